What follows belongs to an exercise in optimizing a design on an open flow for small area; a production flow would make more cautious choices. In this exercise RTL edits were held to simulation tests only and were not proved equivalent to the original. Runs are listed by start time; runs that overlapped did not see each other's results, and the first one shown may already differ from the original design. Some runs may be left out. An edit can pass the tests and still lose a function that they never use. Power figures rest on the tool's default switching activity, not on a simulated workload.

$ cat design/flow/config.mk
export PLATFORM = sky130hd
export DESIGN_NAME = etcher
export DESIGN_NICKNAME = etcher
export VERILOG_FILES = /design/flow/design.v
export SDC_FILE = /design/flow/constraint.sdc
export NUM_CORES = 4
export LEC_CHECK = 0
export CAP_MARGIN = 20
export CORE_MARGIN = 2
export CORE_UTILIZATION = 40
export SLEW_MARGIN = 20
$ cat design/flow/constraint.sdc
create_clock -name core_clock -period 20.0 [get_ports {clk}]
set_input_delay 4.0000 -clock core_clock [delete_from_list [all_inputs] [get_ports {clk}]]
set_output_delay 4.0000 -clock core_clock [all_outputs]
set_load 0.01 [all_outputs]
$ cat design/flow/design.v
module etcher (
    input  wire         clk,
    input  wire         rst,
    output wire [10:0]  pc_o,
    input  wire [31:0]  instr_i,
    input  wire [9:0]   lo_i,
    input  wire [9:0]   hi_i,
    input  wire         errhalt_i,
    input  wire         start_i,
    input  wire [9:0]   start_addr_i,
    input  wire         stop_i,
    input  wire [62:0]  ev_i,
    input  wire [23:0]  st_i,
    input  wire [239:0] ch_v_i,
    input  wire [9:0]   ch_new_i,
    input  wire [9:0]   ch_warm_i,
    input  wire         acc_smp_i,
    output reg          bus_req_o,
    output reg  [1:0]   bus_op_o,
    output reg  [15:0]  bus_addr_o,
    output reg  [2:0]   bus_mb_o,
    output reg  [2:0]   bus_len_o,
    output reg  [63:0]  bus_data_o,
    input  wire         bus_ack_i,
    input  wire         bus_err_i,
    input  wire [15:0]  bus_rdata_i,
    output reg          level_o,
    output reg          pulse_o,
    output reg          kick_o,
    output reg          kick_stop_o,
    output reg  [2:0]   kick_etch_o,
    output reg  [9:0]   kick_addr_o,
    output reg  [1:0]   state_o,
    output reg          pend_o,
    output reg          stopping_o,
    output reg          halt_o,
    output reg          rej_o,
    output reg          err_o,
    output reg  [2:0]   err_code_o,
    output reg  [10:0]  err_pc_o,
    output wire [63:0]  cnt_o,
    output wire [24:0]  it0_o,
    output wire [24:0]  it1_o
);
    localparam S_IDLE  = 2'd0;
    localparam S_RUN   = 2'd1;
    localparam S_WAIT  = 2'd2;
    localparam S_STALL = 2'd3;
    localparam OP_REG = 2'd0;
    localparam OP_LDR = 2'd1;
    localparam OP_MBX = 2'd2;
    reg [10:0] pc;
    reg [15:0] cnt   [0:3];
    reg [5:0]  evb  [0:3];
    reg [23:0] tval  [0:1];
    reg        texp  [0:1];
    reg [1:0]  tunit [0:1];
    reg        trun  [0:1];
    reg [15:0] tpre  [0:1];
    reg [1:0]  acc_cn;
    reg [9:0]  pend_addr;
    assign pc_o  = pc;
    assign cnt_o = {cnt[3], cnt[2], cnt[1], cnt[0]};
    assign it0_o = {texp[0], tval[0]};
    assign it1_o = {texp[1], tval[1]};
    wire [31:0] w     = instr_i;
    wire [2:0]  cls   = w[31:29];
    wire [2:0]  var_  = w[28:26];
    wire        toen  = w[25];
    wire        tsel  = w[24];
    wire [63:0] ev_all = {1'b0, ev_i};
    function ch_legal(input [3:0] ch);
        ch_legal = (ch <= 4'd9);
    endfunction
    function [23:0] chval(input [3:0] ch);
        chval = ch_v_i[ch * 24 +: 24];
    endfunction
    wire [1:0] texp_v = {texp[1], texp[0]};
    reg illegal;
    always @* begin
        illegal = 1'b0;
        case (cls)
            3'd0: illegal = (var_ != 3'd0);
            3'd1: case (var_)
                      3'd0: illegal = 1'b0;
                      3'd1: illegal = (w[4:0] > 5'd23);
                      3'd2: illegal = 1'b0;
                      3'd3: illegal = !ch_legal(w[23:20]);
                      3'd4: illegal = 1'b0;
                      default: illegal = 1'b1;
                  endcase
            3'd2: case (var_)
                      3'd0: illegal = (w[2:0] > 3'd4);
                      3'd1: illegal = 1'b0;
                      3'd2: illegal = (w[10:8] > 3'd4);
                      3'd3: illegal = 1'b0;
                      default: illegal = 1'b1;
                  endcase
            3'd3: case (var_)
                      3'd0, 3'd1, 3'd3, 3'd4: illegal = 1'b0;
                      3'd2: illegal = (w[20:16] > 5'd23);
                      3'd5: illegal = !ch_legal(w[25:22]);
                      default: illegal = 1'b1;
                  endcase
            3'd4: illegal = (var_ > 3'd3);
            3'd5: case (var_)
                      3'd0, 3'd1, 3'd2, 3'd3: illegal = 1'b0;
                      3'd4: illegal = !ch_legal(w[23:20]);
                      default: illegal = 1'b1;
                  endcase
            default: illegal = 1'b1;
        endcase
    end
    reg [1:0]  n_state;
    reg [10:0] n_pc;
    reg [15:0] n_cnt  [0:3];
    reg [5:0]  n_evb [0:3];
    reg [23:0] n_tval [0:1];
    reg        n_texp [0:1];
    reg [1:0]  n_tunit[0:1];
    reg        n_trun [0:1];
    reg [15:0] n_tpre [0:1];
    reg        n_level, n_pulse;
    reg        n_kick, n_kick_stop;
    reg [2:0]  n_kick_etch;
    reg [9:0]  n_kick_addr;
    reg        n_req;
    reg [1:0]  n_op;
    reg [15:0] n_addr;
    reg [2:0]  n_mb, n_len;
    reg [63:0] n_data;
    reg [1:0]  n_acc_cn;
    reg        n_pend, n_stopping;
    reg [9:0]  n_pend_addr;
    reg        n_err;
    reg [2:0]  n_err_code;
    reg [10:0] n_err_pc;
    reg        n_rej;
    reg        exec;
    reg        in_region;
    reg        cond;
    reg        stall_done;
    reg        bad;
    reg        start_ok;
    reg [15:0] tlim;
    reg [23:0] v;
    reg [15:0] ca, cb;
    integer    i;
    always @* begin
        n_state     = state_o;
        n_pc        = pc;
        for (i = 0; i < 4; i = i + 1) begin
            n_cnt[i]  = cnt[i];
            n_evb[i] = evb[i];
        end
        n_level     = level_o;
        n_pulse     = 1'b0;
        n_kick      = 1'b0;
        n_kick_stop = kick_stop_o;
        n_kick_etch = kick_etch_o;
        n_kick_addr = kick_addr_o;
        n_req       = bus_req_o;
        n_op        = bus_op_o;
        n_addr      = bus_addr_o;
        n_mb        = bus_mb_o;
        n_len       = bus_len_o;
        n_data      = bus_data_o;
        n_acc_cn    = acc_cn;
        n_pend      = pend_o;
        n_pend_addr = pend_addr;
        n_stopping  = stopping_o;
        n_err       = 1'b0;
        n_err_code  = err_code_o;
        n_err_pc    = err_pc_o;
        n_rej       = 1'b0;
        cond        = 1'b0;
        bad         = 1'b0;
        v           = 24'd0;
        ca          = 16'd0;
        cb          = 16'd0;
        for (i = 0; i < 2; i = i + 1) begin
            n_tval[i]  = tval[i];
            n_texp[i]  = texp[i];
            n_tunit[i] = tunit[i];
            n_trun[i]  = trun[i];
            n_tpre[i]  = tpre[i];
            case (tunit[i])
                2'd0:    tlim = 16'd0;
                2'd1:    tlim = 16'd47;
                default: tlim = 16'd47999;
            endcase
            if (trun[i] && !texp[i]) begin
                if (tunit[i] == 2'd3) begin
                    if (acc_smp_i) begin
                        n_tval[i] = tval[i] - 24'd1;
                        if (tval[i] == 24'd1)
                            n_texp[i] = 1'b1;
                    end
                end else if (tpre[i] == tlim) begin
                    n_tpre[i] = 16'd0;
                    n_tval[i] = tval[i] - 24'd1;
                    if (tval[i] == 24'd1)
                        n_texp[i] = 1'b1;
                end else begin
                    n_tpre[i] = tpre[i] + 16'd1;
                end
            end
        end
        exec      = (state_o == S_RUN) || (state_o == S_WAIT);
        in_region = (pc >= {1'b0, lo_i}) && (pc <= {1'b0, hi_i});
        if (exec) begin
            n_state = S_RUN;
            n_pc    = pc + 11'd1;
            if (!in_region) begin
                n_err      = 1'b1;
                n_err_code = 3'd3;
                n_err_pc   = pc;
                n_state    = S_IDLE;
                n_pc       = pc;
            end else if (illegal) begin
                n_err      = 1'b1;
                n_err_code = 3'd2;
                n_err_pc   = pc;
                n_state    = S_IDLE;
                n_pc       = pc;
            end else begin
                case (cls)
                    3'd0: begin
                        n_state = S_IDLE;
                        n_pc    = pc;
                        if (w[0])
                            n_level = 1'b0;
                    end
                    3'd1: begin
                        case (var_)
                            3'd0: cond = ev_all[w[5:0]] || ev_all[w[13:8]];
                            3'd1: cond = (st_i[w[4:0]] == w[8]);
                            3'd2: cond = texp_v[w[0]];
                            3'd3: begin
                                v = chval(w[23:20]);
                                if (ch_new_i[w[23:20]] && !(w[18] && ch_warm_i[w[23:20]])) begin
                                    if (w[19] == 1'b0)
                                        cond = $signed(v) >= $signed({w[15:0], 8'd0});
                                    else
                                        cond = $signed(v) < $signed({w[15:0], 8'd0});
                                end
                            end
                            default: cond = (cnt[w[17:16]] >= w[15:0]);
                        endcase
                        if (cond)
                            n_pc = pc + 11'd1;
                        else if (var_ != 3'd2 && toen && texp_v[tsel])
                            n_pc = pc + 11'd2;
                        else begin
                            n_pc    = pc;
                            n_state = S_WAIT;
                        end
                    end
                    3'd2: begin
                        case (var_)
                            3'd0: begin
                                case (w[2:0])
                                    3'd1: n_pulse = 1'b1;
                                    3'd2: begin
                                        n_level = 1'b1;
                                        n_pulse = 1'b1;
                                    end
                                    3'd3: n_level = 1'b0;
                                    3'd4: begin
                                        n_level = !level_o;
                                        n_pulse = !level_o;
                                    end
                                    default: ;
                                endcase
                            end
                            3'd1: begin
                                if (w[15:8] == 8'h16 || w[15:8] == 8'h17) begin
                                    n_err      = 1'b1;
                                    n_err_code = 3'd4;
                                    n_err_pc   = pc;
                                    if (errhalt_i) begin
                                        n_state = S_IDLE;
                                        n_pc    = pc;
                                    end
                                end else begin
                                    n_state  = S_STALL;
                                    n_pc     = pc;
                                    n_req    = 1'b1;
                                    n_op     = OP_REG;
                                    n_addr   = w[15:0];
                                    n_mb     = 3'd0;
                                    n_len    = 3'd0;
                                    n_data   = {48'd0, cnt[w[17:16]]};
                                    n_acc_cn = w[17:16];
                                end
                            end
                            3'd2: begin
                                n_state  = S_STALL;
                                n_pc     = pc;
                                n_req    = 1'b1;
                                n_op     = OP_MBX;
                                n_addr   = 16'd0;
                                n_mb     = w[18:16];
                                n_len    = w[10:8];
                                n_data[15:0]  = (w[10:8] > 3'd0) ? cnt[0] : 16'd0;
                                n_data[31:16] = (w[10:8] > 3'd1) ? cnt[1] : 16'd0;
                                n_data[47:32] = (w[10:8] > 3'd2) ? cnt[2] : 16'd0;
                                n_data[63:48] = (w[10:8] > 3'd3) ? cnt[3] : 16'd0;
                                n_acc_cn = 2'd0;
                            end
                            default: begin
                                n_kick      = 1'b1;
                                n_kick_stop = w[4];
                                n_kick_etch = w[2:0];
                                n_kick_addr = w[25:16];
                            end
                        endcase
                    end
                    3'd3: begin
                        case (var_)
                            3'd0: cond = 1'b1;
                            3'd1: cond = ev_all[w[21:16]];
                            3'd2: cond = (st_i[w[20:16]] == w[22]);
                            3'd3: begin
                                ca = cnt[w[23:22]];
                                cb = cnt[w[21:20]];
                                case (w[25:24])
                                    2'd0: cond = (ca == 16'd0);
                                    2'd1: cond = (ca != 16'd0);
                                    2'd2: cond = (ca == cb);
                                    default: cond = (ca < cb);
                                endcase
                            end
                            3'd4: cond = (texp_v[w[16]] != w[17]);
                            default: begin
                                v = chval(w[25:22]);
                                if (w[21] == 1'b0)
                                    cond = $signed(v) >= $signed({cnt[w[20:19]], 8'd0});
                                else
                                    cond = $signed(v) < $signed({cnt[w[20:19]], 8'd0});
                            end
                        endcase
                        if (cond)
                            n_pc = {1'b0, w[9:0]};
                    end
                    3'd4: begin
                        case (var_)
                            3'd0: n_cnt[w[17:16]] = cnt[w[17:16]] + 16'd1;
                            3'd1: n_cnt[w[17:16]] = (cnt[w[17:16]] == 16'd0) ? 16'd0
                                                    : cnt[w[17:16]] - 16'd1;
                            3'd2: n_cnt[w[17:16]] = cnt[w[17:16]] + w[15:0];
                            default: n_evb[w[17:16]] = w[5:0];
                        endcase
                    end
                    default: begin
                        case (var_)
                            3'd0: n_cnt[w[17:16]] = w[15:0];
                            3'd1, 3'd2: begin
                                n_tval[var_[1]]  = w[23:0];
                                n_texp[var_[1]]  = (w[23:0] == 24'd0);
                                n_tunit[var_[1]] = w[25:24];
                                n_trun[var_[1]]  = 1'b1;
                                n_tpre[var_[1]]  = 16'd0;
                            end
                            3'd3: begin
                                if (w[15:8] == 8'h16 || w[15:8] == 8'h17) begin
                                    n_err      = 1'b1;
                                    n_err_code = 3'd4;
                                    n_err_pc   = pc;
                                    if (errhalt_i) begin
                                        n_state = S_IDLE;
                                        n_pc    = pc;
                                    end
                                end else begin
                                    n_state  = S_STALL;
                                    n_pc     = pc;
                                    n_req    = 1'b1;
                                    n_op     = OP_LDR;
                                    n_addr   = w[15:0];
                                    n_mb     = 3'd0;
                                    n_len    = 3'd0;
                                    n_data   = 64'd0;
                                    n_acc_cn = w[17:16];
                                end
                            end
                            default: begin
                                v = chval(w[23:20]);
                                n_cnt[w[17:16]] = v[23:8];
                            end
                        endcase
                    end
                endcase
            end
        end
        stall_done = (state_o == S_STALL) && bus_ack_i;
        if (stall_done) begin
            bad   = bus_err_i;
            n_req = 1'b0;
            if (bus_op_o == OP_LDR && !stopping_o)
                n_cnt[acc_cn] = bad ? 16'd0 : bus_rdata_i;
            if (bad) begin
                n_err      = 1'b1;
                n_err_code = 3'd1;
                n_err_pc   = pc;
            end
            if (pend_o) begin
                n_pend     = 1'b0;
                n_stopping = 1'b0;
                n_state    = S_RUN;
                n_pc       = {1'b0, pend_addr};
                for (i = 0; i < 2; i = i + 1) begin
                    n_tval[i] = 24'd0;
                    n_texp[i] = 1'b1;
                    n_trun[i] = 1'b0;
                    n_tpre[i] = 16'd0;
                end
                for (i = 0; i < 4; i = i + 1)
                    n_evb[i] = 6'd63;
            end else if (stopping_o || (bad && errhalt_i)) begin
                n_stopping = 1'b0;
                n_state    = S_IDLE;
            end else begin
                n_state = S_RUN;
                n_pc    = pc + 11'd1;
            end
        end
        for (i = 0; i < 4; i = i + 1)
            if (ev_all[evb[i]])
                n_cnt[i] = n_cnt[i] + 16'd1;
        start_ok = ({1'b0, lo_i} <= {1'b0, hi_i}) &&
                   (start_addr_i >= lo_i) && (start_addr_i <= hi_i);
        if (stop_i) begin
            if (n_state == S_STALL) begin
                n_stopping = 1'b1;
                n_pend     = 1'b0;
            end else if (n_state != S_IDLE) begin
                n_state = S_IDLE;
            end
        end else if (start_i) begin
            if (!start_ok) begin
                n_rej = 1'b1;
            end else if (n_state == S_STALL) begin
                n_pend      = 1'b1;
                n_pend_addr = start_addr_i;
                n_stopping  = 1'b0;
            end else begin
                n_state = S_RUN;
                n_pc    = {1'b0, start_addr_i};
                for (i = 0; i < 2; i = i + 1) begin
                    n_tval[i] = 24'd0;
                    n_texp[i] = 1'b1;
                    n_trun[i] = 1'b0;
                    n_tpre[i] = 16'd0;
                end
                for (i = 0; i < 4; i = i + 1)
                    n_evb[i] = 6'd63;
            end
        end
        if (n_state == S_IDLE) begin
            n_trun[0] = 1'b0;
            n_trun[1] = 1'b0;
        end
    end
    always @(posedge clk) begin
        if (rst) begin
            state_o     <= S_IDLE;
            pc          <= 11'd0;
            for (i = 0; i < 4; i = i + 1) begin
                cnt[i]  <= 16'd0;
                evb[i] <= 6'd63;
            end
            for (i = 0; i < 2; i = i + 1) begin
                tval[i]  <= 24'd0;
                texp[i]  <= 1'b1;
                tunit[i] <= 2'd0;
                trun[i]  <= 1'b0;
                tpre[i]  <= 16'd0;
            end
            level_o     <= 1'b0;
            pulse_o     <= 1'b0;
            kick_o      <= 1'b0;
            kick_stop_o <= 1'b0;
            kick_etch_o <= 3'd0;
            kick_addr_o <= 10'd0;
            bus_req_o   <= 1'b0;
            bus_op_o    <= 2'd0;
            bus_addr_o  <= 16'd0;
            bus_mb_o    <= 3'd0;
            bus_len_o   <= 3'd0;
            bus_data_o  <= 64'd0;
            acc_cn      <= 2'd0;
            pend_o      <= 1'b0;
            pend_addr   <= 10'd0;
            stopping_o  <= 1'b0;
            halt_o      <= 1'b0;
            rej_o       <= 1'b0;
            err_o       <= 1'b0;
            err_code_o  <= 3'd0;
            err_pc_o    <= 11'd0;
        end else begin
            state_o     <= n_state;
            pc          <= n_pc;
            for (i = 0; i < 4; i = i + 1) begin
                cnt[i]  <= n_cnt[i];
                evb[i] <= n_evb[i];
            end
            for (i = 0; i < 2; i = i + 1) begin
                tval[i]  <= n_tval[i];
                texp[i]  <= n_texp[i];
                tunit[i] <= n_tunit[i];
                trun[i]  <= n_trun[i];
                tpre[i]  <= n_tpre[i];
            end
            level_o     <= n_level;
            pulse_o     <= n_pulse;
            kick_o      <= n_kick;
            kick_stop_o <= n_kick_stop;
            kick_etch_o <= n_kick_etch;
            kick_addr_o <= n_kick_addr;
            bus_req_o   <= n_req;
            bus_op_o    <= n_op;
            bus_addr_o  <= n_addr;
            bus_mb_o    <= n_mb;
            bus_len_o   <= n_len;
            bus_data_o  <= n_data;
            acc_cn      <= n_acc_cn;
            pend_o      <= n_pend;
            pend_addr   <= n_pend_addr;
            stopping_o  <= n_stopping;
            halt_o      <= (state_o != S_IDLE) && (n_state == S_IDLE);
            rej_o       <= n_rej;
            err_o       <= n_err;
            err_code_o  <= n_err_code;
            err_pc_o    <= n_err_pc;
        end
    end
endmodule
$ cat design/flow/run.sh
#!/bin/bash
# synth_recipe.tcl (not shown) runs the flow's synth.tcl, then flattens the netlist and writes it again
# the make line also repeats each setting of config.mk as NAME=value (left out here)
make -C /OpenROAD-flow-scripts/flow DESIGN_CONFIG=/design/flow/config.mk WORK_HOME=/design/flow/orfs CLKGATE_MAP_FILE= SYNTH_SCRIPT=/design/flow/synth_recipe.tcl finish
==> metrics.md, run 1 <==
| Metric | Value |
|---|---|
| Worst vdd rail ir drop | 0.0455 mV |
| Final Setup Violations | 0 |
| Max-slew violations | 0 |
| Top FF cell, synth | dfxtp_1 |
| Critical Path, Cell by Cell | buf_4 -> buf_4 -> mux4_2 -> a22oi_1 -> o21ai_0 -> ha_1 -> a21o_1 -> a211oi_1 -> a41oi_1 -> a311oi_1 -> o22ai_1 -> nor3_1 -> o221ai_1 -> a21oi_2 -> buf_4 -> nand2_1 -> a211oi_1 |
| Synth warnings | 15 |
| Tot Pwr | 0.00199 W |
| DRT iter0 DRCs | 5727 |
| CP peak stage delay | 1.02 ns |
| Die H | 294 µm |
| Net Sw Power | 0.000637 W |
| Clk buf depth | 3 |
| Clock Pin Slew Worst Setup and Hold Paths | 0.06 ns |
| Final Instance Count excl. Fillers | 5825 |
| Final core utilization | 51.8% |
| Syn Area/Cell | 8.06 µm² |
| Critical path arrival | 11.16 ns |
| Ys async rst share | 0% |
| Slew @ Worst Pin | 1.35 ns |
| Total gr overflow | 0 |
| Min-Delay Startpoint | err_pc_o[8]$_SDFF_PP0_ |
| RSZ-0062 raised after global routing | no |
| Clock root cell | clkbuf_16 |
| Worst-Skew Late Latency | 0.60 ns |
| # DRC | 0 |
| Comb pwr share | 25.8% |
| Most frequent cells in the layout | clkdlybuf4s50_1, nor2_1, nand2_1 |
| Int Pwr | 0.00135 W |
| GRT Overall Usage | 48.0% |
| Core ar. | 0.0834 mm² |
| Syn_nets | 4750 |
| Crit path max fanout | 47 |
| Post-Syn Area | 0.0336 mm² |
| Synthesis-stage register bit count | 326 |
| Area growth syn-to-layout | 28.6% |
| Dominant cell type by count on the critical path | buf_4 |
| Run status | finished clean |
| Setup crit start | instr_i[20] |
| Dpl cells | 5743 |
| Kind of critical path | primary input to flip-flop |
| Clock share of power | 41.3% |
| CTS H-tree depth | 2 |
| Die Span X | 294 µm |
| Die ar. | 0.0863 mm² |
| Share of layout cells above drive strength 1 | 12.2% |
| Most common cell after layout, fill and taps aside | clkdlybuf4s50_1 |
| Unique masters post-synth | 98 |
| Initial core utilization | 40.3% |
| P_leak | 15.7 nW |
| Synth Instances | 4169 |
| Critical Path End Type | flip-flop |
| IO Port Bufs | 684 |
| Row count | 106 |
| DR pass1 iterations | 6 |
| NumNets Final | 5286 |
| Worst rel slew slack | 9.00% |
| Post-CTS Hold Buffers | 0 |
| IO Pins | 685 |
| Pin count of the biggest net entering global routing | 89 |
| Drt via density | 7.02 |
| Cts repair resizes | 0 |
| Critical path's slowest cell | o21ai_0 |
| Final Hold Violating Endpoints | 0 |
| Reg power frac | 32.9% |
| Min cycle time layout | 10.66 ns |
| Post-CTS Setup Inserts | 0 |
| # clock sinks | 326 |
| Drt total wl | 215000 µm |
| Number of global-route vias before repair | 38300 |
| CTS buffer count | 39 |
| Via count | 40900 |
| CTS tree | built |
| Period utilisation layout | 53.3% |
| Top delay family on crit path | compound AO/OA/AOI/OAI gates |
| Global-route wire length before repair | 295000 µm |
| Critical Path Start Type | primary input |
| Gpl congestion | 1.11 |
| Number of synthesized flops with an enable pin | 0 |
| Sequential share of the synthesized area | 19.4% |
| ANT nets after route | 0 |
| Clk_skew | 0.0196 ns |
| FMAX | 0.0938 GHz |
| FILL cells | 7971 |
| Sw frac | 32.0% |
| Setup TNS | 0 ns |
| Initial antenna violation count | 17 |
| CP bufs+invs | 3 |
| Reg2Reg Launch Point | pc[5]$_SDFF_PP0_ |
| Max cap viols | 0 |
| Power density cells | 46.0 mW/mm² |
| Worst Hold Class | flip-flop to flip-flop |
| Avg WL per Cell | 36.9 µm |
| Data required, critical path | 20.50 ns |
| DP HPWL | 162000 µm |
==> cell families after synthesis <==
| family | count (synthesis) | share of synthesized area [%] |
|---|---|---|
| flip-flops | 326 | 19.4 |
| multiplexers | 398 | 21.0 |
| buffers and inverters | 488 | 5.65 |
| XOR/XNOR | 128 | 3.34 |
| adder cells (fa/ha/maj) | 148 | 5.53 |
| AND/OR/NAND/NOR | 1534 | 22.1 |
| AO/OA/AOI/OAI | 1147 | 23.0 |
==> flip-flops by register name (all words and copies together), names as in the netlist, 3 cells and up <==
register,cells
bus_data_o,64
cnt,64
tval,48
tpre,32
evb,24
bus_addr_o,16
err_pc_o,11
pc,11
kick_addr_o,10
pend_addr,10
tunit,4
bus_len_o,3
bus_mb_o,3
err_code_o,3
kick_etch_o,3
==> worst register-to-register path, stage by stage (launching register included) <==
cell	delay [ns]
dfxtp_1	0.81
ha_1	0.35
and4_1	0.20
a2111oi_0	0.35
o21ai_0	0.18
o22ai_1	0.56
nand4_1	0.78
buf_4	0.53
buf_4	0.35
or4_1	0.63
nand2_1	0.13
nor4bb_1	0.79
nand3_1	0.39
or4_1	0.55
a21oi_1	0.15
==> stage by stage <==
stage	worst slack, ns	hold WS (ns)	area, µm²
2_1_floorplan	10.24	0.450	33600
3_3_place_gp	9.22	0.438	41700
3_5_place_dp	9.02	0.445	41700
4_1_cts	9.63	0.453	43100
5_1_grt	9.10	0.466	43200
6_report	9.34	0.450	43200
==> cell usage after synthesis (all sizes together) (11+ instances only) <==
master	instances	area, µm²
o22ai	48	300
or4	22	173
a22oi	68	510
nand4	65	407
ha	147	1840
nor3b	21	158
nor2	455	1710
mux4	240	5420
and2	21	131
o211ai	63	473
o21a	14	105
nand3	146	731
xor2	58	508
a2111oi	16	140
nand2b	47	297
a211oi	91	688
a21o	31	233
a31oi	55	344
or3	34	213
a311oi	12	105
a21oi	253	1270
nor2b	47	294
nor4	70	444
mux2	33	372
xnor2	70	613
clkbuf	270	1010
and4	19	166
and3	40	250
o2111ai	15	131
dfxtp	326	6530
o31ai	23	173
mux2i	125	1250
nor3	112	566
a211o	16	140
buf	77	354
nand2	375	1410
a221oi	43	377
or2	18	113
o21ai	226	1130
nand3b	11	82.6
inv	136	510
o221ai	37	324
==> power groups by stage <==
stage	Combinational [W]	Sequential, W	Clock, W
6_report	0.000512	0.000654	0.000822
4_1_cts	0.000487	0.000653	0.000827
3_5_place_dp	0.000484	0.000668	0
2_1_floorplan	0.000231	0.000666	0
3_3_place_gp	0.000485	0.000668	0
5_1_grt	0.000522	0.000653	0.000851
==> routing by layer <==
metal | vias up | global-route usage (%) | wire (µm)
li1 | 17000 | - | -
met1 | 19900 | 60.0 | 79400
met2 | 3195 | 68.4 | 87700
met3 | 817 | 17.5 | 29900
met4 | 10 | 33.1 | 17600
met5 | - | 0.170 | 177
==> layout make-up <==
cell class	instances	area [µm²]	share of cell area (%)
well taps	1080	1350	3.13
flip-flops and latches	326	6530	15.1
clock inverters	23	420	0.973
inverters	141	529	1.23
multi-input cells	3355	25300	58.6
repair buffers	842	7990	18.5
clock buffers	46	1040	2.41
diodes	12	30.0	0.0695
==> final timing paths <==
check | end | slack [ns] | cells past startpoint
worst max-delay path | tpre[1][12]$_SDFF_PP0_ | 9.34 | 17
worst min-delay path | err_pc_o[8]$_SDFF_PP0_ | 0.45 | 2
worst min register to register | err_pc_o[8]$_SDFF_PP0_ | 0.45 | 2
worst max register to register | cnt[1][15]$_SDFF_PP0_ | 13.19 | 14
==> run 2, diff against run 1 <==
==> design/flow/design.v (replaced) <==
module etcher (
    input  wire         clk,
    input  wire         rst,
    output wire [10:0]  pc_o,
    input  wire [31:0]  instr_i,
    input  wire [9:0]   lo_i,
    input  wire [9:0]   hi_i,
    input  wire         errhalt_i,
    input  wire         start_i,
    input  wire [9:0]   start_addr_i,
    input  wire         stop_i,
    input  wire [62:0]  ev_i,
    input  wire [23:0]  st_i,
    input  wire [239:0] ch_v_i,
    input  wire [9:0]   ch_new_i,
    input  wire [9:0]   ch_warm_i,
    input  wire         acc_smp_i,
    output wire         bus_req_o,
    output wire [1:0]   bus_op_o,
    output wire [15:0]  bus_addr_o,
    output wire [2:0]   bus_mb_o,
    output wire [2:0]   bus_len_o,
    output wire [63:0]  bus_data_o,
    input  wire         bus_ack_i,
    input  wire         bus_err_i,
    input  wire [15:0]  bus_rdata_i,
    output reg          level_o,
    output reg          pulse_o,
    output reg          kick_o,
    output wire         kick_stop_o,
    output wire [2:0]   kick_etch_o,
    output wire [9:0]   kick_addr_o,
    output reg  [1:0]   state_o,
    output reg          pend_o,
    output reg          stopping_o,
    output reg          halt_o,
    output reg          rej_o,
    output reg          err_o,
    output reg  [2:0]   err_code_o,
    output reg  [10:0]  err_pc_o,
    output wire [63:0]  cnt_o,
    output wire [24:0]  it0_o,
    output wire [24:0]  it1_o
);
    localparam S_IDLE  = 2'd0;
    localparam S_RUN   = 2'd1;
    localparam S_WAIT  = 2'd2;
    localparam S_STALL = 2'd3;
    reg [10:0] pc;
    reg [15:0] cnt0, cnt1, cnt2, cnt3;
    reg [5:0]  evb0, evb1, evb2, evb3;
    reg [23:0] tval0, tval1;
    reg [1:0]  tunit0, tunit1;
    reg        trun0, trun1;
    reg [15:0] tpre0, tpre1;
    reg [27:0] ir;           
    reg [63:0] dat;          
    reg [9:0]  pend_addr;
    wire stall = state_o[1] & state_o[0];
    wire exec  = state_o[1] ^ state_o[0];
    assign pc_o  = pc;
    assign cnt_o = {cnt3, cnt2, cnt1, cnt0};
    wire   texp0 = (tval0 == 24'd0);
    wire   texp1 = (tval1 == 24'd0);
    assign it0_o = {texp0, tval0};
    assign it1_o = {texp1, tval1};
    wire   ir_ldr = ir[27];
    wire   ir_mbx = ir[26] & ~ir[27];
    assign bus_req_o   = stall;
    assign bus_op_o    = {ir_mbx, ir_ldr};
    assign bus_addr_o  = ir[15:0] & {16{~ir_mbx}};
    assign bus_mb_o    = ir[18:16] & {3{ir_mbx}};
    assign bus_len_o   = ir[10:8] & {3{ir_mbx}};
    assign bus_data_o  = dat;
    assign kick_addr_o = ir[25:16];
    assign kick_stop_o = ir[4];
    assign kick_etch_o = ir[2:0];
    wire [31:0] w = instr_i;
    wire [2:0]  cls = w[31:29];
    wire [2:0]  vr  = w[28:26];
    wire c_halt = (cls == 3'd0);
    wire c_wait = (cls == 3'd1);
    wire c_act  = (cls == 3'd2);
    wire c_br   = (cls == 3'd3);
    wire c_cnt  = (cls == 3'd4);
    wire c_load = (cls == 3'd5);
    wire [4:0] sidx  = w[30] ? w[20:16] : w[4:0];
    wire       spol  = w[30] ? w[22]    : w[8];
    wire [3:0] chidx = w[30] ? w[25:22] : w[23:20];
    wire [5:0] eidx  = w[30] ? w[21:16] : w[5:0];
    wire sidx_bad = (sidx[4:3] == 2'b11);
    wire ch_bad   = (chidx > 4'd9);
    reg illegal;
    always @* begin
        case (cls)
            3'd0: illegal = (vr != 3'd0);
            3'd1: case (vr)
                      3'd1:    illegal = sidx_bad;
                      3'd3:    illegal = ch_bad;
                      3'd0, 3'd2, 3'd4: illegal = 1'b0;
                      default: illegal = 1'b1;
                  endcase
            3'd2: case (vr)
                      3'd0:    illegal = (w[2:0] > 3'd4);
                      3'd2:    illegal = (w[10:8] > 3'd4);
                      3'd1, 3'd3: illegal = 1'b0;
                      default: illegal = 1'b1;
                  endcase
            3'd3: case (vr)
                      3'd2:    illegal = sidx_bad;
                      3'd5:    illegal = ch_bad;
                      3'd6, 3'd7: illegal = 1'b1;
                      default: illegal = 1'b0;
                  endcase
            3'd4: illegal = vr[2];
            3'd5: case (vr)
                      3'd4:    illegal = ch_bad;
                      3'd5, 3'd6, 3'd7: illegal = 1'b1;
                      default: illegal = 1'b0;
                  endcase
            default: illegal = 1'b1;
        endcase
    end
    wire in_region = (pc >= {1'b0, lo_i}) && (pc <= {1'b0, hi_i});
    wire ok   = exec & in_region & ~illegal;      
    wire errx = exec & ~(in_region & ~illegal);   
    wire i_wait_ev  = c_wait & (vr == 3'd0);
    wire i_wait_st  = c_wait & (vr == 3'd1);
    wire i_wait_tm  = c_wait & (vr == 3'd2);
    wire i_wait_smp = c_wait & (vr == 3'd3);
    wire i_wait_cnt = c_wait & (vr == 3'd4);
    wire i_sig      = c_act  & (vr == 3'd0);
    wire i_reg      = c_act  & (vr == 3'd1);
    wire i_mbx      = c_act  & (vr == 3'd2);
    wire i_kick     = c_act  & (vr == 3'd3);
    wire i_br_cnt   = c_br   & (vr == 3'd3);
    wire i_br_smp   = c_br   & (vr == 3'd5);
    wire i_inc      = c_cnt  & (vr == 3'd0);
    wire i_dec      = c_cnt  & (vr == 3'd1);
    wire i_add      = c_cnt  & (vr == 3'd2);
    wire i_bind     = c_cnt  & (vr == 3'd3);
    wire i_ldi      = c_load & (vr == 3'd0);
    wire i_ldt0     = c_load & (vr == 3'd1);
    wire i_ldt1     = c_load & (vr == 3'd2);
    wire i_ldr      = c_load & (vr == 3'd3);
    wire i_lds      = c_load & (vr == 3'd4);
    wire page_bad = (w[15:9] == 7'b0001011);      
    wire [63:0] ev_all = {1'b0, ev_i};
    wire ev_a = ev_all[eidx];
    wire ev_b = ev_all[w[13:8]];
    wire [31:0] st_all = {8'd0, st_i};
    wire st_hit = (st_all[sidx] == spol);
    wire [15:0] chn_all = {6'd0, ch_new_i};
    wire [15:0] chw_all = {6'd0, ch_warm_i};
    reg [15:0] chv;
    reg        chnew, chwarm;
    always @* begin
        chv    = 16'd0;
        chnew  = 1'b0;
        chwarm = 1'b0;
        case (chidx)
            4'd0: chv = ch_v_i[ 23:  8];
            4'd1: chv = ch_v_i[ 47: 32];
            4'd2: chv = ch_v_i[ 71: 56];
            4'd3: chv = ch_v_i[ 95: 80];
            4'd4: chv = ch_v_i[119:104];
            4'd5: chv = ch_v_i[143:128];
            4'd6: chv = ch_v_i[167:152];
            4'd7: chv = ch_v_i[191:176];
            4'd8: chv = ch_v_i[215:200];
            default: chv = ch_v_i[239:224];
        endcase
        chnew  = chn_all[chidx];
        chwarm = chw_all[chidx];
    end
    wire [1:0] asel = w[30] ? (w[29] ? w[23:22] : (w[17:16] & {2{~w[27]}})) : w[17:16];
    wire [1:0] bsel = w[28] ? w[20:19] : w[21:20];
    reg [15:0] ca, cb;
    always @* begin
        case (asel)
            2'd0: ca = cnt0;
            2'd1: ca = cnt1;
            2'd2: ca = cnt2;
            default: ca = cnt3;
        endcase
        case (bsel)
            2'd0: cb = cnt0;
            2'd1: cb = cnt1;
            2'd2: cb = cnt2;
            default: cb = cnt3;
        endcase
    end
    wire smp     = ~stall & (i_wait_smp | i_br_smp);           
    wire cmp     = ~stall & (i_wait_smp | i_br_smp | i_wait_cnt | i_br_cnt);
    wire a_v     = ~stall & (i_wait_smp | i_br_smp | i_lds);
    wire a_zero  = stall | i_ldi;
    wire b_imm   = ~stall & (i_wait_smp | i_wait_cnt | i_add | i_ldi);
    wire b_cnt   = ~stall & ((i_br_cnt & w[25]) | i_br_smp);
    wire inv     = cmp | (~stall & i_dec);
    wire cin     = cmp | (~stall & i_inc);
    wire [15:0] aop = a_v ? chv : (a_zero ? 16'd0 : ca);
    wire [15:0] bsrc = ({16{b_imm}} & w[15:0]) | ({16{b_cnt}} & cb) |
                       ({16{stall & ~bus_err_i}} & bus_rdata_i);
    wire [15:0] aop_s = {aop[15] ^ smp, aop[14:0]};
    wire [15:0] bop_s = {bsrc[15] ^ smp, bsrc[14:0]} ^ {16{inv}};
    wire [16:0] sum  = {1'b0, aop_s} + {1'b0, bop_s} + {16'd0, cin};
    wire [15:0] res  = sum[15:0];
    wire        cout = sum[16];
    wire        zero = (res == 16'd0);
    reg cond_w, cond_b;
    always @* begin
        case (vr)
            3'd0: cond_w = ev_a | ev_b;
            3'd1: cond_w = st_hit;
            3'd2: cond_w = w[0] ? texp1 : texp0;
            3'd3: cond_w = chnew & ~(w[18] & chwarm) & (cout ^ w[19]);
            default: cond_w = cout;
        endcase
        case (vr)
            3'd0: cond_b = 1'b1;
            3'd1: cond_b = ev_a;
            3'd2: cond_b = st_hit;
            3'd3: case (w[25:24])
                      2'd0, 2'd2: cond_b = zero;
                      2'd1:       cond_b = ~zero;
                      default:    cond_b = ~cout;
                  endcase
            3'd4: cond_b = (w[16] ? texp1 : texp0) ^ w[17];
            default: cond_b = cout ^ w[21];
        endcase
    end
    wire tmo = (vr != 3'd2) & w[25] & (w[24] ? texp1 : texp0);
    wire        inc2   = ~stall & c_wait & ~cond_w;    
    wire [10:0] pc_inc = pc + {9'd0, inc2, ~inc2};
    wire stall_done = stall & bus_ack_i;
    wire acc_issue  = (i_reg & ~page_bad) | i_mbx | (i_ldr & ~page_bad);
    wire page_err   = (i_reg | i_ldr) & page_bad;
    reg [1:0]  s1;       
    reg [1:0]  pcsel;    
    always @* begin
        s1    = state_o;
        pcsel = 2'd0;
        if (errx) begin
            s1 = S_IDLE;
        end else if (ok) begin
            s1    = S_RUN;
            pcsel = 2'd1;
            if (c_halt) begin
                s1    = S_IDLE;
                pcsel = 2'd0;
            end else if (c_wait) begin
                if (~cond_w & ~tmo) begin
                    s1    = S_WAIT;
                    pcsel = 2'd0;
                end
            end else if (c_br) begin
                if (cond_b) pcsel = 2'd2;
            end else if (acc_issue) begin
                s1    = S_STALL;
                pcsel = 2'd0;
            end else if (page_err & errhalt_i) begin
                s1    = S_IDLE;
                pcsel = 2'd0;
            end
        end else if (stall_done) begin
            if (pend_o) begin
                s1    = S_RUN;
                pcsel = 2'd3;
            end else if (stopping_o | (bus_err_i & errhalt_i)) begin
                s1 = S_IDLE;
            end else begin
                s1    = S_RUN;
                pcsel = 2'd1;
            end
        end
    end
    wire start_ok  = (start_addr_i >= lo_i) && (start_addr_i <= hi_i);
    wire s1_stall  = (s1 == S_STALL);
    wire s1_idle   = (s1 == S_IDLE);
    wire do_start  = ~stop_i & start_i & start_ok & ~s1_stall;
    wire do_pend   = ~stop_i & start_i & start_ok & s1_stall;
    wire clr_tm    = do_start | (stall_done & pend_o);    
    reg [1:0]  n_state;
    always @* begin
        n_state = s1;
        if (stop_i & ~s1_stall)
            n_state = S_IDLE;
        else if (do_start)
            n_state = S_RUN;
    end
    wire n_idle = (n_state == S_IDLE);
    reg [10:0] n_pc;
    always @* begin
        case (pcsel)
            2'd0: n_pc = pc;
            2'd1: n_pc = pc_inc;
            2'd2: n_pc = {1'b0, w[9:0]};
            default: n_pc = {1'b0, pend_addr};
        endcase
        if (do_start)
            n_pc = {1'b0, start_addr_i};
    end
    wire cwe_i  = ok & (i_inc | (i_dec & cout) | i_add | i_ldi | i_lds);
    wire cwe_l  = stall_done & ir_ldr & ~stopping_o;
    wire [1:0] wsel = stall ? ir[17:16] : w[17:16];
    wire cwe    = cwe_i | cwe_l;
    wire hit0 = ev_all[evb0];
    wire hit1 = ev_all[evb1];
    wire hit2 = ev_all[evb2];
    wire hit3 = ev_all[evb3];
    wire [15:0] nc0 = ((cwe && wsel == 2'd0) ? res : cnt0) + {15'd0, hit0};
    wire [15:0] nc1 = ((cwe && wsel == 2'd1) ? res : cnt1) + {15'd0, hit1};
    wire [15:0] nc2 = ((cwe && wsel == 2'd2) ? res : cnt2) + {15'd0, hit2};
    wire [15:0] nc3 = ((cwe && wsel == 2'd3) ? res : cnt3) + {15'd0, hit3};
    wire do_bind = ok & i_bind;
    wire ldt0 = ok & i_ldt0;
    wire ldt1 = ok & i_ldt1;
    wire wrap0 = tunit0[1] ? (tpre0 == 16'd47999) : (tpre0 == 16'd47);
    wire wrap1 = tunit1[1] ? (tpre1 == 16'd47999) : (tpre1 == 16'd47);
    wire act0 = trun0 & ~texp0;
    wire act1 = trun1 & ~texp1;
    wire dec0 = act0 & (tunit0 == 2'd0 ? 1'b1 : tunit0 == 2'd3 ? acc_smp_i : wrap0);
    wire dec1 = act1 & (tunit1 == 2'd0 ? 1'b1 : tunit1 == 2'd3 ? acc_smp_i : wrap1);
    wire err_any = errx | (ok & page_err) | (stall_done & bus_err_i);
    wire [2:0] n_ecode = errx ? (in_region ? 3'd2 : 3'd3) :
                         (stall ? 3'd1 : 3'd4);
    wire sig = ok & i_sig;
    always @(posedge clk) begin
        if (rst) begin
            state_o    <= S_IDLE;
            pc         <= 11'd0;
            cnt0 <= 16'd0; cnt1 <= 16'd0; cnt2 <= 16'd0; cnt3 <= 16'd0;
            evb0 <= 6'd63; evb1 <= 6'd63; evb2 <= 6'd63; evb3 <= 6'd63;
            tval0 <= 24'd0; tval1 <= 24'd0;
            level_o    <= 1'b0;
            pulse_o    <= 1'b0;
            kick_o     <= 1'b0;
            pend_o     <= 1'b0;
            stopping_o <= 1'b0;
            halt_o     <= 1'b0;
            rej_o      <= 1'b0;
            err_o      <= 1'b0;
            err_code_o <= 3'd0;
            err_pc_o   <= 11'd0;
        end else begin
            state_o <= n_state;
            pc      <= n_pc;
            cnt0 <= nc0; cnt1 <= nc1; cnt2 <= nc2; cnt3 <= nc3;
            if (clr_tm) begin
                evb0 <= 6'd63; evb1 <= 6'd63; evb2 <= 6'd63; evb3 <= 6'd63;
            end else if (do_bind) begin
                case (w[17:16])
                    2'd0: evb0 <= w[5:0];
                    2'd1: evb1 <= w[5:0];
                    2'd2: evb2 <= w[5:0];
                    default: evb3 <= w[5:0];
                endcase
            end
            if (clr_tm)     tval0 <= 24'd0;
            else if (ldt0)  tval0 <= w[23:0];
            else if (dec0)  tval0 <= tval0 - 24'd1;
            if (clr_tm)     tval1 <= 24'd0;
            else if (ldt1)  tval1 <= w[23:0];
            else if (dec1)  tval1 <= tval1 - 24'd1;
            if (sig) begin
                case (w[2:0])
                    3'd2: level_o <= 1'b1;
                    3'd3: level_o <= 1'b0;
                    3'd4: level_o <= ~level_o;
                    default: ;
                endcase
            end else if (ok & c_halt & w[0]) begin
                level_o <= 1'b0;
            end
            pulse_o <= sig & ((w[2:0] == 3'd1) | (w[2:0] == 3'd2) | ((w[2:0] == 3'd4) & ~level_o));
            kick_o  <= ok & i_kick;
            if (stop_i & s1_stall) begin
                stopping_o <= 1'b1;
                pend_o     <= 1'b0;
            end else if (do_pend) begin
                pend_o     <= 1'b1;
                stopping_o <= 1'b0;
            end else if (stall_done) begin
                pend_o     <= 1'b0;
                stopping_o <= 1'b0;
            end
            halt_o <= (state_o != S_IDLE) & n_idle;
            rej_o  <= ~stop_i & start_i & ~start_ok;
            err_o  <= err_any;
            if (err_any) begin
                err_code_o <= n_ecode;
                err_pc_o   <= pc;
            end
        end
    end
    always @(posedge clk) begin
        if (ldt0) begin
            tunit0 <= w[25:24];
            tpre0  <= 16'd0;
        end else if (act0 && tunit0 != 2'd0 && tunit0 != 2'd3) begin
            tpre0  <= wrap0 ? 16'd0 : tpre0 + 16'd1;
        end
        if (ldt1) begin
            tunit1 <= w[25:24];
            tpre1  <= 16'd0;
        end else if (act1 && tunit1 != 2'd0 && tunit1 != 2'd3) begin
            tpre1  <= wrap1 ? 16'd0 : tpre1 + 16'd1;
        end
        if (n_idle)     trun0 <= 1'b0;
        else if (ldt0)  trun0 <= 1'b1;
        if (n_idle)     trun1 <= 1'b0;
        else if (ldt1)  trun1 <= 1'b1;
        if (~stall) begin
            ir  <= {w[31], w[27], w[25:0]};
            dat <= {cnt3 & {16{i_mbx & (w[10:8] > 3'd3)}},
                    cnt2 & {16{i_mbx & (w[10:8] > 3'd2)}},
                    cnt1 & {16{i_mbx & (w[10:8] > 3'd1)}},
                    ca   & {16{i_reg | (i_mbx & (w[10:8] != 3'd0))}}};
        end
        if (do_pend)
            pend_addr <= start_addr_i;
    end
endmodule
--- a/design/flow/config.mk
+++ b/design/flow/config.mk
@@ -5,6 +5,7 @@
 export SDC_FILE = /design/flow/constraint.sdc
 export NUM_CORES = 4
 export LEC_CHECK = 0
+export ABC_AREA = 1
 export CAP_MARGIN = 20
 export CORE_MARGIN = 2
 export CORE_UTILIZATION = 40
==> metrics.md, run 2 <==
| Metric | Value |
|---|---|
| Run status | finished clean (unchanged) |
| Max cap viols | 0 (unchanged) |
| Drt total wl | 119000 µm (was 215000 µm) |
| Ys async rst share | 0% (unchanged) |
| Slew @ Worst Pin | 1.15 ns (was 1.35 ns) |
| Final Setup Violations | 0 (unchanged) |
| Area growth syn-to-layout | 32.4% (was 28.6%) |
| RSZ-0062 raised after global routing | no (unchanged) |
| Worst vdd rail ir drop | 0.0563 mV (was 0.0455 mV) |
| Period utilisation layout | 59.3% (was 53.3%) |
| Gpl congestion | 1.02 (was 1.11) |
| Power density cells | 54.6 mW/mm² (was 46.0 mW/mm²) |
| Share of layout cells above drive strength 1 | 3.65% (was 12.2%) |
| Reg2Reg Launch Point | state_o[0]$_SDFF_PP0_ (was pc[5]$_SDFF_PP0_) |
| CTS H-tree depth | 2 (unchanged) |
| R2R depth | 36 (was 14) |
| # clock sinks | 311 (was 326) |
| Via count | 29500 (was 40900) |
| Synthesis-stage register bit count | 311 (was 326) |
| Worst rel slew slack | 23.2% (was 9.00%) |
| Area leader, netlist | dfxtp_1 (unchanged) |
| # DRC | 0 (unchanged) |
| Avg WL per Cell | 23.2 µm (was 36.9 µm) |
| ANT nets after route | 0 (unchanged) |
| Top-count cell post-synth | nand2_1 (was nor2_1) |
| Kind of critical path | primary input to flip-flop (unchanged) |
| Most frequent cells in the layout | nand2_1, clkdlybuf4s50_1, inv_1 (was clkdlybuf4s50_1, nor2_1, nand2_1) |
| Top flop regs | dat x64, ir x28 (was bus_data_o x64, cnt x64, tval x48) |
| Global-route wire length before repair | 173000 µm (was 295000 µm) |
| Number of global-route vias before repair | 26700 (was 38300) |
| Setup crit start | instr_i[30] (was instr_i[20]) |
| Critical Path End | pc[0]$_SDFFE_PP0P_ (was tpre[1][12]$_SDFF_PP0_) |
| Setup TNS | 0 ns (unchanged) |
| Die H | 251 µm (was 294 µm) |
| Final core utilization | 53.6% (was 51.8%) |
| Sequential share of the synthesized area | 29.8% (was 19.4%) |
| Dominant cell type by count on the critical path | nand2_1 (was buf_4) |
| Synth top area share | 16.8% (was 19.4%) |
| Final Hold Violating Endpoints | 0 (unchanged) |
| Most common cell after layout, fill and taps aside | nand2_1 (was clkdlybuf4s50_1) |
| Data required, critical path | 20.43 ns (was 20.50 ns) |
| Number of synthesized flops with an enable pin | 106 (was 0) |
| Initial antenna violation count | 8 (was 17) |
| Worst Hold Class | flip-flop to flip-flop (unchanged) |
| Worst R2R Setup Slack | 11.97 ns (was 13.19 ns) |
| Critical Path Start Type | primary input (unchanged) |
| Syn_nets | 4328 (was 4750) |
| Clock root cell | clkbuf_16 (unchanged) |
| Max FFs per register | 64 |
| Post-Syn Area | 0.0245 mm² (was 0.0336 mm²) |
| P_leak | 13.8 nW (was 15.7 nW) |
| Die Span X | 251 µm (was 294 µm) |
| Cts repair resizes | 0 (unchanged) |
| FMAX | 0.0844 GHz (was 0.0938 GHz) |
| Worst-Skew Late Latency | 0.62 ns (was 0.60 ns) |
| Clk_skew | 0.0701 ns (was 0.0196 ns) |
| Critical path's slowest cell | xor2_1 (was o21ai_0) |
| Critical Path End Type | flip-flop (unchanged) |
| Crit path max fanout | 32 (was 47) |
| CTS tree | built (unchanged) |
| Unique masters post-synth | 58 (was 98) |
| IO Pins | 685 (unchanged) |
| DRT iter0 DRCs | 3504 (was 5727) |
| Drt via density | 5.74 (was 7.02) |
| Clock Pin Slew Worst Setup and Hold Paths | 0.06 ns (about the same) |
| Post-synth top cells | nand2_1, inv_1, nor2_1 (was nor2_1, nand2_1, dfxtp_1) |
| Clk buf depth | 3 (unchanged) |
| Largest register by flop count | dat |
| FILL cells | 6174 (was 7971) |
| Initial core utilization | 40.5% (was 40.3%) |
| Pin count of the biggest net entering global routing | 62 (was 89) |
| Row count | 90 (was 106) |
| Core ar. | 0.0605 mm² (was 0.0834 mm²) |
| Critical path arrival | 12.28 ns (was 11.16 ns) |
| Total gr overflow | 0 (unchanged) |
| Top area cells in the synthesized netlist | dfxtp_1, edfxtp_1, nand2_1 (was dfxtp_1, mux4_2, ha_1) |
| Syn Area/Cell | 6.42 µm² (was 8.06 µm²) |
| Max-slew violations | 0 (unchanged) |
| Min cycle time layout | 11.85 ns (was 10.66 ns) |
| IO Port Bufs | 604 (was 684) |
| CTS buffer count | 40 (was 39) |
| DP HPWL | 92200 µm (was 162000 µm) |
| Synth Instances | 3818 (was 4169) |
| CP peak stage delay | 0.70 ns (was 1.02 ns) |
| Die ar. | 0.0632 mm² (was 0.0863 mm²) |
| Post-CTS Hold Buffers | 0 (unchanged) |
| R2r endpoint | pc[0]$_SDFFE_PP0P_ (was cnt[1][15]$_SDFF_PP0_) |
| GRT Overall Usage | 36.3% (was 48.0%) |
| Top FF cell, synth | dfxtp_1 (unchanged) |
| NumNets Final | 4836 (was 5286) |
| DR pass1 iterations | 8 (was 6) |
| Synth warnings | 1 (was 15) |
| Post-CTS Setup Inserts | 0 (unchanged) |
-- run 2: cell types whose count changed in the layout (fill, tap and decap cells not counted), sizes merged, moves of 106 or more --
cell | previous run | this run
nand2 | 375 | 769
inv | 141 | 483
o21ai | 226 | 334
mux2i | 125 | 0
edfxtp | 0 | 106
mux4 | 240 | 0
dfxtp | 326 | 205
buf | 169 | 54
nand3 | 146 | 435
-- run 2: worst max-delay path: cells and delay by family --
family	cells	cell delay [ns]
AND/OR/NAND/NOR	18	2.57
AO/OA/AOI/OAI	8	2.03
buffers and inverters	6	1.69
adder cells (fa/ha/maj)	3	1.26
XOR/XNOR	1	0.70
-- run 2: metrics by stage --
| stage | hold slack (ns) | cells | power, W | instance area [µm²] | setup WS (ns) |
|---|---|---|---|---|---|
| global route | 0.511 | 5143 | 0.00183 | 32400 | 7.65 |
| finish | 0.469 | 5146 | 0.00177 | 32400 | 8.15 |
| CTS | 0.475 | 5137 | 0.00177 | 32400 | 7.94 |
| detailed placement | 0.460 | 5064 | 0.00103 | 31100 | 7.38 |
| global placement | 0.455 | 5064 | 0.00103 | 31100 | 7.42 |
| floorplan | 0.466 | 3818 | 0.000838 | 24500 | 10.63 |
-- run 2: cells by family after synthesis --
logic type | Yosys count | share of synthesized area [%]
simple gates | 1825 | 31.9
compound gates | 856 | 20.7
buf+inv | 675 | 10.9
flops | 311 | 29.8
fa+ha+maj | 77 | 4.03
xor+xnor | 74 | 2.65
-- run 2: layout make-up --
type                    instances  area [µm²]  area share, %
repair buffers                657        6440           19.9
clock buffers                  56        1150           3.56
well taps                     782         978           3.02
flip-flops and latches        311        7290           22.5
clock inverters                17         186          0.575
diodes                          7        17.5         0.0540
multi-input cells            2832       14600           44.9
inverters                     484        1820           5.61
-- run 2: worst min path at each step --
| stage | depth (start not counted) | end | slack [ns] | startpoint |
|---|---|---|---|---|
| 4_1_cts | 2 | err_code_o[0]$_SDFFE_PP0P_ | 0.47 | err_code_o[0]$_SDFFE_PP0P_ |
| 5_1_grt | 2 | err_code_o[1]$_SDFFE_PP0P_ | 0.51 | err_code_o[1]$_SDFFE_PP0P_ |
| 3_3_place_gp | 2 | err_code_o[0]$_SDFFE_PP0P_ | 0.45 | err_code_o[0]$_SDFFE_PP0P_ |
| 6_report | 2 | err_code_o[1]$_SDFFE_PP0P_ | 0.47 | err_code_o[1]$_SDFFE_PP0P_ |
| 2_1_floorplan | 2 | trun1$_SDFFE_PN0P_ | 0.47 | trun1$_SDFFE_PN0P_ |
| 3_5_place_dp | 2 | err_code_o[0]$_SDFFE_PP0P_ | 0.46 | err_code_o[0]$_SDFFE_PP0P_ |
-- run 2: power breakdown --
part | total, W | switching, W | internal (W)
Clock | 0.000745 | 0.000312 | 0.000433
Sequential | 0.000664 | 0.00000618 | 0.000658
Combinational | 0.000361 | 0.000220 | 0.000141
-- run 2: layer usage --
| layer | vias up | GRT usage, % | wire [µm] |
|---|---|---|---|
| li1 | 14000 | - | - |
| met1 | 13700 | 50.6 | 50500 |
| met2 | 1646 | 55.0 | 51000 |
| met3 | 218 | 8.41 | 13700 |
| met4 | 8 | 12.3 | 4320 |
| met5 | - | 0 | 44 |
==> run 3, diff against run 2 <==
--- a/design/flow/design.v
+++ b/design/flow/design.v
@@ -75,6 +75,82 @@
     assign kick_addr_o = ir[25:16];
     assign kick_stop_o = ir[4];
     assign kick_etch_o = ir[2:0];
+    function [16:0] add16;           
+        input [15:0] a, b;
+        input        ci;
+        integer k;
+        reg c;
+        begin
+            c = ci;
+            for (k = 0; k < 16; k = k + 1) begin
+                add16[k] = a[k] ^ b[k] ^ c;
+                c = (a[k] & b[k]) | (c & (a[k] ^ b[k]));
+            end
+            add16[16] = c;
+        end
+    endfunction
+    function [15:0] inc16;           
+        input [15:0] a;
+        input        ci;
+        integer k;
+        reg c;
+        begin
+            c = ci;
+            for (k = 0; k < 16; k = k + 1) begin
+                inc16[k] = a[k] ^ c;
+                c = c & a[k];
+            end
+        end
+    endfunction
+    function [15:0] dec16;           
+        input [15:0] a;
+        integer k;
+        reg b;
+        begin
+            b = 1'b1;
+            for (k = 0; k < 16; k = k + 1) begin
+                dec16[k] = a[k] ^ b;
+                b = b & ~a[k];
+            end
+        end
+    endfunction
+    function [23:0] dec24;           
+        input [23:0] a;
+        input        bi;
+        integer k;
+        reg b;
+        begin
+            b = bi;
+            for (k = 0; k < 24; k = k + 1) begin
+                dec24[k] = a[k] ^ b;
+                b = b & ~a[k];
+            end
+        end
+    endfunction
+    function [9:0] inc10;            
+        input [9:0] a;
+        input       ci;
+        integer k;
+        reg c;
+        begin
+            c = ci;
+            for (k = 0; k < 10; k = k + 1) begin
+                inc10[k] = a[k] ^ c;
+                c = c & a[k];
+            end
+        end
+    endfunction
+    function ge11;                   
+        input [10:0] a, b;
+        integer k;
+        reg g;
+        begin
+            g = 1'b1;
+            for (k = 0; k < 11; k = k + 1)
+                g = (a[k] & ~b[k]) | (~(a[k] ^ b[k]) & g);
+            ge11 = g;
+        end
+    endfunction
     wire [31:0] w = instr_i;
     wire [2:0]  cls = w[31:29];
     wire [2:0]  vr  = w[28:26];
@@ -89,7 +165,7 @@
     wire [3:0] chidx = w[30] ? w[25:22] : w[23:20];
     wire [5:0] eidx  = w[30] ? w[21:16] : w[5:0];
     wire sidx_bad = (sidx[4:3] == 2'b11);
-    wire ch_bad   = (chidx > 4'd9);
+    wire ch_bad   = chidx[3] & (chidx[2] | chidx[1]);
     reg illegal;
     always @* begin
         case (cls)
@@ -101,8 +177,8 @@
                       default: illegal = 1'b1;
                   endcase
             3'd2: case (vr)
-                      3'd0:    illegal = (w[2:0] > 3'd4);
-                      3'd2:    illegal = (w[10:8] > 3'd4);
+                      3'd0:    illegal = w[2] & (w[1] | w[0]);
+                      3'd2:    illegal = w[10] & (w[9] | w[8]);
                       3'd1, 3'd3: illegal = 1'b0;
                       default: illegal = 1'b1;
                   endcase
@@ -121,7 +197,7 @@
             default: illegal = 1'b1;
         endcase
     end
-    wire in_region = (pc >= {1'b0, lo_i}) && (pc <= {1'b0, hi_i});
+    wire in_region = ge11(pc, {1'b0, lo_i}) & ge11({1'b0, hi_i}, pc);
     wire ok   = exec & in_region & ~illegal;      
     wire errx = exec & ~(in_region & ~illegal);   
     wire i_wait_ev  = c_wait & (vr == 3'd0);
@@ -190,20 +266,21 @@
             default: cb = cnt3;
         endcase
     end
-    wire smp     = ~stall & (i_wait_smp | i_br_smp);           
-    wire cmp     = ~stall & (i_wait_smp | i_br_smp | i_wait_cnt | i_br_cnt);
-    wire a_v     = ~stall & (i_wait_smp | i_br_smp | i_lds);
-    wire a_zero  = stall | i_ldi;
-    wire b_imm   = ~stall & (i_wait_smp | i_wait_cnt | i_add | i_ldi);
-    wire b_cnt   = ~stall & ((i_br_cnt & w[25]) | i_br_smp);
-    wire inv     = cmp | (~stall & i_dec);
-    wire cin     = cmp | (~stall & i_inc);
+    wire nx      = ~stall & ~rst;
+    wire smp     = nx & (i_wait_smp | i_br_smp);           
+    wire cmp     = nx & (i_wait_smp | i_br_smp | i_wait_cnt | i_br_cnt);
+    wire a_v     = nx & (i_wait_smp | i_br_smp | i_lds);
+    wire a_zero  = stall | i_ldi | rst;
+    wire b_imm   = nx & (i_wait_smp | i_wait_cnt | i_add | i_ldi);
+    wire b_cnt   = nx & ((i_br_cnt & w[25]) | i_br_smp);
+    wire inv     = cmp | (nx & i_dec);
+    wire cin     = cmp | (nx & i_inc);
     wire [15:0] aop = a_v ? chv : (a_zero ? 16'd0 : ca);
     wire [15:0] bsrc = ({16{b_imm}} & w[15:0]) | ({16{b_cnt}} & cb) |
-                       ({16{stall & ~bus_err_i}} & bus_rdata_i);
+                       ({16{stall & ~bus_err_i & ~rst}} & bus_rdata_i);
     wire [15:0] aop_s = {aop[15] ^ smp, aop[14:0]};
     wire [15:0] bop_s = {bsrc[15] ^ smp, bsrc[14:0]} ^ {16{inv}};
-    wire [16:0] sum  = {1'b0, aop_s} + {1'b0, bop_s} + {16'd0, cin};
+    wire [16:0] sum  = add16(aop_s, bop_s, cin);
     wire [15:0] res  = sum[15:0];
     wire        cout = sum[16];
     wire        zero = (res == 16'd0);
@@ -231,7 +308,7 @@
     end
     wire tmo = (vr != 3'd2) & w[25] & (w[24] ? texp1 : texp0);
     wire        inc2   = ~stall & c_wait & ~cond_w;    
-    wire [10:0] pc_inc = pc + {9'd0, inc2, ~inc2};
+    wire [10:0] pc_inc = {inc10(pc[10:1], inc2 | pc[0]), pc[0] ^ ~inc2};
     wire stall_done = stall & bus_ack_i;
     wire acc_issue  = (i_reg & ~page_bad) | i_mbx | (i_ldr & ~page_bad);
     wire page_err   = (i_reg | i_ldr) & page_bad;
@@ -274,7 +351,7 @@
             end
         end
     end
-    wire start_ok  = (start_addr_i >= lo_i) && (start_addr_i <= hi_i);
+    wire start_ok  = ge11({1'b0, start_addr_i}, {1'b0, lo_i}) & ge11({1'b0, hi_i}, {1'b0, start_addr_i});
     wire s1_stall  = (s1 == S_STALL);
     wire s1_idle   = (s1 == S_IDLE);
     wire do_start  = ~stop_i & start_i & start_ok & ~s1_stall;
@@ -304,19 +381,25 @@
     wire cwe_l  = stall_done & ir_ldr & ~stopping_o;
     wire [1:0] wsel = stall ? ir[17:16] : w[17:16];
     wire cwe    = cwe_i | cwe_l;
-    wire hit0 = ev_all[evb0];
-    wire hit1 = ev_all[evb1];
-    wire hit2 = ev_all[evb2];
-    wire hit3 = ev_all[evb3];
-    wire [15:0] nc0 = ((cwe && wsel == 2'd0) ? res : cnt0) + {15'd0, hit0};
-    wire [15:0] nc1 = ((cwe && wsel == 2'd1) ? res : cnt1) + {15'd0, hit1};
-    wire [15:0] nc2 = ((cwe && wsel == 2'd2) ? res : cnt2) + {15'd0, hit2};
-    wire [15:0] nc3 = ((cwe && wsel == 2'd3) ? res : cnt3) + {15'd0, hit3};
+    wire hit0 = ev_all[evb0] & ~rst;
+    wire hit1 = ev_all[evb1] & ~rst;
+    wire hit2 = ev_all[evb2] & ~rst;
+    wire hit3 = ev_all[evb3] & ~rst;
+    wire [15:0] nc0 = inc16(((cwe && wsel == 2'd0) || rst) ? res : cnt0, hit0);
+    wire [15:0] nc1 = inc16(((cwe && wsel == 2'd1) || rst) ? res : cnt1, hit1);
+    wire [15:0] nc2 = inc16(((cwe && wsel == 2'd2) || rst) ? res : cnt2, hit2);
+    wire [15:0] nc3 = inc16(((cwe && wsel == 2'd3) || rst) ? res : cnt3, hit3);
     wire do_bind = ok & i_bind;
     wire ldt0 = ok & i_ldt0;
     wire ldt1 = ok & i_ldt1;
-    wire wrap0 = tunit0[1] ? (tpre0 == 16'd47999) : (tpre0 == 16'd47);
-    wire wrap1 = tunit1[1] ? (tpre1 == 16'd47999) : (tpre1 == 16'd47);
+    wire wrap0 = (tpre0 == 16'h895E);
+    wire wrap1 = (tpre1 == 16'h895E);
+    wire pu0 = ldt0 ? w[25] : tunit0[1];
+    wire pu1 = ldt1 ? w[25] : tunit1[1];
+    wire [15:0] pl0 = {4'h1, pu0, 11'h2F7};
+    wire [15:0] pl1 = {4'h1, pu1, 11'h2F7};
+    wire [15:0] ps0 = {tpre0[14:0], tpre0[15] ^ tpre0[13] ^ tpre0[12] ^ tpre0[10]};
+    wire [15:0] ps1 = {tpre1[14:0], tpre1[15] ^ tpre1[13] ^ tpre1[12] ^ tpre1[10]};
     wire act0 = trun0 & ~texp0;
     wire act1 = trun1 & ~texp1;
     wire dec0 = act0 & (tunit0 == 2'd0 ? 1'b1 : tunit0 == 2'd3 ? acc_smp_i : wrap0);
@@ -329,9 +412,6 @@
         if (rst) begin
             state_o    <= S_IDLE;
             pc         <= 11'd0;
-            cnt0 <= 16'd0; cnt1 <= 16'd0; cnt2 <= 16'd0; cnt3 <= 16'd0;
-            evb0 <= 6'd63; evb1 <= 6'd63; evb2 <= 6'd63; evb3 <= 6'd63;
-            tval0 <= 24'd0; tval1 <= 24'd0;
             level_o    <= 1'b0;
             pulse_o    <= 1'b0;
             kick_o     <= 1'b0;
@@ -345,23 +425,6 @@
         end else begin
             state_o <= n_state;
             pc      <= n_pc;
-            cnt0 <= nc0; cnt1 <= nc1; cnt2 <= nc2; cnt3 <= nc3;
-            if (clr_tm) begin
-                evb0 <= 6'd63; evb1 <= 6'd63; evb2 <= 6'd63; evb3 <= 6'd63;
-            end else if (do_bind) begin
-                case (w[17:16])
-                    2'd0: evb0 <= w[5:0];
-                    2'd1: evb1 <= w[5:0];
-                    2'd2: evb2 <= w[5:0];
-                    default: evb3 <= w[5:0];
-                endcase
-            end
-            if (clr_tm)     tval0 <= 24'd0;
-            else if (ldt0)  tval0 <= w[23:0];
-            else if (dec0)  tval0 <= tval0 - 24'd1;
-            if (clr_tm)     tval1 <= 24'd0;
-            else if (ldt1)  tval1 <= w[23:0];
-            else if (dec1)  tval1 <= tval1 - 24'd1;
             if (sig) begin
                 case (w[2:0])
                     3'd2: level_o <= 1'b1;
@@ -394,24 +457,35 @@
         end
     end
     always @(posedge clk) begin
-        if (ldt0) begin
-            tunit0 <= w[25:24];
-            tpre0  <= 16'd0;
-        end else if (act0 && tunit0 != 2'd0 && tunit0 != 2'd3) begin
-            tpre0  <= wrap0 ? 16'd0 : tpre0 + 16'd1;
-        end
-        if (ldt1) begin
-            tunit1 <= w[25:24];
-            tpre1  <= 16'd0;
-        end else if (act1 && tunit1 != 2'd0 && tunit1 != 2'd3) begin
-            tpre1  <= wrap1 ? 16'd0 : tpre1 + 16'd1;
+        cnt0 <= nc0; cnt1 <= nc1; cnt2 <= nc2; cnt3 <= nc3;
+        if (clr_tm | rst) begin
+            evb0 <= 6'd63; evb1 <= 6'd63; evb2 <= 6'd63; evb3 <= 6'd63;
+        end else if (do_bind) begin
+            case (w[17:16])
+                2'd0: evb0 <= w[5:0];
+                2'd1: evb1 <= w[5:0];
+                2'd2: evb2 <= w[5:0];
+                default: evb3 <= w[5:0];
+            endcase
         end
+        if (clr_tm | rst)     tval0 <= 24'd0;
+        else if (ldt0)  tval0 <= w[23:0];
+        else            tval0 <= dec24(tval0, dec0);
+        if (clr_tm | rst)     tval1 <= 24'd0;
+        else if (ldt1)  tval1 <= w[23:0];
+        else            tval1 <= dec24(tval1, dec1);
+        if (ldt0) tunit0 <= w[25:24];
+        if (ldt1) tunit1 <= w[25:24];
+        tpre0 <= (ldt0 | wrap0) ? pl0 : ps0;
+        tpre1 <= (ldt1 | wrap1) ? pl1 : ps1;
         if (n_idle)     trun0 <= 1'b0;
         else if (ldt0)  trun0 <= 1'b1;
         if (n_idle)     trun1 <= 1'b0;
         else if (ldt1)  trun1 <= 1'b1;
+        ir[25:19] <= w[25:19];       
         if (~stall) begin
-            ir  <= {w[31], w[27], w[25:0]};
+            ir[27:26] <= {w[31], w[27]};
+            ir[18:0]  <= w[18:0];
             dat <= {cnt3 & {16{i_mbx & (w[10:8] > 3'd3)}},
                     cnt2 & {16{i_mbx & (w[10:8] > 3'd2)}},
                     cnt1 & {16{i_mbx & (w[10:8] > 3'd1)}},
==> design/flow/flow/run.sh (new file) <==
#!/bin/bash
# Own layout flow: the standard ORFS flow (standard.sh, unchanged synthesis),
# with every input and output port buffered by sky130_fd_sc_hd__buf_1 instead of
# the default port buffer cell. Each tool's full output goes to ORFS's own logs
# under orfs/logs; make's output goes to flow_make.log here.
set -euo pipefail
bash standard.sh 'BUFFER_PORTS_ARGS=-buffer_cell sky130_fd_sc_hd__buf_1' finish > flow_make.log 2>&1
==> design/flow/standard.sh (new file) <==
#!/bin/bash
# synth_recipe.tcl (not shown) runs the flow's synth.tcl, then flattens the netlist and writes it again
# the make line also repeats each setting of config.mk as NAME=value (left out here)
make -C /OpenROAD-flow-scripts/flow DESIGN_CONFIG=/design/flow/config.mk WORK_HOME=/design/flow/orfs CLKGATE_MAP_FILE= SYNTH_SCRIPT=/design/flow/synth_recipe.tcl "${@:-finish}"
--- a/design/flow/config.mk
+++ b/design/flow/config.mk
@@ -5,7 +5,6 @@
 export SDC_FILE = /design/flow/constraint.sdc
 export NUM_CORES = 4
 export LEC_CHECK = 0
-export ABC_AREA = 1
 export CAP_MARGIN = 20
 export CORE_MARGIN = 2
 export CORE_UTILIZATION = 40
removed: design/flow/run.sh
==> metrics.md, run 3 <==
| Metric | Value |
|---|---|
| Synth warnings | 1 (unchanged) |
| Max-slew violations | 0 (unchanged) |
| Fin worst setup slack | 2.26 ns (was 8.15 ns) |
| Cts repair resizes | 0 (unchanged) |
| Most frequent cells in the layout | buf_1, nor2_1, dfxtp_1 (was nand2_1, clkdlybuf4s50_1, inv_1) |
| # DRC | 0 (unchanged) |
| Run status | finished clean (unchanged) |
| Row count | 86 (was 90) |
| Final core utilization | 47.8% (was 53.6%) |
| Syn_nets | 2855 (was 4328) |
| Top-count cell post-synth | nor2_1 (was nand2_1) |
| Power density cells | 70.7 mW/mm² (was 54.6 mW/mm²) |
| DRT iter0 DRCs | 2009 (was 3504) |
| Most common cell after layout, fill and taps aside | buf_1 (was nand2_1) |
| Critical Path End Type | flip-flop (unchanged) |
| Max cap viols | 0 (unchanged) |
| CTS H-tree depth | 2 (unchanged) |
| FMAX | 0.0564 GHz (was 0.0844 GHz) |
| P_leak | 10.3 nW (was 13.8 nW) |
| Post-CTS Setup Inserts | 0 (unchanged) |
| Kind of critical path | primary input to flip-flop (unchanged) |
| Global-route wire length before repair | 137000 µm (was 173000 µm) |
| NumNets Final | 3384 (was 4836) |
| Critical Path Start Type | primary input (unchanged) |
| CTS tree | built (unchanged) |
| Final Hold Violating Endpoints | 0 (unchanged) |
| Largest register by flop count | dat (unchanged) |
| Min cycle time layout | 17.74 ns (was 11.85 ns) |
| Clk_skew | 0.0299 ns (was 0.0701 ns) |
| Sequential share of the synthesized area | 32.7% (was 29.8%) |
| Synth top area share | 19.2% (was 16.8%) |
| Crit path depth | 44 (was 36) |
| RSZ-0062 raised after global routing | no (unchanged) |
| Share of layout cells above drive strength 1 | 12.3% (was 3.65%) |
| Worst-Skew Late Latency | 0.57 ns (was 0.62 ns) |
| Top area cells in the synthesized netlist | dfxtp_1, edfxtp_1, mux4_2 (was dfxtp_1, edfxtp_1, nand2_1) |
| Max FFs per register | 64 (unchanged) |
| Initial antenna violation count | 32 (was 8) |
| Clk buf depth | 3 (unchanged) |
| Die Span X | 239 µm (was 251 µm) |
| Worst Hold Class | flip-flop to flip-flop (unchanged) |
| Total gr overflow | 0 (unchanged) |
| ANT nets after route | 0 (unchanged) |
| Avg WL per Cell | 27.5 µm (was 23.2 µm) |
| Worst R2R Setup Slack | 5.74 ns (was 11.97 ns) |
| DR pass1 iterations | 6 (was 8) |
| Pin count of the biggest net entering global routing | 67 (was 62) |
| Crit path max fanout | 17 (was 32) |
| Synthesis-stage register bit count | 311 (unchanged) |
| Critical path's slowest cell | a32oi_1 (was xor2_1) |
| Hold depth | 1 (was 2) |
| Top flop regs | dat x64, ir x28 (unchanged) |
| Gpl congestion | 0.971 (was 1.02) |
| GRT Overall Usage | 32.9% (was 36.3%) |
| Clock root cell | clkbuf_16 (unchanged) |
| Min Hold Slack | 0.427 ns (was 0.469 ns) |
| CP bufs+invs | 4 (was 6) |
| Dominant cell type by count on the critical path | ha_1 (was nand2_1) |
| Syn Area/Cell | 9.82 µm² (was 6.42 µm²) |
| Drt total wl | 97400 µm (was 119000 µm) |
| Post-synth top cells | nor2_1, dfxtp_1, ha_1 (was nand2_1, inv_1, nor2_1) |
| # clock sinks | 311 (unchanged) |
| CTS buffer count | 37 (was 40) |
| Drt via density | 6.04 (was 5.74) |
| Number of synthesized flops with an enable pin | 99 (was 106) |
| Post-Syn Area | 0.0221 mm² (was 0.0245 mm²) |
| DP HPWL | 74200 µm (was 92200 µm) |
| IO Pins | 685 (unchanged) |
| Top FF cell, synth | dfxtp_1 (unchanged) |
| Area growth syn-to-layout | 18.7% (was 32.4%) |
| Number of global-route vias before repair | 20400 (was 26700) |
| Period utilisation layout | 88.7% (was 59.3%) |
| Data required, critical path | 20.46 ns (was 20.43 ns) |
| Worst vdd rail ir drop | 0.0570 mV (was 0.0563 mV) |
| Setup TNS | 0 ns (unchanged) |
| Final Setup Violations | 0 (unchanged) |
| Slew @ Worst Pin | 1.09 ns (was 1.15 ns) |
| CP peak stage delay | 0.84 ns (was 0.70 ns) |
| Top delay family on crit path | adder cells (was simple AND/OR/NAND/NOR gates) |
| Initial core utilization | 40.3% (was 40.5%) |
| Die ar. | 0.0571 mm² (was 0.0632 mm²) |
| Area leader, netlist | dfxtp_1 (unchanged) |
| Pre-CTS WS | 1.74 ns (was 7.38 ns) |
| FILL cells | 5332 (was 6174) |
| Die H | 239 µm (was 251 µm) |
| Critical path arrival | 18.20 ns (was 12.28 ns) |
| Ys async rst share | 0% (unchanged) |
| Worst rel slew slack | 27.1% (was 23.2%) |
| Post-CTS Hold Buffers | 0 (unchanged) |
| Via count | 21300 (was 29500) |
| R2R depth | 46 (was 36) |
| Unique masters post-synth | 94 (was 58) |
| Core ar. | 0.0549 mm² (was 0.0605 mm²) |
| Synth Instances | 2249 (was 3818) |
| Clock Pin Slew Worst Setup and Hold Paths | 0.06 ns (about the same) |
| IO Port Bufs | 604 (unchanged) |
==> run 3: cell types whose count changed in the layout (fill, tap and decap cells not counted), moves of 180 or more <==
cell             previous run  this run
buf_1                       0       594
inv_1                     471       108
o21ai_0                   306        87
clkdlybuf4s50_1           603         0
nand3_1                   431        19
nor2_1                    455       275
nand2_1                   763       137
==> run 3: final timing paths <==
check / from / to
setup / recovery: instr_i[23] / cnt3[15]$_DFF_P_
hold / removal: tpre0[8]$_SDFF_PN0_ / tpre0[9]$_SDFF_PN1_
setup reg to reg: state_o[0]$_SDFF_PP0_ / cnt3[15]$_DFF_P_
hold reg to reg: tpre0[8]$_SDFF_PN0_ / tpre0[9]$_SDFF_PN1_
==> run 3: per-stage QoR <==
stage               cell area [µm²]  total power (W)  std cells
floorplan                     22100         0.000975       2249
global placement              25000          0.00116       3443
detailed placement            25000          0.00118       3443
CTS                           26200          0.00185       3511
global route                  26200          0.00191       3528
finish                        26200          0.00185       3534
==> run 3: layout make-up <==
class | instances | area [µm²] | share of cell area (%)
Multi-Input combinational cell | 1658 | 13800 | 52.4
Sequential cell | 311 | 7220 | 27.5
Timing Repair Buffer | 660 | 2700 | 10.3
Clock buffer | 58 | 1110 | 4.22
Tap cell | 704 | 881 | 3.36
Inverter | 110 | 414 | 1.58
Clock inverter | 10 | 96.3 | 0.367
Antenna cell | 23 | 57.6 | 0.219
==> run 3: per-layer routing <==
metal / wire [µm] / global-route usage (%) / vias to the layer above
met5: 157 / 0 / -
met4: 6000 / 19.7 / 22
met3: 8580 / 7.41 / 265
met2: 46900 / 55.2 / 1226
met1: 35700 / 38.4 / 10400
li1: - / - / 9453
==> run 3: where the power goes <==
group | total, W | leakage (nW) | switching, W | internal, W
registers | 0.000746 | 2.88 | 0.0000591 | 0.000687
clock network | 0.000681 | 0.589 | 0.000284 | 0.000397
logic | 0.000428 | 6.88 | 0.000256 | 0.000172
==> run 3: cell families (layout without fill, tap and decap cells) <==
kind of cell / count (synthesis) / in the layout / share of synthesized area (%)
other cells: 0 / 23 / 0
fa+ha+maj: 173 / 173 / 10.3
compound gates: 489 / 489 / 15.4
mux: 266 / 266 / 19.2
flops: 311 / 311 / 32.7
buf+inv: 280 / 838 / 5.49
xor+xnor: 38 / 38 / 1.51
simple gates: 692 / 692 / 15.4
==> run 3: worst register-to-register path, delay by kind of cell (launching register included) <==
| family | cells | cell delay, ns |
|---|---|---|
| muxes | 1 | 0.23 |
| xor gates and xnor gates | 2 | 0.35 |
| buffers and inverters | 4 | 1.04 |
| adders and majority gates | 32 | 10.29 |
| DFF | 1 | 0.40 |
| and+or+nand+nor | 1 | 0.33 |
| AOI/OAI and AO/OA | 6 | 1.51 |
==> run 4, diff against run 3 <==
==> design/flow/run.sh (new file) <==
#!/bin/bash
# synth_recipe.tcl (not shown) runs the flow's synth.tcl, then flattens the netlist and writes it again
# the make line also repeats each setting of config.mk as NAME=value (left out here)
make -C /OpenROAD-flow-scripts/flow DESIGN_CONFIG=/design/flow/config.mk WORK_HOME=/design/flow/orfs CLKGATE_MAP_FILE= SYNTH_SCRIPT=/design/flow/synth_recipe.tcl finish
--- a/design/flow/config.mk
+++ b/design/flow/config.mk
@@ -5,6 +5,7 @@
 export SDC_FILE = /design/flow/constraint.sdc
 export NUM_CORES = 4
 export LEC_CHECK = 0
+export ABC_AREA = 1
 export CAP_MARGIN = 20
 export CORE_MARGIN = 2
 export CORE_UTILIZATION = 40
removed: design/flow/flow/run.sh
removed: design/flow/standard.sh
==> metrics.md, run 4 <==
| Metric | Value |
|---|---|
| Kind of critical path | primary input to flip-flop (unchanged) |
| Row count | 85 (was 86) |
| Post-CTS Hold Buffers | 0 (unchanged) |
| Synth warnings | 1 (unchanged) |
| Avg WL per Cell | 25.2 µm (was 27.5 µm) |
| Number of global-route vias before repair | 23400 (was 20400) |
| Initial core utilization | 40.5% (was 40.3%) |
| Cts repair resizes | 0 (unchanged) |
| Die ar. | 0.0564 mm² (was 0.0571 mm²) |
| Setup TNS | 0 ns (unchanged) |
| Clock Pin Slew Worst Setup and Hold Paths | 0.06 ns (about the same) |
| Total gr overflow | 0 (unchanged) |
| IO Port Bufs | 604 (unchanged) |
| Core ar. | 0.0538 mm² (was 0.0549 mm²) |
| Synthesis-stage register bit count | 311 (unchanged) |
| Ys async rst share | 0% (unchanged) |
| Gpl congestion | 1.04 (was 0.971) |
| CTS tree | built (unchanged) |
| Largest register by flop count | dat (unchanged) |
| Period utilisation layout | 93.0% (was 88.7%) |
| Critical path arrival | 19.10 ns (was 18.20 ns) |
| Int Pwr | 0.00127 W (was 0.00126 W) |
| Min cycle time layout | 18.59 ns (was 17.74 ns) |
| Post-CTS Setup Inserts | 0 (unchanged) |
| Pre-CTS WS | 1.01 ns (was 1.74 ns) |
| Final Setup Violations | 0 (unchanged) |
| Sw frac | 32.6% (was 32.3%) |
| # clock sinks | 311 (unchanged) |
| Max-slew violations | 0 (unchanged) |
| Worst Hold Class | flip-flop to flip-flop (unchanged) |
| Worst rel slew slack | 25.4% (was 27.1%) |
| Dominant cell type by count on the critical path | ha_1 (unchanged) |
| Unique masters post-synth | 57 (was 94) |
| Crit path max fanout | 19 (was 17) |
| DR pass1 iterations | 6 (unchanged) |
| Critical Path End Type | flip-flop (unchanged) |
| Critical Path Start Type | primary input (unchanged) |
| Post-synth top cells | nand2_1, inv_1, o21ai_0 (was nor2_1, dfxtp_1, ha_1) |
| Area leader, netlist | dfxtp_1 (unchanged) |
| Synth top area share | 19.5% (was 19.2%) |
| Syn Area/Cell | 7.21 µm² (was 9.82 µm²) |
| Drt total wl | 108000 µm (was 97400 µm) |
| Run status | finished clean (unchanged) |
| Die H | 237 µm (was 239 µm) |
| Worst vdd rail ir drop | 0.0457 mV (was 0.0570 mV) |
| Slew @ Worst Pin | 1.12 ns (was 1.09 ns) |
| Fin worst setup slack | 1.41 ns (was 2.26 ns) |
| Top delay family on crit path | adder cells (unchanged) |
| FMAX | 0.0538 GHz (was 0.0564 GHz) |
| Max FFs per register | 64 (unchanged) |
| Top flop regs | dat x64, ir x28 (unchanged) |
| Top FF cell, synth | dfxtp_1 (unchanged) |
| Post-Syn Area | 0.0218 mm² (was 0.0221 mm²) |
| Net Sw Power | 0.000614 W (was 0.000599 W) |
| Global-route wire length before repair | 155000 µm (was 137000 µm) |
| Top-count cell post-synth | nand2_1 (was nor2_1) |
| Drt via density | 5.84 (was 6.04) |
| GRT Overall Usage | 36.7% (was 32.9%) |
| Comb pwr share | 25.0% (was 23.1%) |
| Top area cells in the synthesized netlist | dfxtp_1, edfxtp_1, nand2_1 (was dfxtp_1, edfxtp_1, mux4_2) |
| P_leak | 12.4 nW (was 10.3 nW) |
| Max cap viols | 0 (unchanged) |
| CTS H-tree depth | 2 (unchanged) |
| FILL cells | 5113 (was 5332) |
| Syn_nets | 3626 (was 2855) |
| CP peak stage delay | 0.81 ns (was 0.84 ns) |
| Via count | 25000 (was 21300) |
| Sequential share of the synthesized area | 33.1% (was 32.7%) |
| Synth Instances | 3020 (was 2249) |
| ANT nets after route | 0 (unchanged) |
| IO Pins | 685 (unchanged) |
| DRT iter0 DRCs | 2961 (was 2009) |
| CP bufs+invs | 6 (was 4) |
| NumNets Final | 4150 (was 3384) |
| Worst-Skew Late Latency | 0.56 ns (was 0.57 ns) |
| Area growth syn-to-layout | 35.6% (was 18.7%) |
| Clock share of power | 36.2% (was 36.7%) |
| Data required, critical path | 20.51 ns (was 20.46 ns) |
| Critical path's slowest cell | clkdlybuf4s50_1 (was a32oi_1) |
| Tot Pwr | 0.00188 W (was 0.00185 W) |
| Most frequent cells in the layout | clkdlybuf4s50_1, nand2_1, inv_1 (was buf_1, nor2_1, dfxtp_1) |
| Clk_skew | 0.0139 ns (was 0.0299 ns) |
| CTS buffer count | 37 (unchanged) |
| Final Hold Violating Endpoints | 0 (unchanged) |
| Number of synthesized flops with an enable pin | 99 (unchanged) |
| DP HPWL | 85100 µm (was 74200 µm) |
| RSZ-0062 raised after global routing | no (unchanged) |
| Share of layout cells above drive strength 1 | 5.93% (was 12.3%) |
| Pin count of the biggest net entering global routing | 84 (was 67) |
| Most common cell after layout, fill and taps aside | clkdlybuf4s50_1 (was buf_1) |
| # DRC | 0 (unchanged) |
| Clock root cell | clkbuf_16 (unchanged) |
| Power density cells | 63.8 mW/mm² (was 70.7 mW/mm²) |
| Die Span X | 237 µm (was 239 µm) |
| Reg power frac | 38.8% (was 40.2%) |
| Initial antenna violation count | 11 (was 32) |
| Clk buf depth | 3 (unchanged) |
run 4: final timing paths:
kind	from	endpoint	slack (ns)	cells past startpoint
max	instr_i[30]	cnt0[15]$_DFF_P_	1.41	52
min	tpre0[11]$_DFF_P_	tpre0[12]$_SDFF_PN1_	0.43	2
max reg2reg	state_o[0]$_SDFF_PP0_	cnt0[15]$_DFF_P_	6.15	50
min reg2reg	tpre0[11]$_DFF_P_	tpre0[12]$_SDFF_PN1_	0.43	2
run 4: cells by family (layout without fill, tap and decap cells):
family                     count (synthesis)  count (layout)  synth area share, %
AOI/OAI and AO/OA                        779             779                 21.5
xor gates and xnor gates                  25              25                 1.00
adders and majority gates                173             173                 10.5
buffers and inverters                    539            1092                 10.1
DFF                                      311             311                 33.1
other                                      0               7                    0
and+or+nand+nor                         1193            1193                 23.8
run 4: tightest hold or removal path, stage by stage, from the launching register on:
cell,delay (ns)
dfxtp_1,0.31
inv_1,0.05
nand2_1,0.05
run 4: metal layers:
metal,wire length [µm],part of all wire [%],track usage [%]
met1,46200,43,51.6
met3,10400,9.6,6.50
met5,52,0.048,0
met2,47200,44,56.6
met4,3800,3.5,12.9
run 4: power groups by stage:
stage	clock network, W	logic (W)	registers [W]
3_5_place_dp	0	0.000456	0.000742
3_3_place_gp	0	0.000451	0.000742
4_1_cts	0.000686	0.000459	0.000729
2_1_floorplan	0	0.000187	0.000731
6_report	0.000682	0.000471	0.000732
5_1_grt	0.000710	0.000499	0.000733
run 4: stage by stage:
stage               utilization (%)  cells  area, µm²  hold slack, ns
floorplan                         -   3020      21800           0.399
global route                   54.9   4274      29500           0.449
CTS                            54.8   4268      29500           0.427
detailed placement             52.6   4200      28300           0.420
finish                         54.9   4276      29500           0.425
global placement               52.6   4200      28300           0.409
run 4: area by class of cell:
class / instances / area [µm²] / share of cell area, %
Multi-Input combinational cell: 2170 / 12400 / 42.0
Sequential cell: 311 / 7220 / 24.4
Timing Repair Buffer: 658 / 6460 / 21.9
Inverter: 366 / 1380 / 4.65
Clock buffer: 43 / 968 / 3.28
Tap cell: 696 / 871 / 2.95
Clock inverter: 25 / 235 / 0.796
Antenna cell: 7 / 17.5 / 0.0593
==> run 5, diff against run 4 <==
==> design/flow/flow/run.sh (new file) <==
#!/bin/bash
# Own layout flow: the standard ORFS flow (standard.sh) with three changes:
#  - synthesis maps the logic with an area-oriented ABC script (flow/synth.tcl,
#    flow/area.abc); registers are untouched;
#  - every input and output port is buffered with sky130_fd_sc_hd__buf_1;
#  - CTS uses no dummy loads.
# Each tool writes its full output to ORFS's logs under orfs/logs/; make's own
# output goes to flow_make.log in this folder.
set -euo pipefail
export OWN_ABC_SCRIPT="$PWD/flow/area.abc"
bash standard.sh \
  "SYNTH_SCRIPT=$PWD/flow/synth.tcl" \
  'BUFFER_PORTS_ARGS=-buffer_cell sky130_fd_sc_hd__buf_1' \
  'CTS_ARGS=-sink_clustering_enable -repair_clock_nets -dont_use_dummy_load -buf_list sky130_fd_sc_hd__clkbuf_4' \
  finish > flow_make.log 2>&1
==> design/flow/flow/area.abc (new file) <==
strash
balance
rewrite
refactor
balance
rewrite
rewrite -z
balance
refactor -z
rewrite -z
balance
dc2
dch -f
amap -m -F 3 -A 8
topo
==> design/flow/flow/synth.tcl (new file) <==
# The standard flow's synthesis script (synth_recipe.tcl) with one change: ABC maps the
# combinational logic with flow/area.abc (area-oriented) instead of ORFS's
# speed script. The registers come from dfflibmap before ABC runs, so their
# names, count and cell types are those of the standard synthesis.
proc synth {args} { yosys synth -nofsm -noshare {*}$args }
proc abc {args} {
  set i [lsearch -exact $args -script]
  if { $i >= 0 } {
    set args [lreplace $args [expr {$i + 1}] [expr {$i + 1}] $::env(OWN_ABC_SCRIPT)]
  }
  yosys abc {*}$args
}
source $::env(SCRIPTS_DIR)/synth.tcl
# left out here: clear keep_hierarchy, flatten, clean up, hide names made inside functions, write 1_2_yosys.v
==> design/flow/standard.sh (new file) <==
#!/bin/bash
# synth_recipe.tcl (not shown) runs the flow's synth.tcl, then flattens the netlist and writes it again
# the make line also repeats each setting of config.mk as NAME=value (left out here)
make -C /OpenROAD-flow-scripts/flow DESIGN_CONFIG=/design/flow/config.mk WORK_HOME=/design/flow/orfs CLKGATE_MAP_FILE= SYNTH_SCRIPT=/design/flow/synth_recipe.tcl "${@:-finish}"
--- a/design/flow/config.mk
+++ b/design/flow/config.mk
@@ -5,7 +5,6 @@
 export SDC_FILE = /design/flow/constraint.sdc
 export NUM_CORES = 4
 export LEC_CHECK = 0
-export ABC_AREA = 1
 export CAP_MARGIN = 20
 export CORE_MARGIN = 2
 export CORE_UTILIZATION = 40
removed: design/flow/run.sh
==> metrics.md, run 5 <==
| Metric | Value |
|---|---|
| Run status | finished clean (unchanged) |
| Top flop regs | dat x64, ir x28 (unchanged) |
| FILL cells | 4842 (was 5113) |
| DRT iter0 DRCs | 2600 (was 2961) |
| ANT nets after route | 0 (unchanged) |
| Min Hold Slack | 0.365 ns (was 0.425 ns) |
| CTS tree | built (unchanged) |
| Share of layout cells above drive strength 1 | 5.51% (was 5.93%) |
| Multi-input logic area | 0.0108 mm² (was 0.0124 mm²) |
| Top FF cell, synth | dfxtp_1 (unchanged) |
| Post-synthesis compound-gate area fraction | 32.7% (was 21.5%) |
| Drt via density | 6.38 (was 5.84) |
| # DRC | 0 (unchanged) |
| Global-route wire length before repair | 141000 µm (was 155000 µm) |
| Unique masters post-synth | 52 (was 57) |
| Row count | 80 (was 85) |
| Synthesis-stage register bit count | 311 (unchanged) |
| Dominant cell type by count on the critical path | fa_1 (was ha_1) |
| Kind of critical path | primary input to flip-flop (unchanged) |
| Synth top area share | 21.9% (was 19.5%) |
| Top area cells in the synthesized netlist | dfxtp_1, edfxtp_1, ha_1 (was dfxtp_1, edfxtp_1, nand2_1) |
| IO Port Bufs | 604 (unchanged) |
| Post-Syn Area | 0.0194 mm² (was 0.0218 mm²) |
| Worst-Skew Late Latency | 0.86 ns (was 0.56 ns) |
| Synth warnings | 1 (unchanged) |
| Post-synth top cells | clkinv_1, nor2_1, dfxtp_1 (was nand2_1, inv_1, o21ai_0) |
| Simple-Gate Fraction of Synth Area | 11.0% (was 23.8%) |
| Critical path arrival | 18.55 ns (was 19.10 ns) |
| Total gr overflow | 0 (unchanged) |
| Synth Instances | 2204 (was 3020) |
| Placed cell areas | 0.0228 mm² (was 0.0283 mm²) |
| FMAX | 0.0558 GHz (was 0.0538 GHz) |
| Register area | 0.00722 mm² (unchanged) |
| GRT Overall Usage | 38.0% (was 36.7%) |
| Min cycle time layout | 17.91 ns (was 18.59 ns) |
| Max-slew violations | 0 (unchanged) |
| Core ar. | 0.0477 mm² (was 0.0538 mm²) |
| Critical Path End Type | flip-flop (unchanged) |
| CP peak stage delay | 0.61 ns (was 0.81 ns) |
| Clock Pin Slew Worst Setup and Hold Paths | 0.06 ns (about the same) |
| P_leak | 8.51 nW (was 12.4 nW) |
| Most common cell after layout, fill and taps aside | buf_1 (was clkdlybuf4s50_1) |
| Area leader, netlist | dfxtp_1 (unchanged) |
| IO Pins | 685 (unchanged) |
| Avg WL per Cell | 27.8 µm (was 25.2 µm) |
| Area growth syn-to-layout | 21.1% (was 35.6%) |
| Tot Pwr | 0.00152 W (was 0.00188 W) |
| Pre-CTS WS | 1.39 ns (was 1.01 ns) |
| XOR/XNOR Fraction of Synth Area | 0.0904% (was 1.00%) |
| Most frequent cells in the layout | buf_1, clkinv_1, nor2_1 (was clkdlybuf4s50_1, nand2_1, inv_1) |
| Worst vdd rail ir drop | 0.0324 mV (was 0.0457 mV) |
| Clock root cell | clkbuf_4 (was clkbuf_16) |
| Largest register by flop count | dat (unchanged) |
| DR pass1 iterations | 9 (was 6) |
| Syn_nets | 2810 (was 3626) |
| Worst Hold Class | flip-flop to flip-flop (unchanged) |
| Critical Path Start Type | primary input (unchanged) |
| Fin worst setup slack | 2.09 ns (was 1.41 ns) |
| Post-synthesis adder-cell area fraction | 11.8% (was 10.5%) |
| Post-CTS Setup Inserts | 0 (unchanged) |
| CTS buffer count | 86 (was 37) |
| CTS H-tree depth | 3 (was 2) |
| Slew @ Worst Pin | 1.07 ns (was 1.12 ns) |
| Ys async rst share | 0% (unchanged) |
| Post-CTS Hold Buffers | 0 (unchanged) |
| Sequential share of the synthesized area | 37.2% (was 33.1%) |
| # clock sinks | 311 (unchanged) |
| Critical path's slowest cell | o22ai_1 (was clkdlybuf4s50_1) |
| Pin count of the biggest net entering global routing | 79 (was 84) |
| Final Setup Violations | 0 (unchanged) |
| Largest family of logic cells by synthesized area | compound AO/OA/AOI/OAI gates (was simple AND/OR/NAND/NOR gates) |
| Setup TNS | 0 ns (unchanged) |
| Number of synthesized flops with an enable pin | 99 (unchanged) |
| Gpl congestion | 1.03 (was 1.04) |
| Period utilisation layout | 89.6% (was 93.0%) |
| Clk_skew | 0.119 ns (was 0.0139 ns) |
| Post-Layout Inst Area | 0.0235 mm² (was 0.0295 mm²) |
| Power density cells | 64.9 mW/mm² (was 63.8 mW/mm²) |
| Mux share of post-synthesis cell area | 0.0516% (was 0%) |
| Initial core utilization | 40.6% (was 40.5%) |
| Cts repair resizes | 0 (unchanged) |
| Initial antenna violation count | 8 (was 11) |
| Clk buf depth | 3 (unchanged) |
| Die ar. | 0.0502 mm² (was 0.0564 mm²) |
| Via count | 22700 (was 25000) |
| Final Hold Violating Endpoints | 0 (unchanged) |
| Data required, critical path | 20.64 ns (was 20.51 ns) |
| Syn Area/Cell | 8.79 µm² (was 7.21 µm²) |
| DP HPWL | 77900 µm (was 85100 µm) |
| Die Span X | 224 µm (was 237 µm) |
| NumNets Final | 3547 (was 4150) |
| Number of global-route vias before repair | 21700 (was 23400) |
| Max FFs per register | 64 (unchanged) |
| Die H | 224 µm (was 237 µm) |
| Max cap viols | 0 (unchanged) |
| RSZ-0062 raised after global routing | no (unchanged) |
| Crit path max fanout | 22 (was 19) |
| Worst rel slew slack | 28.4% (was 25.4%) |
| Top-count cell post-synth | clkinv_1 (was nand2_1) |
| Drt total wl | 99100 µm (was 108000 µm) |
-- run 5: final timing paths --
| path | startpoint | endpoint | slack (ns) | depth (start not counted) |
|---|---|---|---|---|
| max | instr_i[30] | cnt3[15]$_DFF_P_ | 2.09 | 56 |
| min reg2reg | tpre1[0]$_SDFF_PN1_ | tpre1[1]$_SDFF_PN1_ | 0.36 | 1 |
| max reg2reg | state_o[1]$_SDFF_PP0_ | cnt3[15]$_DFF_P_ | 5.80 | 53 |
| min | tpre1[0]$_SDFF_PN1_ | tpre1[1]$_SDFF_PN1_ | 0.36 | 1 |
-- run 5: cell type report --
cell class	instances	area share, %
timing repair buffer	666	11.6
clock buffer	86	2.75
antenna	7	0.0746
tap	615	3.28
inverter	332	5.31
multi-input combinational	1544	46.2
sequential	311	30.7
-- run 5: critical path: cells and delay by family --
family	cells	cell delay, ns
buffers and inverters	10	2.14
adder cells (fa/ha/maj)	31	9.42
AND/OR/NAND/NOR	4	0.59
AO/OA/AOI/OAI	11	2.33
-- run 5: through the flow --
stage,instances,utilization [%]
after CTS,3554,49.1
after detailed placement,3468,47.8
after floorplan,2204,-
after global routing,3559,49.2
final,3561,49.2
after global placement,3468,47.8
-- run 5: power breakdown --
group	internal [W]	switching, W	leakage (nW)
registers	0.000681	0.0000360	2.87
logic	0.000116	0.000252	5.24
clock network	0.000194	0.000245	0.396
-- run 5: metal layers --
metal  vias up  GRT usage, %  part of all wire (%)
met2      1363          63.5                    47
li1      10200             -                     -
met3       307          7.76                   8.8
met4         2          23.4                   6.4
met1     10900          44.7                    37
met5         -             0                 0.011
-- run 5: cell families after synthesis --
family	count (synthesis)
multiplexers	1
flip-flops	311
adder cells (fa/ha/maj)	173
XOR/XNOR	2
buffers and inverters	349
AND/OR/NAND/NOR	485
AO/OA/AOI/OAI	883
==> run 6, diff against run 5 <==
--- a/design/flow/design.v
+++ b/design/flow/design.v
@@ -115,16 +115,12 @@
         end
     endfunction
     function [23:0] dec24;           
-        input [23:0] a;
+        input [23:0] a;              
         input        bi;
         integer k;
-        reg b;
         begin
-            b = bi;
-            for (k = 0; k < 24; k = k + 1) begin
-                dec24[k] = a[k] ^ b;
-                b = b & ~a[k];
-            end
+            for (k = 0; k < 24; k = k + 1)
+                dec24[k] = a[k] ^ (bi & ~(|(a & ((24'd1 << k) - 24'd1))));
         end
     endfunction
     function [9:0] inc10;            
@@ -147,7 +143,7 @@
         begin
             g = 1'b1;
             for (k = 0; k < 11; k = k + 1)
-                g = (a[k] & ~b[k]) | (~(a[k] ^ b[k]) & g);
+                g = (a[k] & ~b[k]) | ((a[k] | ~b[k]) & g);    
             ge11 = g;
         end
     endfunction
==> metrics.md, run 6 <==
| Metric | Value |
|---|---|
| Row count | 79 (was 80) |
| Post-synth top cells | clkinv_1, nor2_1, dfxtp_1 (unchanged) |
| Period utilisation layout | 93.0% (was 89.6%) |
| Critical path arrival | 19.28 ns (was 18.55 ns) |
| DRT iter0 DRCs | 3436 (was 2600) |
| Sw frac | 35.1% (was 35.0%) |
| Comb pwr share | 24.4% (was 24.1%) |
| Via count | 23500 (was 22700) |
| Int Pwr | 0.00100 W (was 0.000991 W) |
| Synth top area share | 22.5% (was 21.9%) |
| # DRC | 0 (unchanged) |
| Crit path depth | 57 (was 56) |
| Register area | 0.00722 mm² (unchanged) |
| Dominant cell type by count on the critical path | fa_1 (unchanged) |
| Worst-Skew Late Latency | 0.84 ns (was 0.86 ns) |
| DP HPWL | 77600 µm (was 77900 µm) |
| Worst Hold Class | flip-flop to flip-flop (unchanged) |
| Largest register by flop count | dat (unchanged) |
| Net Sw Power | 0.000543 W (was 0.000534 W) |
| Max-slew violations | 0 (unchanged) |
| Core ar. | 0.0466 mm² (was 0.0477 mm²) |
| Run status | finished clean (unchanged) |
| Clock share of power | 28.3% (was 28.8%) |
| Die Span X | 221 µm (was 224 µm) |
| Synth Instances | 2242 (was 2204) |
| Critical Path End Type | flip-flop (unchanged) |
| Synth warnings | 1 (unchanged) |
| Ys async rst share | 0% (unchanged) |
| Gpl congestion | 1.04 (was 1.03) |
| Synthesis-stage register bit count | 311 (unchanged) |
| FMAX | 0.0538 GHz (was 0.0558 GHz) |
| Syn Area/Cell | 8.42 µm² (was 8.79 µm²) |
| NumNets Final | 3509 (was 3547) |
| Data required, critical path | 20.69 ns (was 20.64 ns) |
| IO Port Bufs | 604 (unchanged) |
| Top FF cell, synth | dfxtp_1 (unchanged) |
| Critical Path Start Type | primary input (unchanged) |
| CP bufs+invs | 10 (unchanged) |
| P_leak | 8.16 nW (was 8.51 nW) |
| Syn_nets | 2768 (was 2810) |
| Reg2Reg Launch Point | state_o[1]$_SDFF_PP0_ (unchanged) |
| ANT nets after route | 0 (unchanged) |
| Critical Path End | cnt2[15]$_DFF_P_ (was cnt3[15]$_DFF_P_) |
| Kind of critical path | primary input to flip-flop (unchanged) |
| Most frequent cells in the layout | buf_1, clkinv_1, nor2_1 (unchanged) |
| Pin count of the biggest net entering global routing | 56 (was 79) |
| DR pass1 iterations | 9 (unchanged) |
| Worst R2R Setup Slack | 5.69 ns (was 5.80 ns) |
| Worst rel slew slack | 20.7% (was 28.4%) |
| Die ar. | 0.0489 mm² (was 0.0502 mm²) |
| Max FFs per register | 64 (unchanged) |
| Post-CTS Hold Buffers | 0 (unchanged) |
| Min cycle time layout | 18.59 ns (was 17.91 ns) |
| Share of layout cells above drive strength 1 | 5.43% (was 5.51%) |
| Number of synthesized flops with an enable pin | 99 (unchanged) |
| Top flop regs | dat x64, ir x28 (unchanged) |
| Area growth syn-to-layout | 21.7% (was 21.1%) |
| Power density cells | 67.2 mW/mm² (was 64.9 mW/mm²) |
| Area leader, netlist | dfxtp_1 (unchanged) |
| Multi-input logic area | 0.0104 mm² (was 0.0108 mm²) |
| Drt total wl | 99300 µm (was 99100 µm) |
| Setup TNS | 0 ns (unchanged) |
| Post-Syn Area | 0.0189 mm² (was 0.0194 mm²) |
| Slew @ Worst Pin | 1.18 ns (was 1.07 ns) |
| IO Pins | 685 (unchanged) |
| Final Hold Violating Endpoints | 0 (unchanged) |
| Number of global-route vias before repair | 21800 (was 21700) |
| Sequential share of the synthesized area | 38.2% (was 37.2%) |
| Clk_skew | 0.0980 ns (was 0.119 ns) |
| FILL cells | 4751 (was 4842) |
| Clock Pin Slew Worst Setup and Hold Paths | 0.06 ns (about the same) |
| Clock root cell | clkbuf_4 (unchanged) |
| GRT Overall Usage | 38.7% (was 38.0%) |
| Total gr overflow | 0 (unchanged) |
| CTS tree | built (unchanged) |
| Post-CTS Setup Inserts | 0 (unchanged) |
| Reg power frac | 47.3% (was 47.0%) |
| Final Setup Violations | 0 (unchanged) |
| Drt via density | 6.54 (was 6.38) |
| R2r endpoint | cnt2[15]$_DFF_P_ (was cnt3[15]$_DFF_P_) |
| Initial antenna violation count | 11 (was 8) |
| CTS H-tree depth | 3 (unchanged) |
| Global-route wire length before repair | 143000 µm (was 141000 µm) |
| Avg WL per Cell | 27.6 µm (was 27.8 µm) |
| Unique masters post-synth | 53 (was 52) |
| Worst vdd rail ir drop | 0.0472 mV (was 0.0324 mV) |
| Most common cell after layout, fill and taps aside | buf_1 (unchanged) |
| Critical path's slowest cell | o22ai_1 (unchanged) |
| Top delay family on crit path | adder cells (unchanged) |
| Die H | 221 µm (was 224 µm) |
| Clk buf depth | 3 (unchanged) |
| Top-count cell post-synth | clkinv_1 (unchanged) |
| CP peak stage delay | 0.78 ns (was 0.61 ns) |
| Crit path max fanout | 17 (was 22) |
| Setup crit start | instr_i[30] (unchanged) |
| RSZ-0062 raised after global routing | no (unchanged) |
| Max cap viols | 0 (unchanged) |
| # clock sinks | 311 (unchanged) |
| Cts repair resizes | 0 (unchanged) |
| Initial core utilization | 40.5% (was 40.6%) |
| Top area cells in the synthesized netlist | dfxtp_1, edfxtp_1, o22ai_1 (was dfxtp_1, edfxtp_1, ha_1) |
| Final core utilization | 49.4% (was 49.2%) |
| R2R depth | 52 (was 53) |
| CTS buffer count | 85 (was 86) |
[run 6: power groups by stage]
stage | clock network (W) | logic [W] | registers (W)
after floorplan | 0 | 0.000176 | 0.000738
after global placement | 0 | 0.000360 | 0.000741
after detailed placement | 0 | 0.000363 | 0.000742
after CTS | 0.000443 | 0.000364 | 0.000729
after global routing | 0.000471 | 0.000399 | 0.000734
final | 0.000437 | 0.000377 | 0.000730
[run 6: area by class of cell]
| type | count | area share (%) |
|---|---|---|
| Inverter | 309 | 5.05 |
| Timing Repair Buffer | 671 | 12.1 |
| Antenna cell | 9 | 0.0980 |
| Multi-Input combinational cell | 1605 | 45.3 |
| Tap cell | 607 | 3.31 |
| Clock buffer | 85 | 2.78 |
| Sequential cell | 311 | 31.4 |
[run 6: metrics by stage]
step | area (µm²) | hold WS [ns] | instances | worst slack, ns | power [W]
2_1_floorplan | 18900 | 0.397 | 2242 | 1.85 | 0.000914
3_3_place_gp | 22300 | 0.414 | 3503 | 0.999 | 0.00110
3_5_place_dp | 22300 | 0.416 | 3503 | 0.824 | 0.00110
4_1_cts | 23000 | 0.399 | 3588 | 1.66 | 0.00154
5_1_grt | 23000 | 0.439 | 3596 | 0.919 | 0.00160
6_report | 23000 | 0.416 | 3597 | 1.41 | 0.00154
[run 6: worst min path at each step]
stage,cells past startpoint,endpoint,slack (ns),start
detailed placement,2,tpre0[8]$_SDFF_PN0_,0.42,tpre0[7]$_SDFF_PN1_
CTS,1,tpre0[2]$_SDFF_PN1_,0.40,tpre0[1]$_SDFF_PN1_
global route,1,tpre0[9]$_SDFF_PN1_,0.44,tpre0[8]$_SDFF_PN0_
finish,1,tpre0[9]$_SDFF_PN1_,0.42,tpre0[8]$_SDFF_PN0_
global placement,1,tpre1[2]$_SDFF_PN1_,0.41,tpre1[1]$_SDFF_PN1_
floorplan,2,tpre1[3]$_SDFF_PN0_,0.40,tpre1[2]$_SDFF_PN1_
[run 6: cells by family after synthesis]
kind of cell	after synthesis	share of synthesized area [%]
buf+inv	326	6.82
simple gates	569	13.3
flops	311	38.2
compound gates	943	34.8
fa+ha+maj	93	6.80
[run 6: metal layers]
| metal | GRT usage [%] | vias up | part of all wire [%] |
|---|---|---|---|
| li1 | - | 10300 | - |
| met1 | 53.4 | 11300 | 41 |
| met2 | 58.8 | 1641 | 44 |
| met3 | 8.67 | 261 | 11 |
| met4 | 14.7 | 4 | 4.1 |
| met5 | 0 | - | 0.030 |
[run 6: worst reg2reg max path, delay by kind of cell, from the launching register on]
family	cells	cell delay (ns)
simple gates	4	0.67
fa+ha+maj	32	9.76
flops	1	0.44
buf+inv	9	1.96
compound gates	7	1.39
==> run 7, diff against run 6 <==
--- a/design/flow/design.v
+++ b/design/flow/design.v
@@ -147,6 +147,20 @@
             ge11 = g;
         end
     endfunction
+    function evsel;
+        input [62:0] ev;
+        input [5:0]  sel;
+        reg   [63:0] e;
+        reg   [7:0]  d, g;
+        integer k;
+        begin
+            e = {1'b0, ev};
+            d = 8'd1 << sel[2:0];
+            for (k = 0; k < 8; k = k + 1)
+                g[k] = |(e[8*k +: 8] & d);
+            evsel = g[sel[5:3]];
+        end
+    endfunction
     wire [31:0] w = instr_i;
     wire [2:0]  cls = w[31:29];
     wire [2:0]  vr  = w[28:26];
@@ -218,33 +232,26 @@
     wire i_lds      = c_load & (vr == 3'd4);
     wire page_bad = (w[15:9] == 7'b0001011);      
     wire [63:0] ev_all = {1'b0, ev_i};
-    wire ev_a = ev_all[eidx];
-    wire ev_b = ev_all[w[13:8]];
-    wire [31:0] st_all = {8'd0, st_i};
-    wire st_hit = (st_all[sidx] == spol);
-    wire [15:0] chn_all = {6'd0, ch_new_i};
-    wire [15:0] chw_all = {6'd0, ch_warm_i};
+    wire ev_a = evsel(ev_i, eidx);
+    wire ev_b = evsel(ev_i, w[13:8]);
+    reg  [7:0]  stg;
+    integer     si;
+    always @* begin
+        for (si = 0; si < 3; si = si + 1)
+            stg[si] = |(st_i[8*si +: 8] & (8'd1 << sidx[2:0]));
+        stg[7:3] = 5'd0;
+    end
+    wire st_hit = stg[sidx[4:3]] == spol;
+    wire [9:0] chd = 10'd1 << chidx;        
     reg [15:0] chv;
-    reg        chnew, chwarm;
+    integer    ci;
     always @* begin
-        chv    = 16'd0;
-        chnew  = 1'b0;
-        chwarm = 1'b0;
-        case (chidx)
-            4'd0: chv = ch_v_i[ 23:  8];
-            4'd1: chv = ch_v_i[ 47: 32];
-            4'd2: chv = ch_v_i[ 71: 56];
-            4'd3: chv = ch_v_i[ 95: 80];
-            4'd4: chv = ch_v_i[119:104];
-            4'd5: chv = ch_v_i[143:128];
-            4'd6: chv = ch_v_i[167:152];
-            4'd7: chv = ch_v_i[191:176];
-            4'd8: chv = ch_v_i[215:200];
-            default: chv = ch_v_i[239:224];
-        endcase
-        chnew  = chn_all[chidx];
-        chwarm = chw_all[chidx];
+        chv = 16'd0;
+        for (ci = 0; ci < 10; ci = ci + 1)
+            chv = chv | (ch_v_i[24*ci+8 +: 16] & {16{chd[ci]}});
     end
+    wire chnew  = |(ch_new_i & chd);
+    wire chwarm = |(ch_warm_i & chd);
     wire [1:0] asel = w[30] ? (w[29] ? w[23:22] : (w[17:16] & {2{~w[27]}})) : w[17:16];
     wire [1:0] bsel = w[28] ? w[20:19] : w[21:20];
     reg [15:0] ca, cb;
@@ -377,10 +384,10 @@
     wire cwe_l  = stall_done & ir_ldr & ~stopping_o;
     wire [1:0] wsel = stall ? ir[17:16] : w[17:16];
     wire cwe    = cwe_i | cwe_l;
-    wire hit0 = ev_all[evb0] & ~rst;
-    wire hit1 = ev_all[evb1] & ~rst;
-    wire hit2 = ev_all[evb2] & ~rst;
-    wire hit3 = ev_all[evb3] & ~rst;
+    wire hit0 = evsel(ev_i, evb0) & ~rst;
+    wire hit1 = evsel(ev_i, evb1) & ~rst;
+    wire hit2 = evsel(ev_i, evb2) & ~rst;
+    wire hit3 = evsel(ev_i, evb3) & ~rst;
     wire [15:0] nc0 = inc16(((cwe && wsel == 2'd0) || rst) ? res : cnt0, hit0);
     wire [15:0] nc1 = inc16(((cwe && wsel == 2'd1) || rst) ? res : cnt1, hit1);
     wire [15:0] nc2 = inc16(((cwe && wsel == 2'd2) || rst) ? res : cnt2, hit2);
==> design/flow/flow/run.sh (replaced) <==
#!/bin/bash
# Own layout flow: the standard ORFS flow (standard.sh) with three changes:
#  - synthesis maps the logic with an area-oriented ABC script (flow/synth.tcl,
#    flow/area.abc); registers are untouched;
#  - every input and output port is buffered with sky130_fd_sc_hd__buf_1;
#  - CTS uses clkbuf_4 clock buffers, clusters of up to 8 sinks and no dummy loads.
# Each tool writes its full output to ORFS's logs under orfs/logs/; make's own
# output goes to flow_make.log in this folder.
set -euo pipefail
export OWN_ABC_SCRIPT="$PWD/flow/area.abc"
bash standard.sh \
  "SYNTH_SCRIPT=$PWD/flow/synth.tcl" \
  'BUFFER_PORTS_ARGS=-buffer_cell sky130_fd_sc_hd__buf_1' \
  'CTS_ARGS=-sink_clustering_enable -repair_clock_nets -dont_use_dummy_load -buf_list sky130_fd_sc_hd__clkbuf_4 -sink_clustering_size 8 -sink_clustering_max_diameter 60' \
  finish > flow_make.log 2>&1
--- a/design/flow/config.mk
+++ b/design/flow/config.mk
@@ -8,4 +8,5 @@
 export CAP_MARGIN = 20
 export CORE_MARGIN = 2
 export CORE_UTILIZATION = 40
+export GPL_TIMING_DRIVEN = 0
 export SLEW_MARGIN = 20
==> metrics.md, run 7 <==
| Metric | Value |
|---|---|
| Run status | finished clean (unchanged) |
| Synth warnings | 1 (unchanged) |
| ANT nets after route | 0 (unchanged) |
| FMAX | 0.0523 GHz (was 0.0538 GHz) |
| XOR/XNOR Fraction of Synth Area | 0.0484% (was 0%) |
| Period utilisation layout | 95.6% (was 93.0%) |
| Avg WL per Cell | 29.6 µm (was 27.6 µm) |
| Drt via density | 6.52 (was 6.54) |
| RSZ-0062 raised after global routing | no (unchanged) |
| Core ar. | 0.0444 mm² (was 0.0466 mm²) |
| Synth top area share | 23.5% (was 22.5%) |
| Drt total wl | 99500 µm (was 99300 µm) |
| Worst Hold Class | flip-flop to flip-flop (unchanged) |
| Final Hold Violating Endpoints | 0 (unchanged) |
| Setup crit start | instr_i[30] (unchanged) |
| Max cap viols | 0 (unchanged) |
| CP peak stage delay | 0.90 ns (was 0.78 ns) |
| Fin worst setup slack | 0.882 ns (was 1.41 ns) |
| Power density cells | 63.3 mW/mm² (was 67.2 mW/mm²) |
| Total gr overflow | 0 (unchanged) |
| Slew @ Worst Pin | 1.19 ns (was 1.18 ns) |
| IO Pins | 685 (unchanged) |
| R2r endpoint | cnt1[15]$_DFF_P_ (was cnt2[15]$_DFF_P_) |
| Kind of critical path | primary input to flip-flop (unchanged) |
| Via count | 21900 (was 23500) |
| # clock sinks | 311 (unchanged) |
| Register area | 0.00722 mm² (unchanged) |
| Max FFs per register | 64 (unchanged) |
| Unique masters post-synth | 51 (was 53) |
| DP HPWL | 78100 µm (was 77600 µm) |
| Final Setup Violations | 0 (unchanged) |
| Clk buf depth | 3 (unchanged) |
| Gpl congestion | 1.02 (was 1.04) |
| NumNets Final | 3285 (was 3509) |
| Max-slew violations | 0 (unchanged) |
| Pin count of the biggest net entering global routing | 56 (unchanged) |
| Post-synthesis compound-gate area fraction | 32.0% (was 34.8%) |
| Most frequent cells in the layout | buf_1, nor2_1, clkinv_1 (was buf_1, clkinv_1, nor2_1) |
| Post-Syn Area | 0.0181 mm² (was 0.0189 mm²) |
| Syn_nets | 2607 (was 2768) |
| CTS buffer count | 46 (was 85) |
| Ys async rst share | 0% (unchanged) |
| Top flop regs | dat x64, ir x28 (unchanged) |
| Critical path arrival | 19.78 ns (was 19.28 ns) |
| Data required, critical path | 20.66 ns (was 20.69 ns) |
| Die H | 217 µm (was 221 µm) |
| Worst rel slew slack | 20.2% (was 20.7%) |
| Row count | 77 (was 79) |
| Worst vdd rail ir drop | 0.0396 mV (was 0.0472 mV) |
| Crit path max fanout | 17 (unchanged) |
| Clk_skew | 0.119 ns (was 0.0980 ns) |
| Global-route wire length before repair | 141000 µm (was 143000 µm) |
| Area leader, netlist | dfxtp_1 (unchanged) |
| Post-Layout Inst Area | 0.0221 mm² (was 0.0230 mm²) |
| Top-count cell post-synth | nor2_1 (was clkinv_1) |
| Area growth syn-to-layout | 22.0% (was 21.7%) |
| GR Layer Usage met1 | 47.1% (was 53.4%) |
| IO Port Bufs | 604 (unchanged) |
| Worst-Skew Late Latency | 0.83 ns (was 0.84 ns) |
| Post-CTS Hold Buffers | 0 (unchanged) |
| Die Span X | 217 µm (was 221 µm) |
| Initial antenna violation count | 14 (was 11) |
| Syn Area/Cell | 8.69 µm² (was 8.42 µm²) |
| Synthesis-stage register bit count | 311 (unchanged) |
| Clock Pin Slew Worst Setup and Hold Paths | 0.10 ns (was 0.06 ns) |
| Critical Path Start Type | primary input (unchanged) |
| Top FF cell, synth | dfxtp_1 (unchanged) |
| Number of synthesized flops with an enable pin | 99 (unchanged) |
| Mux share of post-synthesis cell area | 0.0553% (was 0%) |
| Min cycle time layout | 19.12 ns (was 18.59 ns) |
| Synth Instances | 2081 (was 2242) |
| Largest register by flop count | dat (unchanged) |
| GR Util met3 | 6.96% (was 8.67%) |
| Critical Path End Type | flip-flop (unchanged) |
| CTS tree | built (unchanged) |
| GR Util met2 | 67.9% (was 58.8%) |
| Worst R2R Setup Slack | 5.34 ns (was 5.69 ns) |
| Sequential share of the synthesized area | 39.9% (was 38.2%) |
| Post-synth top cells | nor2_1, clkinv_1, dfxtp_1 (was clkinv_1, nor2_1, dfxtp_1) |
| Top area cells in the synthesized netlist | dfxtp_1, edfxtp_1, a222oi_1 (was dfxtp_1, edfxtp_1, o22ai_1) |
| # DRC | 0 (unchanged) |
| Initial core utilization | 40.7% (was 40.5%) |
| Critical path's slowest cell | a222oi_1 (was o22ai_1) |
| DRT iter0 DRCs | 3471 (was 3436) |
| Die ar. | 0.0469 mm² (was 0.0489 mm²) |
| P_leak | 7.82 nW (was 8.16 nW) |
| Number of global-route vias before repair | 20900 (was 21800) |
| Reg2Reg Launch Point | state_o[1]$_SDFF_PP0_ (unchanged) |
| Grt peak-use layer | met2 (unchanged) |
| CTS H-tree depth | 2 (was 3) |
| Pre-CTS WS | -0.164 ns (was 0.824 ns) |
| DR pass1 iterations | 9 (unchanged) |
| Multi-input logic area | 0.0100 mm² (was 0.0104 mm²) |
| Clock root cell | clkbuf_4 (unchanged) |
| Critical Path End | cnt1[15]$_DFF_P_ (was cnt2[15]$_DFF_P_) |
| R2R depth | 51 (was 52) |
| GRT Overall Usage | 40.6% (was 38.7%) |
| Post-synthesis adder-cell area fraction | 7.10% (was 6.80%) |
| Largest family of logic cells by synthesized area | compound AO/OA/AOI/OAI gates (unchanged) |
| Simple-Gate Fraction of Synth Area | 14.7% (was 13.3%) |
| Placed cell areas | 0.0216 mm² (was 0.0223 mm²) |
| Share of layout cells above drive strength 1 | 5.30% (was 5.43%) |
| Most common cell after layout, fill and taps aside | buf_1 (unchanged) |
| FILL cells | 4544 (was 4751) |
==> run 7: cell count changes in the layout (fill, tap and decap cells not counted), moves of 15 or more <==
cell	previous run	this run
clkbuf_4	85	46
o221ai_1	120	58
nor3_2	1	23
clkinv_1	308	264
nor3_1	36	51
a222oi_1	57	140
o22ai_1	200	119
buf_4	67	23
nor2_1	292	271
o21ai_0	153	98
==> run 7: cell type report <==
class / count / area share, %
Timing Repair Buffer: 630 / 11.7
Sequential cell: 311 / 32.7
Inverter: 267 / 4.59
Tap cell: 592 / 3.36
Buffer: 17 / 0.578
Antenna cell: 15 / 0.170
Multi-Input combinational cell: 1486 / 45.3
Clock buffer: 46 / 1.56
==> run 7: power breakdown <==
| part | total [W] | switching (W) | internal, W |
|---|---|---|---|
| Combinational | 0.000348 | 0.000243 | 0.000106 |
| Sequential | 0.000717 | 0.0000390 | 0.000679 |
| Clock | 0.000331 | 0.000226 | 0.000105 |
==> run 7: critical path: cells and delay by family <==
family	cells	cell delay, ns
adders and majority gates	30	9.31
AOI/OAI and AO/OA	9	3.26
buffers and inverters	9	2.32
and+or+nand+nor	6	0.84
==> run 7: worst min-delay path by stage <==
stage                        start              endpoint  cells past startpoint
3_5_place_dp   tpre0[8]$_SDFF_PN0_   tpre0[9]$_SDFF_PN1_                      1
3_3_place_gp   tpre1[9]$_SDFF_PN1_  tpre1[10]$_SDFF_PN0_                      2
6_report       tpre1[2]$_SDFF_PN1_   tpre1[3]$_SDFF_PN0_                      2
5_1_grt        tpre1[9]$_SDFF_PN1_  tpre1[10]$_SDFF_PN0_                      2
4_1_cts        tpre0[0]$_SDFF_PN1_   tpre0[1]$_SDFF_PN1_                      1
2_1_floorplan  tpre0[0]$_SDFF_PN1_   tpre0[1]$_SDFF_PN1_                      1
==> run 7: logic make-up (layout without fill, tap and decap cells) <==
group / Yosys count / in the layout
adder cells (fa/ha/maj): 93 / 93
AND/OR/NAND/NOR: 594 / 594
multiplexers: 1 / 1
other: 0 / 15
AO/OA/AOI/OAI: 797 / 797
XOR/XNOR: 1 / 1
flip-flops: 311 / 311
buffers and inverters: 284 / 960
==> run 7: routing by layer <==
layer  up-vias  wire, µm
met3       317      8950
met2      1503     46700
met4         0      7990
li1       9634         -
met1     10500     35800
met5         -         0
==> run 7: what timing repair did <==
item	CTS	global route
setup buffers	0	3
endpoints found under the setup margin	0	61
gates resized for setup	0	2
==> run 7: metrics by stage <==
step | setup TNS, ns | hold slack (ns) | instances | total power, W | util, %
final | 0 | 0.424 | 3364 | 0.00140 | 49.7
after CTS | 0 | 0.429 | 3346 | 0.00139 | 49.5
after global routing | 0 | 0.437 | 3364 | 0.00145 | 49.7
after detailed placement | -0.442 | 0.423 | 3300 | 0.00107 | 48.7
after floorplan | 0 | 0.399 | 2081 | 0.000878 | -
after global placement | -342.48 | 0.410 | 3277 | 0.00106 | 47.5
==> run 8, diff against run 7 <==
--- a/design/flow/config.mk
+++ b/design/flow/config.mk
@@ -8,5 +8,4 @@
 export CAP_MARGIN = 20
 export CORE_MARGIN = 2
 export CORE_UTILIZATION = 40
-export GPL_TIMING_DRIVEN = 0
 export SLEW_MARGIN = 20
==> metrics.md, run 8 <==
| Metric | Value |
|---|---|
| Run status | finished clean (unchanged) |
| Clk_skew | 0.141 ns (was 0.119 ns) |
| Top flop regs | dat x64, ir x28 (unchanged) |
| Most frequent cells in the layout | buf_1, nor2_1, clkinv_1 (unchanged) |
| Critical path's slowest cell | a221oi_1 (was a222oi_1) |
| Reg power frac | 51.5% (was 51.4%) |
| Top FF cell, synth | dfxtp_1 (unchanged) |
| Synthesis-stage register bit count | 311 (unchanged) |
| Worst Hold Class | flip-flop to flip-flop (unchanged) |
| Placed cell areas | 0.0216 mm² (about the same) |
| Hold depth | 2 (unchanged) |
| CP bufs+invs | 9 (unchanged) |
| DRT iter0 DRCs | 3327 (was 3471) |
| DR pass1 iterations | 11 (was 9) |
| Top delay family on crit path | adder cells (unchanged) |
| Int Pwr | 0.000889 W (about the same) |
| Number of synthesized flops with an enable pin | 99 (unchanged) |
| Die ar. | 0.0469 mm² (unchanged) |
| Post-Layout Inst Area | 0.0220 mm² (was 0.0221 mm²) |
| Pin count of the biggest net entering global routing | 57 (was 56) |
| NumNets Final | 3324 (was 3285) |
| Power density cells | 63.3 mW/mm² (about the same) |
| Slew @ Worst Pin | 1.23 ns (was 1.19 ns) |
| Area growth syn-to-layout | 21.8% (was 22.0%) |
| Initial core utilization | 40.7% (unchanged) |
| Synth Instances | 2081 (unchanged) |
| Max FFs per register | 64 (unchanged) |
| Number of global-route vias before repair | 21000 (was 20900) |
| Setup TNS | 0 ns (unchanged) |
| Clock root cell | clkbuf_4 (unchanged) |
| Setup crit start | instr_i[30] (unchanged) |
| Dpl cells | 3341 (was 3300) |
| CTS H-tree depth | 2 (unchanged) |
| Max cap viols | 0 (unchanged) |
| Initial antenna violation count | 17 (was 14) |
| Cts repair resizes | 0 (unchanged) |
| Top area cells in the synthesized netlist | dfxtp_1, edfxtp_1, a222oi_1 (unchanged) |
| GR Layer Usage met1 | 46.4% (was 47.1%) |
| Syn_nets | 2607 (unchanged) |
| Clk buf depth | 3 (unchanged) |
| Gpl congestion | 1.05 (was 1.02) |
| Final Hold Violating Endpoints | 0 (unchanged) |
| CTS tree | built (unchanged) |
| Worst-Skew Late Latency | 0.83 ns (about the same) |
| Syn Area/Cell | 8.69 µm² (unchanged) |
| ANT nets after route | 0 (unchanged) |
| Most common cell after layout, fill and taps aside | buf_1 (unchanged) |
| Core ar. | 0.0444 mm² (unchanged) |
| Worst rel slew slack | 18.3% (was 20.2%) |
| Final Instance Count excl. Fillers | 3405 (was 3364) |
| Sw frac | 36.2% (was 36.3%) |
| IO Port Bufs | 604 (unchanged) |
| Post-synth top cells | nor2_1, clkinv_1, dfxtp_1 (unchanged) |
| Synth warnings | 1 (unchanged) |
| Area leader, netlist | dfxtp_1 (unchanged) |
| Critical Path End | cnt1[15]$_DFF_P_ (unchanged) |
| P_leak | 7.95 nW (was 7.82 nW) |
| Ys async rst share | 0% (unchanged) |
| Min cycle time layout | 18.66 ns (was 19.12 ns) |
| Critical Path End Type | flip-flop (unchanged) |
| Clock Pin Slew Worst Setup and Hold Paths | 0.09 ns (was 0.10 ns) |
| Grt peak-use layer | met2 (unchanged) |
| Comb pwr share | 24.6% (was 24.9%) |
| Total gr overflow | 0 (unchanged) |
| # DRC | 0 (unchanged) |
| Crit path depth | 54 (unchanged) |
| Critical Path Start Type | primary input (unchanged) |
| FMAX | 0.0536 GHz (was 0.0523 GHz) |
| CP peak stage delay | 0.74 ns (was 0.90 ns) |
| Global-route wire length before repair | 141000 µm (about the same) |
| Die H | 217 µm (unchanged) |
| Net Sw Power | 0.000505 W (was 0.000507 W) |
| Die Span X | 217 µm (unchanged) |
| Max-slew violations | 0 (unchanged) |
| Reg2Reg Launch Point | state_o[1]$_SDFF_PP0_ (unchanged) |
| Post-CTS Hold Buffers | 0 (unchanged) |
| R2R depth | 50 (was 51) |
| Sequential share of the synthesized area | 39.9% (unchanged) |
| Clock share of power | 23.9% (was 23.7%) |
| Via count | 22000 (was 21900) |
| Crit path max fanout | 17 (unchanged) |
| RSZ-0062 raised after global routing | no (unchanged) |
| # clock sinks | 311 (unchanged) |
| Period utilisation layout | 93.3% (was 95.6%) |
| Critical path arrival | 19.34 ns (was 19.78 ns) |
| Row count | 77 (unchanged) |
| Share of layout cells above drive strength 1 | 5.15% (was 5.30%) |
| Data required, critical path | 20.68 ns (was 20.66 ns) |
| Worst R2R Setup Slack | 5.37 ns (was 5.34 ns) |
| Drt via density | 6.47 (was 6.52) |
| Min Hold Slack | 0.425 ns (was 0.424 ns) |
| IO Pins | 685 (unchanged) |
| Avg WL per Cell | 29.1 µm (was 29.6 µm) |
| Drt total wl | 99000 µm (was 99500 µm) |
| GRT Overall Usage | 40.6% (about the same) |
| R2r endpoint | cnt1[15]$_DFF_P_ (unchanged) |
| Kind of critical path | primary input to flip-flop (unchanged) |
| Fin worst setup slack | 1.34 ns (was 0.882 ns) |
| DP HPWL | 78000 µm (was 78100 µm) |
| CTS buffer count | 46 (unchanged) |
| Synth top area share | 23.5% (unchanged) |
| GR Util met3 | 7.92% (was 6.96%) |
| Pre-CTS WS | 0.874 ns (was -0.164 ns) |
| Min-Delay Startpoint | tpre1[2]$_SDFF_PN1_ (unchanged) |
| Unique masters post-synth | 51 (unchanged) |
| Largest register by flop count | dat (unchanged) |
| GR Util met2 | 67.8% (was 67.9%) |
| Post-CTS Setup Inserts | 0 (unchanged) |
| Top-count cell post-synth | nor2_1 (unchanged) |
| Worst vdd rail ir drop | 0.0394 mV (was 0.0396 mV) |
| Post-Syn Area | 0.0181 mm² (unchanged) |
| Final Setup Violations | 0 (unchanged) |
run 8: cell families (layout without fill, tap and decap cells):
| logic type | Yosys count | in the layout | share of synthesized area, % |
|---|---|---|---|
| simple gates | 594 | 594 | 14.7 |
| flops | 311 | 311 | 39.9 |
| compound gates | 797 | 797 | 32.0 |
| other cells | 0 | 17 | 0 |
| buf+inv | 284 | 999 | 6.25 |
| xor+xnor | 1 | 1 | 0.0484 |
| fa+ha+maj | 93 | 93 | 7.10 |
| mux | 1 | 1 | 0.0553 |
run 8: stage by stage:
| step | utilization, % | total power [W] |
|---|---|---|
| 2_1_floorplan | - | 0.000878 |
| 3_3_place_gp | 48.7 | 0.00106 |
| 3_5_place_dp | 48.7 | 0.00106 |
| 4_1_cts | 49.5 | 0.00139 |
| 5_1_grt | 49.6 | 0.00144 |
| 6_report | 49.6 | 0.00139 |
run 8: area by class of cell:
type | count | area, µm²
fill | 4607 | 22400
tap | 592 | 741
inverter | 267 | 1000
sequential | 311 | 7220
timing repair buffer | 686 | 2880
multi-input combinational | 1486 | 9800
antenna | 17 | 42.5
clock buffer | 46 | 345
run 8: power groups by stage:
stage	registers, W	clock network [W]	logic, W
6_report	0.000719	0.000333	0.000342
5_1_grt	0.000720	0.000362	0.000363
4_1_cts	0.000717	0.000337	0.000333
3_5_place_dp	0.000732	0	0.000331
3_3_place_gp	0.000732	0	0.000330
2_1_floorplan	0.000726	0	0.000152
run 8: worst reg2reg max path, delay by kind of cell, from the launching register on:
family	cells	cell delay (ns)
AO/OA/AOI/OAI	7	1.40
buffers and inverters	7	1.87
AND/OR/NAND/NOR	4	0.67
flip-flops	1	0.45
adder cells (fa/ha/maj)	32	10.07
run 8: worst min path at each step:
stage | end | slack (ns)
finish | tpre1[3]$_SDFF_PN0_ | 0.42
global route | tpre0[10]$_SDFF_PN0_ | 0.45
CTS | tpre1[10]$_SDFF_PN0_ | 0.42
detailed placement | tpre1[3]$_SDFF_PN0_ | 0.41
global placement | tpre1[3]$_SDFF_PN0_ | 0.41
floorplan | tpre0[1]$_SDFF_PN1_ | 0.40
run 8: routing by layer:
metal | share of wire (%) | vias up
li1 | - | 9721
met1 | 36 | 10500
met2 | 46 | 1473
met3 | 9.0 | 357
met4 | 8.7 | 2
met5 | 0.014 | -
==> run 9, diff against run 8 <==
--- a/design/flow/config.mk
+++ b/design/flow/config.mk
@@ -7,5 +7,5 @@
 export LEC_CHECK = 0
 export CAP_MARGIN = 20
 export CORE_MARGIN = 2
-export CORE_UTILIZATION = 40
+export CORE_UTILIZATION = 65
 export SLEW_MARGIN = 20
==> metrics.md, run 9 <==
| Metric | Value |
|---|---|
| Number of synthesized flops with an enable pin | 99 (unchanged) |
| Sequential share of the synthesized area | 39.9% (unchanged) |
| Top area cells in the synthesized netlist | dfxtp_1, edfxtp_1, a222oi_1 (unchanged) |
| Ys async rst share | 0% (unchanged) |
| Die H | 171 µm (was 217 µm) |
| Top FF cell, synth | dfxtp_1 (unchanged) |
| Top-count cell post-synth | nor2_1 (unchanged) |
| Post-Syn Area | 0.0181 mm² (unchanged) |
| Synthesis-stage register bit count | 311 (unchanged) |
| Initial core utilization | 65.5% (was 40.7%) |
| Synth warnings | 1 (unchanged) |
| Syn Area/Cell | 8.69 µm² (unchanged) |
| First Err | [ERROR PPL-0024] Number of IO pins (685) exceeds maximum number of available positions (612). Increase the die perimeter from 683.30um to 931.60um. |
| Post-synth top cells | nor2_1, clkinv_1, dfxtp_1 (unchanged) |
| Die Span X | 171 µm (was 217 µm) |
| Row count | 61 (was 77) |
| Area leader, netlist | dfxtp_1 (unchanged) |
| Run status | stopped before the end (was finished clean) |
| Synth Instances | 2081 (unchanged) |
| Syn_nets | 2607 (unchanged) |
| Synth top area share | 23.5% (unchanged) |
| Unique masters post-synth | 51 (unchanged) |
| Last stage reached | I/O pin placement (3_2_place_iop) |
==> run 9: cell counts after synthesis <==
No cell type changed its count.
==> run 9: logic make-up after synthesis <==
logic type / Yosys count / synth area share (%)
muxes: 1 / 0.0553
buffers and inverters: 284 / 6.25
xor gates and xnor gates: 1 / 0.0484
and+or+nand+nor: 594 / 14.7
AOI/OAI and AO/OA: 797 / 32.0
adders and majority gates: 93 / 7.10
DFF: 311 / 39.9
==> run 10, diff against run 9 <==
--- a/design/flow/config.mk
+++ b/design/flow/config.mk
@@ -7,5 +7,6 @@
 export LEC_CHECK = 0
 export CAP_MARGIN = 20
 export CORE_MARGIN = 2
-export CORE_UTILIZATION = 65
+export CORE_UTILIZATION = 40
+export PLACE_DENSITY = 0.72
 export SLEW_MARGIN = 20
==> metrics.md, run 10 <==
| Metric | Value |
|---|---|
| IO Pins | 685 |
| IO Port Bufs | 604 |
| Crit path max fanout | 17 |
| # DRC | 0 |
| FMAX | 0.0548 GHz |
| Period utilisation layout | 91.3% |
| Final Setup Violations | 0 |
| Data required, critical path | 20.72 ns |
| Drt via density | 6.64 |
| Post-CTS Setup Inserts | 0 |
| Pre-CTS WS | 1.22 ns |
| DP HPWL | 78400 µm |
| Post-Syn Area | 0.0181 mm² (unchanged) |
| Number of global-route vias before repair | 21000 |
| Slew @ Worst Pin | 1.15 ns |
| Critical Path End Type | flip-flop |
| Power density cells | 63.8 mW/mm² |
| Worst vdd rail ir drop | 0.0343 mV |
| Share of layout cells above drive strength 1 | 4.96% |
| DRT iter0 DRCs | 3393 |
| Worst rel slew slack | 22.5% |
| Synthesis-stage register bit count | 311 (unchanged) |
| Die Span X | 217 µm (was 171 µm) |
| Area leader, netlist | dfxtp_1 (unchanged) |
| Worst-Skew Late Latency | 0.87 ns |
| Die H | 217 µm (was 171 µm) |
| Global-route wire length before repair | 143000 µm |
| Worst R2R Setup Slack | 5.16 ns |
| Area growth syn-to-layout | 21.4% |
| CTS tree | built |
| Most common cell after layout, fill and taps aside | buf_1 |
| Clk buf depth | 3 |
| Die ar. | 0.0469 mm² |
| Cts repair resizes | 0 |
| Max FFs per register | 64 |
| DR pass1 iterations | 14 |
| Gpl congestion | 1.04 |
| Setup TNS | 0 ns |
| Clock root cell | clkbuf_4 |
| Core ar. | 0.0444 mm² |
| Pin count of the biggest net entering global routing | 50 |
| Min cycle time layout | 18.25 ns |
| Avg WL per Cell | 30.2 µm |
| Reg2Reg Launch Point | state_o[1]$_SDFF_PP0_ |
| Top delay family on crit path | adder cells |
| Max-slew violations | 0 |
| Sequential share of the synthesized area | 39.9% (unchanged) |
| Syn_nets | 2607 (unchanged) |
| Critical Path End | cnt1[15]$_DFF_P_ |
| Largest register by flop count | dat |
| R2r endpoint | cnt1[15]$_DFF_P_ |
| R2R depth | 50 |
| Min-Delay Startpoint | tpre0[9]$_SDFF_PN1_ |
| Most frequent cells in the layout | buf_1, nor2_1, clkinv_1 |
| Kind of critical path | primary input to flip-flop |
| Row count | 77 (was 61) |
| Crit path depth | 56 |
| Initial antenna violation count | 20 |
| Via count | 22500 |
| Run status | finished clean (was stopped before the end) |
| Post-CTS Hold Buffers | 0 |
| Clk_skew | 0.158 ns |
| Number of synthesized flops with an enable pin | 99 (unchanged) |
| Initial core utilization | 40.7% (was 65.5%) |
| CP peak stage delay | 0.70 ns |
| CTS H-tree depth | 2 |
| RSZ-0062 raised after global routing | no |
| # clock sinks | 311 |
| CP bufs+invs | 10 |
| Ys async rst share | 0% (unchanged) |
| Total gr overflow | 0 |
| Top area cells in the synthesized netlist | dfxtp_1, edfxtp_1, a222oi_1 (unchanged) |
| Critical Path Start Type | primary input |
| NumNets Final | 3311 |
| Post-synth top cells | nor2_1, clkinv_1, dfxtp_1 (unchanged) |
| Worst Hold Class | flip-flop to flip-flop |
| Fin worst setup slack | 1.75 ns |
| Dominant cell type by count on the critical path | fa_1 |
| Final Hold Violating Endpoints | 0 |
| Max cap viols | 0 |
| Synth Instances | 2081 (unchanged) |
| Setup crit start | instr_i[28] |
| Top flop regs | dat x64, ir x28 |
| Syn Area/Cell | 8.69 µm² (unchanged) |
| GRT Overall Usage | 41.6% |
| Synth warnings | 1 (unchanged) |
| Clock Pin Slew Worst Setup and Hold Paths | 0.09 ns |
| FILL cells | 4441 |
| Unique masters post-synth | 51 (unchanged) |
| Top FF cell, synth | dfxtp_1 (unchanged) |
| Tot Pwr | 0.00140 W |
| ANT nets after route | 0 |
| Top-count cell post-synth | nor2_1 (unchanged) |
| Drt total wl | 102000 µm |
| Critical path's slowest cell | a2111oi_0 |
| P_leak | 7.88 nW |
| CTS buffer count | 47 |
| Synth top area share | 23.5% (unchanged) |
| Critical path arrival | 18.98 ns |
run 10: worst min-delay path by stage:
stage,depth (start not counted),endpoint,slack [ns]
floorplan,1,tpre0[1]$_SDFF_PN1_,0.40
global placement,2,tpre1[10]$_SDFF_PN0_,0.41
detailed placement,1,tpre0[1]$_SDFF_PN1_,0.42
CTS,2,tpre0[10]$_SDFF_PN0_,0.43
global route,2,tpre0[10]$_SDFF_PN0_,0.45
finish,2,tpre0[10]$_SDFF_PN0_,0.43
run 10: kinds of logic (layout without fill, tap and decap cells):
kind of cell | count (synthesis) | count (layout) | synth area share (%)
AOI/OAI and AO/OA | 797 | 797 | 32.0
and+or+nand+nor | 594 | 594 | 14.7
DFF | 311 | 311 | 39.9
buffers and inverters | 284 | 986 | 6.25
adders and majority gates | 93 | 93 | 7.10
xor gates and xnor gates | 1 | 1 | 0.0484
muxes | 1 | 1 | 0.0553
other | 0 | 16 | 0
run 10: tightest hold or removal path, cell delays in order, from the launching register on:
cell and delay [ns]:
dfxtp_1 0.31, clkinv_1 0.05, nor2_1 0.04
run 10: through the flow:
stage          hold slack [ns]  instances  cell area (µm²)  utilization, %
2_1_floorplan            0.399       2081            18100               -
3_3_place_gp             0.410       3327            21500            48.5
3_5_place_dp             0.416       3327            21500            48.5
5_1_grt                  0.449       3389            21900            49.4
4_1_cts                  0.426       3374            21900            49.3
6_report                 0.426       3391            22000            49.4
run 10: where the power goes:
| part | switching (W) | internal [W] | total [W] | leakage, nW |
|---|---|---|---|---|
| clock | 0.000226 | 0.000107 | 0.000334 | 0.216 |
| sequential | 0.0000347 | 0.000679 | 0.000713 | 2.88 |
| combinational | 0.000247 | 0.000107 | 0.000354 | 4.79 |
run 10: cell type report:
cell class	count	area (µm²)	area share, %
flip-flops and latches	311	7220	32.9
clock buffers	47	353	1.61
well taps	592	741	3.37
multi-input cells	1486	9820	44.7
diodes	16	40.0	0.182
repair buffers	672	2780	12.7
inverters	267	1000	4.57
run 10: per-layer routing:
| metal | GRT usage (%) | wire [µm] | vias to the layer above |
|---|---|---|---|
| met5 | 0 | 50 | - |
| met4 | 31.0 | 8640 | 8 |
| met3 | 10.4 | 11600 | 396 |
| met2 | 67.8 | 46900 | 1777 |
| met1 | 47.1 | 35100 | 10600 |
| li1 | - | - | 9696 |

[re-timing with driven ports]
Ports are ideal in the flow. The routed layouts listed here were re-timed in OpenROAD.
Step 1 (the two cells are an assumption about what drives the block):
set clk [get_ports {clk}]
set_driving_cell -lib_cell sky130_fd_sc_hd__clkbuf_16 $clk
set_driving_cell -lib_cell sky130_fd_sc_hd__buf_2 [delete_from_list [all_inputs] $clk]
Step 2, shift: input delay + t, output delay - t, t = (earliest + latest rising clock arrival at the registers) / 2. This alone moves slack from input paths to output paths.
Slacks: ideal ports / drivers / drivers and shift; pairs: ideal ports / drivers.
run | shift t [ns] | slack for setup (ns) | hold WS [ns] | worst slew at a driven data input, ns | pins driven straight from the clock port
run 1 | 0.669 | 9.340 / 9.387 / 8.718 | 0.450 / 0.450 / 0.450 | 0.20 | 1
run 2 | 0.633 | 8.149 / 8.155 / 7.523 | 0.469 / 0.469 / 0.469 | 0.13 | 1
run 3 | 0.611 | 2.257 / 2.226 / 1.615 | 0.427 / 0.427 / 0.427 | 0.20 | 1
run 4 | 0.623 | 1.409 / 1.405 / 0.782 | 0.425 / 0.425 / 0.425 | 0.13 | 1
run 5 | 0.855 | 2.090 / 2.121 / 1.266 | 0.365 / 0.365 / 0.365 | 0.18 | 1
run 6 | 0.843 | 1.410 / 1.409 / 0.566 | 0.416 / 0.416 / 0.416 | 0.10 | 1
run 7 | 0.826 | 0.882 / 0.909 / 0.083 | 0.424 / 0.424 / 0.424 | 0.23 | 1
run 8 | 0.815 | 1.338 / 1.375 / 0.560 | 0.425 / 0.425 / 0.425 | 0.15 | 1
run 10 | 0.845 | 1.745 / 1.705 / 0.860 | 0.426 / 0.426 / 0.426 | 0.17 | 1
After both steps setup and hold are still met in every run listed. For run 10, which loses most, drivers alone change the setup slack by -0.040 ns; drivers and shift together by -0.885 ns.
